This is an optimization exercise on Yosys and OpenROAD, whose aim is small area, a short achievable clock period and few clock cycles per item, not a production implementation. Only simulation tests tie the RTL to the original design; equivalence was not proved. The runs stand in the order in which they began. Some may have run side by side, so a run need not build on the results above it, and the first need not be the original design. The series may have gaps, and a smaller design here may also do less where the tests do not look.

`design/flow/design.v`:
```
module filt_fma (
    input  wire [31:0] a,
    input  wire [31:0] b,
    input  wire [31:0] c,
    output reg  [31:0] r
);
    wire        sa = a[31];
    wire        sb = b[31];
    wire        sc = c[31];
    wire [7:0]  ea = a[30:23];
    wire [7:0]  eb = b[30:23];
    wire [7:0]  ec = c[30:23];
    wire        az = (ea == 8'd0);
    wire        bz = (eb == 8'd0);
    wire        cz = (ec == 8'd0);
    wire        pz = az | bz;
    wire        sp = sa ^ sb;
    wire [23:0] ma = {1'b1, a[22:0]};
    wire [23:0] mb = {1'b1, b[22:0]};
    wire [23:0] mc = {1'b1, c[22:0]};
    wire [47:0]        prod = ma * mb;
    wire signed [11:0] pe   = $signed({4'd0, ea}) + $signed({4'd0, eb}) - 12'sd127;
    wire signed [11:0] ce   = $signed({4'd0, ec});
    wire [51:0] pfield = {1'b0, prod, 3'b000};
    wire [51:0] cfield = {2'b00, mc, 26'd0};
    reg  [51:0]        op_big, op_small;
    reg                sbig, ssmall;
    reg signed [11:0]  ebig;
    reg  [11:0]        diff;
    reg  [5:0]         sh;
    reg  [115:0]       wide;
    reg  [51:0]        al_small;
    reg                sticky;
    reg  [52:0]        sum;
    reg                neg;
    reg  [52:0]        mag;
    reg                sres;
    reg  [5:0]         lz;
    reg  [52:0]        norm;
    reg signed [11:0]  er;
    reg  [23:0]        mant;
    reg                rnd, stk, rup;
    reg  [24:0]        mant_r;
    reg signed [11:0]  ef;
    integer            i;
    always @* begin
        if (pz) begin
            op_big = cz ? 52'd0 : cfield;  sbig = sc;  ebig = ce;
            op_small = 52'd0;              ssmall = sp;
            diff = 12'd0;
        end else if (cz) begin
            op_big = pfield;  sbig = sp;  ebig = pe;
            op_small = 52'd0; ssmall = sc;
            diff = 12'd0;
        end else if (pe >= ce) begin
            op_big = pfield;  sbig = sp;  ebig = pe;
            op_small = cfield; ssmall = sc;
            diff = pe - ce;
        end else begin
            op_big = cfield;  sbig = sc;  ebig = ce;
            op_small = pfield; ssmall = sp;
            diff = ce - pe;
        end
        sh       = (diff > 12'd63) ? 6'd63 : diff[5:0];
        wide     = {op_small, 64'd0} >> sh;
        al_small = wide[115:64];
        sticky   = |wide[63:0];
        al_small[0] = al_small[0] | sticky;
        if (sbig ^ ssmall)
            sum = {1'b0, op_big} - {1'b0, al_small};
        else
            sum = {1'b0, op_big} + {1'b0, al_small};
        neg  = (sbig ^ ssmall) & sum[52];
        mag  = neg ? (~sum + 53'd1) : sum;
        sres = sbig ^ neg;
        lz = 6'd53;
        for (i = 0; i <= 52; i = i + 1)
            if (mag[i]) lz = 6'd52 - i[5:0];
        norm = mag << lz;
        er   = ebig + 12'sd3 - $signed({6'd0, lz});
        mant = norm[52:29];
        rnd  = norm[28];
        stk  = |norm[27:0];
        rup  = rnd & (stk | mant[0]);
        mant_r = {1'b0, mant} + {24'd0, rup};
        ef   = mant_r[24] ? (er + 12'sd1) : er;
        if (mag == 53'd0) begin
            r = {(pz & cz) ? (sp & sc) : 1'b0, 31'd0};
        end else if (er < 12'sd0) begin
            r = {sres, 31'd0};
        end else if (er == 12'sd0) begin
            if (mant == 24'hFFFFFF)
                r = {sres, 8'd1, 23'd0};
            else
                r = {sres, 31'd0};
        end else if (ef >= 12'sd255) begin
            r = {sres, 8'hFE, 23'h7FFFFF};
        end else begin
            r = {sres, ef[7:0], mant_r[24] ? 23'd0 : mant_r[22:0]};
        end
    end
endmodule
module filt_engine (
    input  wire        clk,
    input  wire        rst,
    input  wire        cfg_we,
    input  wire [4:0]  cfg_addr,
    input  wire [31:0] cfg_data,
    input  wire        in_valid,
    output wire        in_ready,
    input  wire [23:0] in_x,
    input  wire        in_missing,
    input  wire        in_last,
    output reg         out_valid,
    output reg  [31:0] out_y,
    output reg  [31:0] out_peak,
    output reg         out_gap
);
    localparam NB = 4;
    localparam [2:0] S_IDLE  = 3'd0,
                     S_SCALE = 3'd1,
                     S_BQ    = 3'd2,
                     S_FIN   = 3'd3;
    reg [31:0] coef [0:5*NB-1];    
    reg [31:0] scale_r;
    reg [31:0] offset_r;
    reg [2:0]  nbq_r;
    reg [10:0] dec_r;
    reg [31:0] s1 [0:NB-1];
    reg [31:0] s2 [0:NB-1];
    reg [23:0] x_prev;
    reg [10:0] dc;
    reg [31:0] out_r;
    reg [31:0] pk;
    reg        gap;
    reg [2:0]  state;
    reg [1:0]  j;
    reg [2:0]  op;
    reg        last_r;
    reg [31:0] xr;
    reg [31:0] yr;
    reg [31:0] tr;
    reg [31:0] t2r;
    integer k;
    assign in_ready = (state == S_IDLE);
    wire [23:0] x24  = in_missing ? x_prev : in_x;
    wire        xneg = x24[23];
    wire [23:0] xmag = xneg ? (~x24 + 24'd1) : x24;
    reg  [4:0]  xlz;
    reg  [23:0] xnorm;
    reg  [31:0] xf;
    integer     n;
    always @* begin
        xlz = 5'd24;
        for (n = 0; n <= 23; n = n + 1)
            if (xmag[n]) xlz = 5'd23 - n[4:0];
        xnorm = xmag << xlz;
        if (x24 == 24'd0)
            xf = 32'd0;
        else
            xf = {xneg, 8'd150 - {3'd0, xlz}, xnorm[22:0]};
    end
    wire [31:0] b0 = coef[5*j + 0];
    wire [31:0] b1 = coef[5*j + 1];
    wire [31:0] b2 = coef[5*j + 2];
    wire [31:0] a1 = coef[5*j + 3];
    wire [31:0] a2 = coef[5*j + 4];
    reg  [31:0] fa, fb, fc;
    wire [31:0] fr;
    always @* begin
        fa = xr;
        fb = scale_r;
        fc = offset_r;
        if (state == S_BQ) begin
            case (op)
                3'd0: begin fa = b0;                  fb = xr; fc = s1[j];        end  
                3'd1: begin fa = b1;                  fb = xr; fc = s2[j];        end  
                3'd2: begin fa = {~a1[31], a1[30:0]}; fb = yr; fc = tr;           end  
                3'd3: begin fa = b2;                  fb = xr; fc = 32'h8000_0000; end  
                default: begin fa = {~a2[31], a2[30:0]}; fb = yr; fc = t2r;       end  
            endcase
        end
    end
    filt_fma u_fma (.a(fa), .b(fb), .c(fc), .r(fr));
    wire [31:0] ax      = {1'b0, xr[30:0]};
    wire [31:0] pk_new  = (ax > pk) ? ax : pk;
    wire [10:0] dc_inc  = dc + 11'd1;
    wire        dec_hit = (dc_inc == dec_r);
    wire [31:0] out_new = dec_hit ? xr : out_r;
    always @(posedge clk) begin
        if (cfg_we) begin
            if (cfg_addr < 5'd20)       coef[cfg_addr] <= cfg_data;
            else if (cfg_addr == 5'd20) scale_r  <= cfg_data;
            else if (cfg_addr == 5'd21) offset_r <= cfg_data;
            else if (cfg_addr == 5'd22) nbq_r    <= cfg_data[2:0];
            else if (cfg_addr == 5'd23) dec_r    <= cfg_data[10:0];
        end
    end
    always @(posedge clk) begin
        if (rst) begin
            state     <= S_IDLE;
            x_prev    <= 24'd0;
            dc        <= 11'd0;
            out_r     <= 32'd0;
            pk        <= 32'd0;
            gap       <= 1'b0;
            out_valid <= 1'b0;
            for (k = 0; k < NB; k = k + 1) begin
                s1[k] <= 32'd0;
                s2[k] <= 32'd0;
            end
        end else begin
            out_valid <= 1'b0;
            case (state)
                S_IDLE: begin
                    if (in_valid) begin
                        x_prev <= x24;
                        gap    <= gap | in_missing;
                        last_r <= in_last;
                        xr     <= xf;
                        state  <= S_SCALE;
                    end
                end
                S_SCALE: begin
                    xr <= fr;
                    j  <= 2'd0;
                    op <= 3'd0;
                    state <= (nbq_r == 3'd0) ? S_FIN : S_BQ;
                end
                S_BQ: begin
                    case (op)
                        3'd0: yr    <= fr;
                        3'd1: tr    <= fr;
                        3'd2: s1[j] <= fr;
                        3'd3: t2r   <= fr;
                        default: begin
                            s2[j] <= fr;
                            xr    <= yr;
                        end
                    endcase
                    if (op == 3'd4) begin
                        op <= 3'd0;
                        if ({1'b0, j} == nbq_r - 3'd1)
                            state <= S_FIN;
                        else
                            j <= j + 2'd1;
                    end else begin
                        op <= op + 3'd1;
                    end
                end
                default: begin  
                    dc    <= dec_hit ? 11'd0 : dc_inc;
                    out_r <= out_new;
                    if (last_r) begin
                        out_valid <= 1'b1;
                        out_y     <= out_new;
                        out_peak  <= pk_new;
                        out_gap   <= gap;
                        pk        <= 32'd0;
                        gap       <= 1'b0;
                    end else begin
                        pk <= pk_new;
                    end
                    state <= S_IDLE;
                end
            endcase
        end
    end
endmodule
```
`design/flow/run.sh`:
```
#!/bin/bash
# synth_recipe.tcl (not shown) runs the flow's synth.tcl, then flattens the netlist and writes it again
# the make line also repeats each setting of config.mk as NAME=value (left out here)
make -C /OpenROAD-flow-scripts/flow DESIGN_CONFIG=/design/flow/config.mk WORK_HOME=/design/flow/orfs CLKGATE_MAP_FILE= SYNTH_SCRIPT=/design/flow/synth_recipe.tcl finish
```
`design/flow/config.mk`:
```
export PLATFORM = sky130hd
export DESIGN_NAME = filt_engine
export DESIGN_NICKNAME = filt_engine
export VERILOG_FILES = /design/flow/design.v
export SDC_FILE = /design/flow/constraint.sdc
export NUM_CORES = 4
export LEC_CHECK = 0
export CAP_MARGIN = 20
export CORE_MARGIN = 2
export CORE_UTILIZATION = 40
export SLEW_MARGIN = 20
```
`design/flow/constraint.sdc`:
```
create_clock -name core_clock -period 40.0 [get_ports {clk}]
set_input_delay 8.0000 -clock core_clock [delete_from_list [all_inputs] [get_ports {clk}]]
set_output_delay 8.0000 -clock core_clock [all_outputs]
set_load 0.01 [all_outputs]
```
==> impl_metrics.env, run 1 <==
export IMPL_synthFlopType="edfxtp_1"
export IMPL_antenna_found_initial=28
export IMPL_gp_congestion=0.995
export IMPL_viasPerCell=6.58
export IMPL_synthArstFlopShare_pct=0
export IMPL_core_area_mm2=0.268
export IMPL_synth_seq_area_share_pct=34.7
export IMPL_start_kind="flop"
export IMPL_num_nets_final=10857
export IMPL_cts_made_buffers=131
export IMPL_crit_fanout=147
export IMPL_dr_total_vias=89935
export IMPL_slew_limit_headroom_pct=14.9
export IMPL_critPathCaptureType="flop"
export IMPL_cts_tree="done"
export IMPL_fill_cells=25094
export IMPL_ant_nets=0
export IMPL_core_rowCount=190
export IMPL_clk_path_buf_depth=3
export IMPL_first_pass_iters=9
export IMPL_grt_max_degree=148
export IMPL_drc=0
export IMPL_cts_hold_fix_buffers=0
export IMPL_min_period_ps=32120
export IMPL_layout_drive_gt1_share_pct=15.3
export IMPL_synth_edf_count=1173
export IMPL_ys_ff_latch=1278
export IMPL_multi_input_area_mm2=0.0655
export IMPL_wirelength_um=423000
export IMPL_dieWidth_um=522
export IMPL_yosysWarnings=2
export IMPL_cts_sinks=1278
export IMPL_grt_usage_pct=30.5
export IMPL_avgSynthCellArea_um2=10.6
export IMPL_final_common_cell="edfxtp_1"
export IMPL_status="no timing/DRC/antenna violations"
export IMPL_io_pins=134
export IMPL_synth_top_area_cell="edfxtp_1"
export IMPL_crit_top_cell="nor2_1"
export IMPL_synthTopCellsByArea="edfxtp_1, mux4_2, fa_1, ha_1, nand2_1"
export IMPL_arrival_ps=32730
export IMPL_dieArea_mm2=0.273
export IMPL_fmax_ghz=0.0311
export IMPL_fin_skew_ps=38.1
export IMPL_syn2layout_area_growth_pct=9.57
export IMPL_clock_latency_ps=800
export IMPL_initial_core_util_pct=40.1
export IMPL_maxCapViolCount=0
export IMPL_fin_setup_tns_ps=0
export IMPL_die_y_um=522
export IMPL_hp_class="flop to flop"
export IMPL_setup_viol=0
export IMPL_postSynthCellCount=10121
export IMPL_port_buffers=133
export IMPL_clockRootBuffer="clkbuf_16"
export IMPL_seq_area_mm2=0.0373
export IMPL_crit_slowest_cell="nor4_4"
export IMPL_crit_type="flop to flop"
export IMPL_worst_pin_slew_ps=1270
export IMPL_h_tree_depth=4
export IMPL_grt_pass1_wl_um=614000
export IMPL_syn_cell_area_mm2=0.107
export IMPL_yosys_area_top_type_share_pct=32.8
export IMPL_postCtsSetupRepairBufs=0
export IMPL_wl_per_cell_um=31.0
export IMPL_critPathRequiredTime_ps=40610
export IMPL_period_share_pct=80.3
export IMPL_dp_hpwl_um=305000
export IMPL_hold_violations=0
export IMPL_place_area_mm2=0.113
export IMPL_maxSlewViolCount=0
export IMPL_stdcell_area_mm2=0.118
export IMPL_grt_pass1_vias=88270
export IMPL_grt_setup_unrepaired="false"
export IMPL_clk_transition_reported_paths_ps=60
export IMPL_post_cts_resized=0
export IMPL_synth_distinct_cells=131
export IMPL_slowest_delay_ps=970
export IMPL_dr_first_iter_drc_count=11984
export IMPL_layout_common_cells="edfxtp_1, nand2_1, nor2_1, mux4_2, inv_1"
export IMPL_grt_overflow=0
==> logic make-up after synthesis <==
logic type,synth area share [%]
AO/OA/AOI/OAI,13.8
XOR/XNOR,2.44
adder cells (fa/ha/maj),12.7
buffers and inverters,4.94
flip-flops,34.7
multiplexers,17.6
AND/OR/NAND/NOR,13.7
==> critical path, delay by kind of cell, from the launching register on <==
family / cells / cell delay, ps
AOI/OAI and AO/OA: 29 / 9830
xor gates and xnor gates: 2 / 770
adders and majority gates: 12 / 6040
buffers and inverters: 14 / 6110
DFF: 1 / 370
muxes: 3 / 1350
and+or+nand+nor: 29 / 7070
==> worst paths after layout <==
path	slack [ps]	end	cells after the start	from
min reg2reg	460	x_prev[21]	2	x_prev[21]
max reg2reg	7880	tr[21]	89	j[0]
max	7880	tr[21]	89	j[0]
min	460	x_prev[21]	2	x_prev[21]
==> cell type report <==
type,instances,share of cell area [%]
Clock buffer,160,2.98
Tap cell,3552,3.77
Multi-Input combinational cell,7508,55.6
Sequential cell,1278,31.7
Timing Repair Buffer,414,2.99
Clock inverter,76,0.803
Antenna cell,16,0.0340
Inverter,655,2.09
==> registers in the layout, summed over array words and instances (netlist names), 24 cells and up, named ones only <==
register,flops
coef,640
offset_r,32
out_peak,32
out_r,32
out_y,32
pk,32
s1,128
s2,128
scale_r,32
t2r,32
tr,32
x_prev,24
xr,32
yr,32
==> cells in the mapped netlist (93+ instances only) <==
cell,number
nor3_1,164
a21oi_1,485
o21ai_0,368
clkbuf_1,443
nor2_1,1012
o211ai_1,94
xor2_1,115
nand4_1,93
nand3_1,188
and2_1,127
mux2i_1,275
buf_1,93
xnor2_1,177
nand2b_1,119
fa_1,486
ha_1,316
edfxtp_1,1173
a211oi_1,98
mux4_2,647
inv_1,636
mux2_2,136
a31oi_1,148
buf_2,109
nand2_1,1023
dfxtp_1,105
==> per-stage QoR <==
step                worst slack (ps)  utilization [%]  std cells  hold WS (ps)
floorplan                      13330                -      10121           409
global placement                9120             42.3      13400           442
detailed placement              8680             42.3      13403           448
CTS                             8580             43.9      13639           457
global route                    6370             44.0      13648           476
finish                          7880             44.0      13659           458
==> routing by layer <==
layer,track usage (%),wire length (µm)
met1,39.3,159000
met2,48.6,195000
met3,6.58,45800
met4,14.7,23500
met5,0,126
Testbench counts, summed over its fixed seeds: cycles 47,112, items 2,048.
Power of run 1 is not shown: default switching activity piles up to over one toggle a cycle in this logic, so the estimate is an artifact.
==> run 2: changes to the inputs <==
==> design/flow/design.v (replaced) <==
module filt_fma (
    input  wire        clk,
    input  wire [31:0] a,
    input  wire [31:0] b,
    input  wire [31:0] c,
    output reg  [31:0] r
);
    wire        pz1  = (a[30:23] == 8'd0) | (b[30:23] == 8'd0);
    wire [47:0] prod1 = {1'b1, a[22:0]} * {1'b1, b[22:0]};
    wire [9:0]  pe1  = {2'b0, a[30:23]} + {2'b0, b[30:23]} - 10'd127;
    reg  [47:0] q_prod;
    reg  [9:0]  q_pe;
    reg         q_sp, q_pz;
    always @(posedge clk) begin
        q_prod <= prod1;
        q_pe   <= pe1;
        q_sp   <= a[31] ^ b[31];
        q_pz   <= pz1;
    end
    wire        sc  = c[31];
    wire        cz  = (c[30:23] == 8'd0);
    wire [9:0]  ce  = {2'b0, c[30:23]};
    wire [9:0]  dpc = q_pe - ce;
    wire [9:0]  dcp = ce - q_pe;
    wire        pbig = ~q_pz & (cz | ~dpc[9]);
    wire [51:0] pfield = {1'b0, q_prod, 3'b000};
    wire [51:0] cfield = {2'b00, 1'b1, c[22:0], 26'd0};
    wire [51:0] big   = pbig ? pfield : ((q_pz & cz) ? 52'd0 : cfield);
    wire [51:0] smll = (q_pz | cz) ? 52'd0 : (pbig ? cfield : pfield);
    wire        sbig  = pbig ? q_sp : sc;
    wire        ssml  = pbig ? sc : q_sp;
    wire [9:0]  ebig  = pbig ? q_pe : ce;
    wire [9:0]  diff  = pbig ? dpc : dcp;
    wire [5:0]  sh    = (diff[9:6] != 4'd0) ? 6'd63 : diff[5:0];
    wire [51:0] al     = smll >> sh;
    wire [51:0] lomask = ~({52{1'b1}} << sh);
    wire        sticky = |(smll & lomask);
    wire [51:0] als    = {al[51:1], al[0] | sticky};
    wire        sub    = sbig ^ ssml;
    wire [52:0] sum2   = {1'b0, big} + ({1'b0, als} ^ {53{sub}}) + {52'd0, sub};
    reg  [52:0] q_sum;
    reg         q_neg, q_sbig, q_zs;
    reg  [9:0]  q_eb;
    always @(posedge clk) begin
        q_sum  <= sum2;
        q_neg  <= sub & sum2[52];
        q_sbig <= sbig;
        q_eb   <= ebig;
        q_zs   <= q_pz & cz & q_sp & sc;
    end
    wire [52:0] mag  = q_neg ? (~q_sum + 53'd1) : q_sum;
    wire        sres = q_sbig ^ q_neg;
    reg  [5:0]  lz;
    integer     i;
    always @* begin
        lz = 6'd53;
        for (i = 0; i <= 52; i = i + 1)
            if (mag[i]) lz = 6'd52 - i[5:0];
    end
    wire [52:0]        norm   = mag << lz;
    wire signed [11:0] er     = $signed({{2{q_eb[9]}}, q_eb}) + 12'sd3 - $signed({6'd0, lz});
    wire [23:0]        mant   = norm[52:29];
    wire               rnd    = norm[28];
    wire               stk    = |norm[27:0];
    wire               rup    = rnd & (stk | mant[0]);
    wire [24:0]        mant_r = {1'b0, mant} + {24'd0, rup};
    wire signed [11:0] ef     = mant_r[24] ? (er + 12'sd1) : er;
    reg [31:0] res;
    always @* begin
        if (mag == 53'd0)
            res = {q_zs, 31'd0};
        else if (er < 12'sd0)
            res = {sres, 31'd0};
        else if (er == 12'sd0)
            res = (mant == 24'hFFFFFF) ? {sres, 8'd1, 23'd0} : {sres, 31'd0};
        else if (ef >= 12'sd255)
            res = {sres, 8'hFE, 23'h7FFFFF};
        else
            res = {sres, ef[7:0], mant_r[24] ? 23'd0 : mant_r[22:0]};
    end
    always @(posedge clk)
        r <= res;
endmodule
module filt_engine (
    input  wire        clk,
    input  wire        rst,
    input  wire        cfg_we,
    input  wire [4:0]  cfg_addr,
    input  wire [31:0] cfg_data,
    input  wire        in_valid,
    output wire        in_ready,
    input  wire [23:0] in_x,
    input  wire        in_missing,
    input  wire        in_last,
    output reg         out_valid,
    output wire [31:0] out_y,
    output wire [31:0] out_peak,
    output wire        out_gap
);
    localparam [31:0] ONE  = 32'h3F80_0000;
    localparam [31:0] NZER = 32'h8000_0000;
    reg [31:0] cb0 [0:3];
    reg [31:0] cb1 [0:3];
    reg [31:0] cb2 [0:3];
    reg [31:0] ca1 [0:3];
    reg [31:0] ca2 [0:3];
    reg [31:0] scale_r;
    reg [31:0] offset_r;
    reg [2:0]  nbq_r;
    reg [10:0] dec_r;
    integer k;
    always @(posedge clk) begin
        if (cfg_we) begin
            for (k = 0; k < 4; k = k + 1) begin
                if (cfg_addr == 5*k + 0) cb0[k] <= cfg_data;
                if (cfg_addr == 5*k + 1) cb1[k] <= cfg_data;
                if (cfg_addr == 5*k + 2) cb2[k] <= cfg_data;
                if (cfg_addr == 5*k + 3) ca1[k] <= {~cfg_data[31], cfg_data[30:0]};
                if (cfg_addr == 5*k + 4) ca2[k] <= {~cfg_data[31], cfg_data[30:0]};
            end
            if (cfg_addr == 5'd20) scale_r  <= cfg_data;
            if (cfg_addr == 5'd21) offset_r <= cfg_data;
            if (cfg_addr == 5'd22) nbq_r    <= cfg_data[2:0];
            if (cfg_addr == 5'd23) dec_r    <= cfg_data[10:0];
        end
    end
    reg [5:0] ph;
    always @(posedge clk) begin
        if (rst) ph <= 6'b000001;
        else     ph <= {ph[4:0], ph[5]};
    end
    wire [5:0] slA = ph;
    wire [5:0] slB = {ph[2:0], ph[5:3]};
    reg        rdy;
    reg        iv_r, im_r, il_r;
    reg [23:0] ix_r;
    reg [23:0] x_prev;
    reg [31:0] xf_r;
    assign in_ready = rdy;
    always @(posedge clk) begin
        rdy  <= ~rst & ph[2];
        iv_r <= in_valid;
        im_r <= in_missing;
        il_r <= in_last;
        ix_r <= in_x;
    end
    wire        acc  = iv_r & ph[4];
    wire [23:0] x24  = im_r ? x_prev : ix_r;
    wire        xneg = x24[23];
    wire [23:0] xmag = xneg ? (~x24 + 24'd1) : x24;
    reg  [4:0]  xlz;
    reg  [23:0] xnorm;
    reg  [31:0] xf;
    integer     n;
    always @* begin
        xlz = 5'd24;
        for (n = 0; n <= 23; n = n + 1)
            if (xmag[n]) xlz = 5'd23 - n[4:0];
        xnorm = xmag << xlz;
        if (x24 == 24'd0)
            xf = 32'd0;
        else
            xf = {xneg, 8'd150 - {3'd0, xlz}, xnorm[22:0]};
    end
    always @(posedge clk) begin
        if (rst)
            x_prev <= 24'd0;
        else if (acc)
            x_prev <= x24;
        if (ph[4])
            xf_r <= xf;
    end
    reg [2:0] tgA, tgB, tgC, tgD;
    always @(posedge clk) begin
        if (rst) begin
            tgA <= 3'd0; tgB <= 3'd0; tgC <= 3'd0; tgD <= 3'd0;
        end else if (ph[4]) begin
            tgA <= {acc, il_r, im_r};
            tgB <= tgA;
            tgC <= tgB;
            tgD <= tgC;
        end
    end
    reg [3:0] act;
    always @(posedge clk) begin
        if (rst) act <= 4'd0;
        else begin
            if (ph[1]) act[0] <= tgB[2] & (nbq_r > 3'd0);
            if (ph[4]) act[1] <= tgB[2] & (nbq_r > 3'd1);
            if (ph[1]) act[2] <= tgC[2] & (nbq_r > 3'd2);
            if (ph[4]) act[3] <= tgC[2] & (nbq_r > 3'd3);
        end
    end
    wire [31:0] R  [0:3];      
    reg  [31:0] yh [0:3];      
    reg  [31:0] s1 [0:3];
    reg  [31:0] s2 [0:3];
    reg  [3:0]  z1, z2;        
    reg  [31:0] x0h;           
    genvar j;
    generate
        for (j = 0; j < 4; j = j + 1) begin : u
            wire [5:0] sl  = (j % 2 == 0) ? slA : slB;
            wire       byp = (nbq_r <= j);
            wire [31:0] xin0, xin1;
            if (j == 0) begin : x_first
                assign xin0 = x0h;
                assign xin1 = x0h;
            end else begin : x_next
                assign xin0 = R[j-1];
                assign xin1 = yh[j-1];
            end
            wire [31:0] fa =
                  ({32{sl[0] & ~byp}} & cb0[j])
                | ({32{sl[0] &  byp}} & ONE)
                | ({32{sl[1]}} & cb1[j])
                | ({32{sl[2]}} & cb2[j])
                | ({32{sl[3]}} & ca1[j])
                | ({32{sl[4]}} & ca2[j])
                | ((j == 0) ? ({32{sl[5]}} & scale_r) : 32'd0);
            wire [31:0] fb =
                  ({32{sl[0]}} & xin0)
                | ({32{sl[1] | sl[2]}} & xin1)
                | ({32{sl[3]}} & R[j])
                | ({32{sl[4]}} & yh[j])
                | ((j == 0) ? ({32{sl[5]}} & xf_r) : 32'd0);
            wire [31:0] fc =
                  ({32{sl[1] & ~byp & ~z1[j]}} & s1[j])
                | ({32{sl[2] & ~z2[j]}} & s2[j])
                | ({32{sl[4] | sl[5]}} & R[j])
                | ((j == 0) ? ({32{sl[0]}} & offset_r) : 32'd0)
                | {(sl[1] & byp) | sl[3], 31'd0};
            filt_fma fma (.clk(clk), .a(fa), .b(fb), .c(fc), .r(R[j]));
            always @(posedge clk) begin
                if (sl[3]) yh[j] <= R[j];
                if (sl[0] & act[j]) s1[j] <= R[j];
                if (sl[1] & act[j]) s2[j] <= R[j];
                if (rst) begin
                    z1[j] <= 1'b1;
                    z2[j] <= 1'b1;
                end else begin
                    if (sl[0] & act[j]) z1[j] <= 1'b0;
                    if (sl[1] & act[j]) z2[j] <= 1'b0;
                end
            end
        end
    endgenerate
    always @(posedge clk)
        if (ph[2]) x0h <= R[0];
    reg [31:0] out_r;
    reg [31:0] pk;
    reg        gap;
    reg        clr;      
    reg [10:0] dc;
    wire [31:0] xo      = R[3];
    wire [31:0] ax      = {1'b0, xo[30:0]};
    wire [31:0] pkc     = clr ? 32'd0 : pk;
    wire [10:0] dc_inc  = dc + 11'd1;
    wire        dec_hit = (dc_inc == dec_r);
    wire        eos     = ph[0] & tgD[2];
    always @(posedge clk) begin
        if (rst) begin
            out_valid <= 1'b0;
            out_r     <= 32'd0;
            dc        <= 11'd0;
            clr       <= 1'b1;
        end else begin
            out_valid <= eos & tgD[1];
            if (eos) begin
                pk  <= (ax > pkc) ? ax : pkc;
                gap <= (~clr & gap) | tgD[0];
                clr <= tgD[1];
                dc  <= dec_hit ? 11'd0 : dc_inc;
                if (dec_hit) out_r <= xo;
            end
        end
    end
    assign out_y    = out_r;
    assign out_peak = pk;
    assign out_gap  = gap;
endmodule
==> impl_metrics.env, run 2 <==
export IMPL_wl_per_cell_um=27.9
export IMPL_avgSynthCellArea_um2=8.70
export IMPL_final_common_cell="nand2_1"
export IMPL_grt_overflow=0
export IMPL_postCtsSetupRepairBufs=0
export IMPL_crit_slowest_cell="dfxtp_4"
export IMPL_hp_class="flop to flop"
export IMPL_grt_pass1_vias=171850
export IMPL_grt_usage_pct=31.5
export IMPL_yosysWarnings=18
export IMPL_worst_hold_path_num_cells=2
export IMPL_dp_hpwl_um=639000
export IMPL_clk_path_buf_depth=4
export IMPL_crit_top_cell="buf_4"
export IMPL_core_rowCount=261
export IMPL_crit_fanout=44
export IMPL_place_inst=29360
export IMPL_start_kind="flop"
export IMPL_synth_seq_area_share_pct=25.3
export IMPL_port_buffers=133
export IMPL_period_share_pct=32.9
export IMPL_maxCapViolCount=0
export IMPL_dieWidth_um=715
export IMPL_reg_top3="u.fma.q_sum x212, u.fma.q_prod x192"
export IMPL_crit_type="flop to flop"
export IMPL_grt_pass1_wl_um=1200000
export IMPL_layout_common_cells="nand2_1, inv_1, nor2_1, fa_1, edfxtp_1"
export IMPL_min_period_ps=13170
export IMPL_arrival_ps=13950
export IMPL_cts_tree="done"
export IMPL_syn_cell_area_mm2=0.202
export IMPL_viasPerCell=6.03
export IMPL_first_pass_iters=13
export IMPL_cts_sinks=1958
export IMPL_synth_top_area_cell="fa_1"
export IMPL_fin_skew_ps=94.0
export IMPL_ant_nets=0
export IMPL_gp_congestion=1.00
export IMPL_status="no timing/DRC/antenna violations"
export IMPL_clk_transition_reported_paths_ps=60
export IMPL_clockRootBuffer="clkbuf_16"
export IMPL_grt_max_degree=144
export IMPL_clock_latency_ps=970
export IMPL_die_y_um=715
export IMPL_ys_ff_latch=1958
export IMPL_h_tree_depth=4
export IMPL_io_pins=134
export IMPL_dieArea_mm2=0.511
export IMPL_fin_setup_tns_ps=0
export IMPL_slowest_delay_ps=750
export IMPL_cts_made_buffers=214
export IMPL_ff2ff_path_depth=43
export IMPL_wirelength_um=831000
export IMPL_setup_viol=0
export IMPL_initial_core_util_pct=40.1
export IMPL_slew_limit_headroom_pct=7.97
export IMPL_syn2layout_area_growth_pct=8.43
export IMPL_fmax_ghz=0.0759
export IMPL_postSynthCellCount=23243
export IMPL_critPathRequiredTime_ps=40780
export IMPL_synthTopCellsByArea="fa_1, edfxtp_1, dfxtp_1, ha_1, nand2_1"
export IMPL_hold_violations=0
export IMPL_fill_cells=49924
export IMPL_synthFlopType="edfxtp_1"
export IMPL_grt_setup_unrepaired="false"
export IMPL_antenna_found_initial=79
export IMPL_cts_hold_fix_buffers=0
export IMPL_worst_pin_slew_ps=1370
export IMPL_final_cells=29806
export IMPL_synthArstFlopShare_pct=0
export IMPL_dr_first_iter_drc_count=23290
export IMPL_synth_distinct_cells=144
export IMPL_top_register="u.fma.q_sum"
export IMPL_yosys_area_top_type_share_pct=19.3
export IMPL_yosysMostFrequentCell="nand2_1"
export IMPL_num_nets_final=25958
export IMPL_yosys_top_cells_count="nand2_1, inv_1, nor2_1, fa_1, edfxtp_1"
export IMPL_core_area_mm2=0.504
export IMPL_maxSlewViolCount=0
export IMPL_dr_total_vias=179824
export IMPL_layout_drive_gt1_share_pct=6.28
export IMPL_post_cts_resized=0
export IMPL_largest_register_ffs=212
export IMPL_drc=0
export IMPL_synth_edf_count=1199
export IMPL_critPathCaptureType="flop"
-- run 2: cell types whose count changed after synthesis, moves of 254 or more --
| cell | change |
|---|---|
| nand3_1 | +425 |
| ha_1 | +759 |
| fa_1 | +1458 |
| mux4_2 | -633 |
| o21ai_0 | +635 |
| dfxtp_1 | +654 |
| clkbuf_1 | +531 |
| xor2_1 | +254 |
| nand2_1 | +2423 |
| inv_1 | +1740 |
| a21oi_1 | +698 |
| nor2_1 | +1051 |
| xnor2_1 | +548 |
-- run 2: per-stage QoR --
step	instance area (µm²)	setup slack [ps]	utilization [%]	hold slack, ps
2_1_floorplan	202000	28100	-	401
6_report	219000	26830	43.5	449
4_1_cts	219000	27070	43.4	451
3_3_place_gp	212000	27170	42.0	425
3_5_place_dp	212000	27140	42.0	440
5_1_grt	219000	26050	43.5	467
-- run 2: final timing paths --
kind,startpoint,endpoint,slack [ps]
worst max-delay path,ph[1],u[0].fma.q_sum[52],26830
worst min-delay path,ix_r[16],x_prev[16],450
worst max register to register,ph[1],u[0].fma.q_sum[52],26830
worst min register to register,ix_r[16],x_prev[16],450
-- run 2: routing by layer --
metal  vias up  part of all wire [%]  GRT usage (%)  routed length (µm)
li1      79201                     -              -                   -
met1     89230                    42           44.4              352000
met2      9736                    42           46.8              353000
met3      1619                    11           7.41               90300
met4        38                   4.4           12.0               36600
met5         -                 0.030              0                 251
-- run 2: cell families after synthesis --
| group | share of synthesized area (%) |
|---|---|
| simple gates | 17.2 |
| fa+ha+maj | 25.9 |
| compound gates | 16.5 |
| other cells | 0.00186 |
| buf+inv | 7.26 |
| mux | 3.02 |
| flops | 25.3 |
| xor+xnor | 4.76 |
-- run 2: critical path, delay by kind of cell, from the launching register on --
kind / cells / cell delay [ps]
compound gates: 22 / 5750
buf+inv: 8 / 2330
simple gates: 8 / 2290
fa+ha+maj: 4 / 1090
flops: 1 / 750
xor+xnor: 1 / 700
-- run 2: area by class of cell --
| type | count | area [µm²] | share of cell area, % |
|---|---|---|---|
| clock inverters | 113 | 1250 | 0.569 |
| diodes | 45 | 113 | 0.0514 |
| well taps | 6706 | 8390 | 3.83 |
| multi-input cells | 17535 | 137000 | 62.5 |
| repair buffers | 717 | 5800 | 2.65 |
| inverters | 2446 | 9180 | 4.19 |
| clock buffers | 286 | 6130 | 2.80 |
| flip-flops and latches | 1958 | 51200 | 23.4 |
Testbench counts for the RTL of run 2, summed over its fixed seeds: cycles 12,443, items 2,048.
Power of run 2 is left out for the same reason.
==> run 3: changes to the inputs <==
==> design/flow/design.v (replaced) <==
module filt_fma (
    input  wire        clk,
    input  wire [31:0] a,
    input  wire [31:0] b,
    input  wire [31:0] c,
    output reg  [31:0] r
);
    wire        pz1  = (a[30:23] == 8'd0) | (b[30:23] == 8'd0);
    wire [47:0] prod1 = {1'b1, a[22:0]} * {1'b1, b[22:0]};
    wire [9:0]  pe1  = {2'b0, a[30:23]} + {2'b0, b[30:23]} - 10'd127;
    reg  [47:0] q_prod;
    reg  [9:0]  q_pe;
    reg         q_sp, q_pz;
    always @(posedge clk) begin
        q_prod <= prod1;
        q_pe   <= pe1;
        q_sp   <= a[31] ^ b[31];
        q_pz   <= pz1;
    end
    wire        sc  = c[31];
    wire        cz  = (c[30:23] == 8'd0);
    wire [9:0]  ce  = {2'b0, c[30:23]};
    wire [9:0]  dpc = q_pe - ce;
    wire [9:0]  dcp = ce - q_pe;
    wire        pbig = ~q_pz & (cz | ~dpc[9]);
    wire [51:0] pfield = {1'b0, q_prod, 3'b000};
    wire [51:0] cfield = {2'b00, 1'b1, c[22:0], 26'd0};
    wire [51:0] big   = pbig ? pfield : ((q_pz & cz) ? 52'd0 : cfield);
    wire [51:0] smll = (q_pz | cz) ? 52'd0 : (pbig ? cfield : pfield);
    wire        sbig  = pbig ? q_sp : sc;
    wire        ssml  = pbig ? sc : q_sp;
    wire [9:0]  ebig  = pbig ? q_pe : ce;
    wire [9:0]  diff  = pbig ? dpc : dcp;
    wire [5:0]  sh    = (diff[9:6] != 4'd0) ? 6'd63 : diff[5:0];
    wire [51:0] al     = smll >> sh;
    wire [51:0] lomask = ~({52{1'b1}} << sh);
    wire        sticky = |(smll & lomask);
    wire [51:0] als    = {al[51:1], al[0] | sticky};
    wire        sub    = sbig ^ ssml;
    wire [52:0] sum2   = {1'b0, big} + ({1'b0, als} ^ {53{sub}}) + {52'd0, sub};
    reg  [52:0] q_sum;
    reg         q_neg, q_sbig, q_zs;
    reg  [9:0]  q_eb;
    always @(posedge clk) begin
        q_sum  <= sum2;
        q_neg  <= sub & sum2[52];
        q_sbig <= sbig;
        q_eb   <= ebig;
        q_zs   <= q_pz & cz & q_sp & sc;
    end
    wire [52:0] mag  = q_neg ? (~q_sum + 53'd1) : q_sum;
    wire        sres = q_sbig ^ q_neg;
    reg  [5:0]  lz;
    integer     i;
    always @* begin
        lz = 6'd53;
        for (i = 0; i <= 52; i = i + 1)
            if (mag[i]) lz = 6'd52 - i[5:0];
    end
    wire [52:0]        norm   = mag << lz;
    wire signed [11:0] er     = $signed({{2{q_eb[9]}}, q_eb}) + 12'sd3 - $signed({6'd0, lz});
    wire [23:0]        mant   = norm[52:29];
    wire               rnd    = norm[28];
    wire               stk    = |norm[27:0];
    wire               rup    = rnd & (stk | mant[0]);
    wire [24:0]        mant_r = {1'b0, mant} + {24'd0, rup};
    wire signed [11:0] ef     = mant_r[24] ? (er + 12'sd1) : er;
    always @* begin
        if (mag == 53'd0)
            r = {q_zs, 31'd0};
        else if (er < 12'sd0)
            r = {sres, 31'd0};
        else if (er == 12'sd0)
            r = (mant == 24'hFFFFFF) ? {sres, 8'd1, 23'd0} : {sres, 31'd0};
        else if (ef >= 12'sd255)
            r = {sres, 8'hFE, 23'h7FFFFF};
        else
            r = {sres, ef[7:0], mant_r[24] ? 23'd0 : mant_r[22:0]};
    end
endmodule
module filt_engine (
    input  wire        clk,
    input  wire        rst,
    input  wire        cfg_we,
    input  wire [4:0]  cfg_addr,
    input  wire [31:0] cfg_data,
    input  wire        in_valid,
    output wire        in_ready,
    input  wire [23:0] in_x,
    input  wire        in_missing,
    input  wire        in_last,
    output reg         out_valid,
    output wire [31:0] out_y,
    output wire [31:0] out_peak,
    output wire        out_gap
);
    localparam [31:0] ONE  = 32'h3F80_0000;
    localparam [31:0] NZER = 32'h8000_0000;
    reg [31:0] cb0 [0:3];
    reg [31:0] cb1 [0:3];
    reg [31:0] cb2 [0:3];
    reg [31:0] ca1 [0:3];
    reg [31:0] ca2 [0:3];
    reg [31:0] scale_r;
    reg [31:0] offset_r;
    reg [2:0]  nbq_r;
    reg [10:0] dec_r;
    reg        we_r;
    reg [4:0]  wa_r;
    reg [31:0] wd_r;
    always @(posedge clk) begin
        we_r <= cfg_we;
        wa_r <= cfg_addr;
        wd_r <= cfg_data;
    end
    integer k;
    always @(posedge clk) begin
        if (we_r) begin
            for (k = 0; k < 4; k = k + 1) begin
                if (wa_r == 5*k + 0) cb0[k] <= wd_r;
                if (wa_r == 5*k + 1) cb1[k] <= wd_r;
                if (wa_r == 5*k + 2) cb2[k] <= wd_r;
                if (wa_r == 5*k + 3) ca1[k] <= {~wd_r[31], wd_r[30:0]};
                if (wa_r == 5*k + 4) ca2[k] <= {~wd_r[31], wd_r[30:0]};
            end
            if (wa_r == 5'd20) scale_r  <= wd_r;
            if (wa_r == 5'd21) offset_r <= wd_r;
            if (wa_r == 5'd22) nbq_r    <= wd_r[2:0];
            if (wa_r == 5'd23) dec_r    <= wd_r[10:0];
        end
    end
    reg rst_r;
    always @(posedge clk)
        rst_r <= rst;
    reg [5:0] ph;
    always @(posedge clk) begin
        if (rst_r) ph <= 6'b000001;
        else     ph <= {ph[4:0], ph[5]};
    end
    wire [5:0] slA = ph;
    wire [5:0] slB = {ph[2:0], ph[5:3]};
    reg        rdy;
    reg        iv_r, im_r, il_r;
    reg [23:0] ix_r;
    reg [23:0] x_prev;
    assign in_ready = rdy;
    always @(posedge clk) begin
        rdy  <= ~rst & ~rst_r & ph[5];
        iv_r <= in_valid & rdy;
        im_r <= in_missing;
        il_r <= in_last;
        ix_r <= in_x;
    end
    wire        acc  = iv_r;
    wire [23:0] x24  = im_r ? x_prev : ix_r;
    wire        xneg = x24[23];
    wire [23:0] xmag = xneg ? (~x24 + 24'd1) : x24;
    reg  [4:0]  xlz;
    reg  [23:0] xnorm;
    reg  [31:0] xf;
    integer     n;
    always @* begin
        xlz = 5'd24;
        for (n = 0; n <= 23; n = n + 1)
            if (xmag[n]) xlz = 5'd23 - n[4:0];
        xnorm = xmag << xlz;
        if (x24 == 24'd0)
            xf = 32'd0;
        else
            xf = {xneg, 8'd150 - {3'd0, xlz}, xnorm[22:0]};
    end
    always @(posedge clk) begin
        if (rst_r)
            x_prev <= 24'd0;
        else if (acc)
            x_prev <= x24;
    end
    reg [2:0] tgA, tgB, tgC;
    always @(posedge clk) begin
        if (rst_r) begin
            tgA <= 3'd0; tgB <= 3'd0; tgC <= 3'd0;
        end else if (ph[1]) begin
            tgA <= {acc, il_r, im_r};
            tgB <= tgA;
            tgC <= tgB;
        end
    end
    reg [3:0] act;
    always @(posedge clk) begin
        if (rst_r) act <= 4'd0;
        else begin
            if (ph[0]) act[0] <= tgA[2] & (nbq_r > 3'd0);
            if (ph[3]) act[1] <= tgB[2] & (nbq_r > 3'd1);
            if (ph[0]) act[2] <= tgB[2] & (nbq_r > 3'd2);
            if (ph[3]) act[3] <= tgC[2] & (nbq_r > 3'd3);
        end
    end
    wire [31:0] res [0:3];     
    reg  [31:0] opa [0:3];
    reg  [31:0] opb [0:3];
    reg  [31:0] opc [0:3];
    reg  [31:0] s1  [0:3];
    reg  [31:0] s2  [0:3];
    reg  [3:0]  z1, z2;        
    genvar j;
    generate
        for (j = 0; j < 4; j = j + 1) begin : u
            wire [5:0] sl  = (j % 2 == 0) ? slA : slB;
            wire       byp = (nbq_r <= j);
            wire [31:0] xin;
            wire        xld;
            if (j == 0) begin : x_first
                assign xin = res[1];
                assign xld = sl[4];
            end else begin : x_next
                assign xin = res[j-1];
                assign xld = sl[5];
            end
            always @(posedge clk) begin
                opa[j] <= ({32{sl[5] & ~byp}} & cb0[j])
                        | ({32{sl[5] &  byp}} & ONE)
                        | ({32{sl[0]}} & cb1[j])
                        | ({32{sl[1]}} & cb2[j])
                        | ({32{sl[2]}} & ca1[j])
                        | ({32{sl[3]}} & ca2[j])
                        | ((j == 1) ? ({32{sl[4]}} & scale_r) : 32'd0);
                if (xld) opb[j] <= xin;
                if (sl[2]) opb[j] <= res[j];
                if (j == 1 && sl[4]) opb[j] <= xf;
                opc[j] <= ({32{sl[0] & ~byp & ~z1[j]}} & s1[j])
                        | ({32{sl[1] & ~z2[j]}} & s2[j])
                        | ({32{sl[3] | sl[4]}} & res[j])
                        | ((j == 1) ? ({32{sl[5]}} & offset_r) : 32'd0)
                        | {(sl[0] & byp) | sl[2], 31'd0};
                if (sl[5] & act[j]) s1[j] <= res[j];
                if (sl[0] & act[j]) s2[j] <= res[j];
                if (rst_r) begin
                    z1[j] <= 1'b1;
                    z2[j] <= 1'b1;
                end else begin
                    if (sl[5] & act[j]) z1[j] <= 1'b0;
                    if (sl[0] & act[j]) z2[j] <= 1'b0;
                end
            end
            filt_fma fma (.clk(clk), .a(opa[j]), .b(opb[j]), .c(opc[j]), .r(res[j]));
        end
    endgenerate
    reg [31:0] out_r;
    reg [31:0] pk;
    reg        gap;
    reg        clr;      
    reg [10:0] dc;
    wire [31:0] xo      = opb[3];
    wire [31:0] ax      = {1'b0, xo[30:0]};
    wire [31:0] pkc     = clr ? 32'd0 : pk;
    wire [10:0] dc_inc  = dc + 11'd1;
    wire        dec_hit = (dc_inc == dec_r);
    wire        eos     = ph[0] & tgC[2];
    always @(posedge clk) begin
        if (rst | rst_r)
            out_valid <= 1'b0;
        else
            out_valid <= eos & tgC[1];
        if (rst_r) begin
            out_r     <= 32'd0;
            dc        <= 11'd0;
            clr       <= 1'b1;
        end else begin
            if (eos) begin
                pk  <= (ax > pkc) ? ax : pkc;
                gap <= (~clr & gap) | tgC[0];
                clr <= tgC[1];
                dc  <= dec_hit ? 11'd0 : dc_inc;
                if (dec_hit) out_r <= xo;
            end
        end
    end
    assign out_y    = out_r;
    assign out_peak = pk;
    assign out_gap  = gap;
endmodule
--- a/design/flow/config.mk
+++ b/design/flow/config.mk
@@ -8,4 +8,4 @@
 export CAP_MARGIN = 20
 export CORE_MARGIN = 2
-export CORE_UTILIZATION = 40
+export CORE_UTILIZATION = 50
 export SLEW_MARGIN = 20
==> impl_metrics.env, run 3 <==
export IMPL_status="no timing/DRC/antenna violations"
export IMPL_synthFlopType="edfxtp_1"
export IMPL_postCtsSetupRepairBufs=0
export IMPL_fmax_ghz=0.0863
export IMPL_viasPerCell=6.13
export IMPL_worst_pin_slew_ps=1170
export IMPL_clk_transition_reported_paths_ps=60
export IMPL_ant_nets=0
export IMPL_core_rowCount=234
export IMPL_slowest_delay_ps=700
export IMPL_critPathRequiredTime_ps=40700
export IMPL_holdPathEnd="opa[1][6]"
export IMPL_initial_core_util_pct=50.3
export IMPL_syn2layout_area_growth_pct=7.33
export IMPL_dr_total_vias=172578
export IMPL_dieArea_mm2=0.415
export IMPL_grt_pass1_wl_um=1090000
export IMPL_dr_first_iter_drc_count=18548
export IMPL_grt_setup_unrepaired="false"
export IMPL_crit_type="flop to flop"
export IMPL_worstReg2RegStart="u[2].fma.q_sum[9]"
export IMPL_arrival_ps=12280
export IMPL_cts_tree="done"
export IMPL_synthTopCellsByArea="fa_1, edfxtp_1, dfxtp_1, ha_1, nand2_1"
export IMPL_crit_fanout=48
export IMPL_min_period_ps=11590
export IMPL_hp_class="flop to flop"
export IMPL_yosysWarnings=22
export IMPL_io_pins=134
export IMPL_period_share_pct=29.0
export IMPL_hold_violations=0
export IMPL_reg2reg_slack_ps=28410
export IMPL_wl_per_cell_um=25.9
export IMPL_synth_seq_area_share_pct=25.7
export IMPL_fin_setup_tns_ps=0
export IMPL_layout_drive_gt1_share_pct=6.02
export IMPL_layout_common_cells="nand2_1, inv_1, fa_1, nor2_1, edfxtp_1"
export IMPL_start_kind="flop"
export IMPL_grt_pass1_vias=169261
export IMPL_yosys_area_top_type_share_pct=19.0
export IMPL_critPathCaptureType="flop"
export IMPL_grt_usage_pct=34.4
export IMPL_die_y_um=644
export IMPL_synth_edf_count=1135
export IMPL_maxCapViolCount=0
export IMPL_reg_top3="u.fma.q_sum x212, u.fma.q_prod x192"
export IMPL_port_buffers=133
export IMPL_clockRootBuffer="clkbuf_16"
export IMPL_cts_made_buffers=226
export IMPL_postSynthCellCount=22940
export IMPL_drc=0
export IMPL_synth_distinct_cells=129
export IMPL_yosysMostFrequentCell="nand2_1"
export IMPL_num_nets_final=25596
export IMPL_clock_latency_ps=1010
export IMPL_ys_ff_latch=2058
export IMPL_antenna_found_initial=46
export IMPL_post_cts_resized=0
export IMPL_yosys_top_cells_count="nand2_1, inv_1, fa_1, nor2_1, edfxtp_1"
export IMPL_maxSlewViolCount=0
export IMPL_largest_register_ffs=212
export IMPL_grt_max_degree=79
export IMPL_cts_hold_fix_buffers=0
export IMPL_top_register="u.fma.q_sum"
export IMPL_final_common_cell="nand2_1"
export IMPL_slew_limit_headroom_pct=21.2
export IMPL_ff2ff_path_depth=33
export IMPL_wirelength_um=728000
export IMPL_crit_slowest_cell="nor2_1"
export IMPL_dieWidth_um=644
export IMPL_clk_path_buf_depth=4
export IMPL_grt_overflow=0
export IMPL_fin_skew_ps=145
export IMPL_worst_hold_path_num_cells=2
export IMPL_hp_start="cb0[1][6]"
export IMPL_setup_viol=0
export IMPL_core_area_mm2=0.407
export IMPL_first_pass_iters=8
export IMPL_h_tree_depth=4
export IMPL_gp_congestion=1.01
export IMPL_synthArstFlopShare_pct=0
export IMPL_cts_sinks=2058
export IMPL_syn_cell_area_mm2=0.205
export IMPL_crit_top_cell="nor2_1"
export IMPL_avgSynthCellArea_um2=8.92
export IMPL_synth_top_area_cell="fa_1"
export IMPL_dp_hpwl_um=546000
export IMPL_reg2reg_to="opc[2][25]"
run 3: final cells by class:
type	instances	area, µm²
inverters	2567	9640
fillers	37824	187000
diodes	17	42.5
repair buffers	613	4930
clock buffers	316	6370
flip-flops and latches	2058	52600
clock inverters	107	1160
multi-input cells	17041	138000
well taps	5428	6790
run 3: worst max path at each step:
stage / startpoint / end / slack, ps / depth (start not counted)
floorplan: opc[1][24] / u[1].fma.q_sum[52] / 30490 / 40
global placement: opc[1][24] / u[1].fma.q_sum[52] / 28690 / 40
detailed placement: opc[1][24] / u[1].fma.q_sum[52] / 28640 / 42
CTS: opc[1][24] / u[1].fma.q_sum[52] / 28610 / 42
global route: u[2].fma.q_sum[9] / opb[2][10] / 27420 / 33
finish: u[2].fma.q_sum[9] / opc[2][25] / 28410 / 33
run 3: critical path: cells and delay by family, from the launching register on:
kind	cells	cell delay (ps)
simple gates	11	4550
mux	1	370
xor+xnor	1	480
flops	1	360
fa+ha+maj	1	150
compound gates	14	4000
buf+inv	5	1370
run 3: metal layers:
layer / global-route usage, % / share of wire [%] / vias up
met5: 0 / 0.0085 / -
met4: 15.4 / 5.2 / 10
met3: 5.69 / 8.3 / 1601
met2: 54.7 / 45 / 7895
met1: 46.4 / 41 / 85634
li1: - / - / 77438
run 3: kinds of logic after synthesis:
| family | synth area share, % |
|---|---|
| flops | 25.7 |
| buf+inv | 7.14 |
| mux | 4.70 |
| compound gates | 15.2 |
| simple gates | 17.0 |
| xor+xnor | 4.66 |
| fa+ha+maj | 25.6 |
run 3: through the flow:
stage	hold slack [ps]	std cells	utilization [%]	setup WS, ps	cell area [µm²]
after floorplan	406	22940	-	30490	205000
after detailed placement	422	27707	52.1	28640	212000
after global routing	418	28133	54.0	27420	220000
final	390	28147	54.0	28410	220000
after global placement	408	27706	52.1	28690	212000
after CTS	376	28130	54.0	28610	220000
Testbench counts for the RTL of run 3, summed over its fixed seeds: cycles 12,421, items 2,048.
Power of run 3 is left out for the same reason.
==> run 4: changes to the inputs <==
--- a/design/flow/design.v
+++ b/design/flow/design.v
@@ -7,12 +7,16 @@
 );
     wire        pz1  = (a[30:23] == 8'd0) | (b[30:23] == 8'd0);
-    wire [47:0] prod1 = {1'b1, a[22:0]} * {1'b1, b[22:0]};
+    wire [47:0] prod1;
+    filt_mul24 mul (.af(a[22:0]), .bf(b[22:0]), .p(prod1));
     wire [9:0]  pe1  = {2'b0, a[30:23]} + {2'b0, b[30:23]} - 10'd127;
-    reg  [47:0] q_prod;
-    reg  [9:0]  q_pe;
-    reg         q_sp, q_pz;
+    reg  [51:0] q_pf;
+    reg  [9:0]  q_pe0, q_pe1;
+    reg         q_p47, q_sp, q_pz;
+    wire [9:0]  q_pe = q_p47 ? q_pe1 : q_pe0;
     always @(posedge clk) begin
-        q_prod <= prod1;
-        q_pe   <= pe1;
+        q_pf   <= prod1[47] ? {2'b00, prod1, 2'b00} : {1'b0, prod1, 3'b000};
+        q_p47  <= prod1[47];
+        q_pe0  <= pe1;
+        q_pe1  <= pe1 + 10'd1;
         q_sp   <= a[31] ^ b[31];
         q_pz   <= pz1;
@@ -23,9 +27,10 @@
     wire [9:0]  dpc = q_pe - ce;
     wire [9:0]  dcp = ce - q_pe;
-    wire        pbig = ~q_pz & (cz | ~dpc[9]);
-    wire [51:0] pfield = {1'b0, q_prod, 3'b000};
     wire [51:0] cfield = {2'b00, 1'b1, c[22:0], 26'd0};
-    wire [51:0] big   = pbig ? pfield : ((q_pz & cz) ? 52'd0 : cfield);
-    wire [51:0] smll = (q_pz | cz) ? 52'd0 : (pbig ? cfield : pfield);
+    wire        deq  = (dpc == 10'd0);
+    wire        pge  = (q_pf >= cfield);
+    wire        pbig = ~q_pz & (cz | (~dpc[9] & ~deq) | (deq & pge));
+    wire [51:0] big   = pbig ? q_pf : ((q_pz & cz) ? 52'd0 : cfield);
+    wire [51:0] smll = (q_pz | cz) ? 52'd0 : (pbig ? cfield : q_pf);
     wire        sbig  = pbig ? q_sp : sc;
     wire        ssml  = pbig ? sc : q_sp;
@@ -38,17 +43,17 @@
     wire [51:0] als    = {al[51:1], al[0] | sticky};
     wire        sub    = sbig ^ ssml;
-    wire [52:0] sum2   = {1'b0, big} + ({1'b0, als} ^ {53{sub}}) + {52'd0, sub};
-    reg  [52:0] q_sum;
-    reg         q_neg, q_sbig, q_zs;
+    wire [50:0] sum2;
+    filt_add51 add (.a(big[50:0]), .b(als[50:0] ^ {51{sub}}), .ci(sub), .s(sum2));
+    reg  [50:0] q_sum;
+    reg         q_sbig, q_zs;
     reg  [9:0]  q_eb;
     always @(posedge clk) begin
         q_sum  <= sum2;
-        q_neg  <= sub & sum2[52];
         q_sbig <= sbig;
         q_eb   <= ebig;
         q_zs   <= q_pz & cz & q_sp & sc;
     end
-    wire [52:0] mag  = q_neg ? (~q_sum + 53'd1) : q_sum;
-    wire        sres = q_sbig ^ q_neg;
+    wire [52:0] mag  = {2'b00, q_sum};
+    wire        sres = q_sbig;
     reg  [5:0]  lz;
     integer     i;
@@ -79,4 +84,61 @@
     end
 endmodule
+module filt_mul24 (
+    input  wire [22:0] af,
+    input  wire [22:0] bf,
+    output wire [47:0] p
+);
+    wire [23:0] a  = {1'b1, af};          
+    wire [26:0] bx = {3'b001, bf, 1'b0};  
+    reg  [47:0] rows [0:12];
+    reg  [47:0] nrow;
+    reg  [24:0] mag;
+    reg  [24:0] pp;
+    reg         sg, db, ng;
+    integer i;
+    always @* begin
+        nrow = 48'd0;
+        for (i = 0; i < 13; i = i + 1) begin
+            sg  = bx[2*i+1] ^ bx[2*i];
+            db  = (bx[2*i+2] & ~bx[2*i+1] & ~bx[2*i]) | (~bx[2*i+2] & bx[2*i+1] & bx[2*i]);
+            ng  = bx[2*i+2] & ~(bx[2*i+1] & bx[2*i]);
+            mag = ({25{sg}} & {1'b0, a}) | ({25{db}} & {a, 1'b0});
+            pp  = mag ^ {25{ng}};
+            if (i == 0)
+                rows[i] = {20'd0, ~ng, ng, ng, pp};
+            else
+                rows[i] = {21'd0, 1'b1, ~ng, pp} << (2*i);
+            nrow = nrow | ({47'd0, ng} << (2*i));
+        end
+    end
+    function [95:0] csa;
+        input [47:0] x, y, z;
+        begin
+            csa[47:0]  = x ^ y ^ z;
+            csa[95:48] = {(x[46:0] & y[46:0]) | (x[46:0] & z[46:0]) | (y[46:0] & z[46:0]), 1'b0};
+        end
+    endfunction
+    wire [95:0] l1a = csa(rows[0],  rows[1],  rows[2]);
+    wire [95:0] l1b = csa(rows[3],  rows[4],  rows[5]);
+    wire [95:0] l1c = csa(rows[6],  rows[7],  rows[8]);
+    wire [95:0] l1d = csa(rows[9],  rows[10], rows[11]);
+    wire [95:0] l2a = csa(l1a[47:0], l1a[95:48], l1b[47:0]);
+    wire [95:0] l2b = csa(l1b[95:48], l1c[47:0], l1c[95:48]);
+    wire [95:0] l2c = csa(l1d[47:0], l1d[95:48], rows[12]);
+    wire [95:0] l3a = csa(l2a[47:0], l2a[95:48], l2b[47:0]);
+    wire [95:0] l3b = csa(l2b[95:48], l2c[47:0], l2c[95:48]);
+    wire [95:0] l4a = csa(l3a[47:0], l3a[95:48], l3b[47:0]);
+    wire [95:0] l5a = csa(l4a[47:0], l4a[95:48], l3b[95:48]);
+    wire [95:0] l6a = csa(l5a[47:0], l5a[95:48], nrow);
+    assign p = l6a[47:0] + l6a[95:48];
+endmodule
+module filt_add51 (
+    input  wire [50:0] a,
+    input  wire [50:0] b,
+    input  wire        ci,
+    output wire [50:0] s
+);
+    assign s = a + b + {50'd0, ci};
+endmodule
 module filt_engine (
     input  wire        clk,
@@ -251,6 +313,5 @@
     reg        clr;      
     reg [10:0] dc;
-    wire [31:0] xo      = opb[3];
-    wire [31:0] ax      = {1'b0, xo[30:0]};
+    wire [31:0] ax      = {1'b0, opb[3][30:0]};
     wire [31:0] pkc     = clr ? 32'd0 : pk;
     wire [10:0] dc_inc  = dc + 11'd1;
@@ -272,5 +333,5 @@
                 clr <= tgC[1];
                 dc  <= dec_hit ? 11'd0 : dc_inc;
-                if (dec_hit) out_r <= xo;
+                if (dec_hit) out_r <= opb[3];
             end
         end
--- a/design/flow/config.mk
+++ b/design/flow/config.mk
@@ -8,4 +8,5 @@
 export CAP_MARGIN = 20
 export CORE_MARGIN = 2
-export CORE_UTILIZATION = 50
+export CORE_UTILIZATION = 45
 export SLEW_MARGIN = 20
+export SYNTH_HIERARCHICAL = 1
==> impl_metrics.env, run 4 <==
export IMPL_core_rowCount=244
export IMPL_dp_hpwl_um=523000
export IMPL_post_cts_resized=0
export IMPL_ys_ff_latch=2090
export IMPL_hp_class="flop to flop"
export IMPL_top_register="u.fma.q_sum"
export IMPL_min_period_ps=10000
export IMPL_clockRootBuffer="clkbuf_16"
export IMPL_cts_tree="done"
export IMPL_hp_start="ca2[2][19]"
export IMPL_clk_path_buf_depth=4
export IMPL_postCtsSetupRepairBufs=0
export IMPL_grt_pass1_vias=164285
export IMPL_avgSynthCellArea_um2=9.11
export IMPL_fin_setup_tns_ps=0
export IMPL_synth_top_area_cell="edfxtp_1"
export IMPL_core_area_mm2=0.442
export IMPL_layout_drive_gt1_share_pct=9.20
export IMPL_slowest_delay_ps=580
export IMPL_critical_path_buf_inv_count=1
export IMPL_hold_violations=0
export IMPL_status="no timing/DRC/antenna violations"
export IMPL_synthFlopType="edfxtp_1"
export IMPL_dr_total_vias=171873
export IMPL_dieArea_mm2=0.449
export IMPL_antenna_found_initial=36
export IMPL_critPathCaptureType="primary output"
export IMPL_dr_first_iter_drc_count=21242
export IMPL_synth_distinct_cells=149
export IMPL_h_tree_depth=4
export IMPL_period_share_pct=25.0
export IMPL_die_y_um=670
export IMPL_initial_core_util_pct=45.2
export IMPL_io_pins=134
export IMPL_maxSlewViolCount=0
export IMPL_dieWidth_um=670
export IMPL_start_kind="flop"
export IMPL_reg_top3="u.fma.q_sum x204, u.fma.q_pf x192"
export IMPL_largest_register_ffs=204
export IMPL_grt_overflow=0
export IMPL_gp_congestion=0.997
export IMPL_reg2reg_to="u[1].fma.q_sum[44]"
export IMPL_worst_pin_slew_ps=1260
export IMPL_holdPathEnd="opa[2][19]"
export IMPL_cpLargestDelayFamily="buffers and inverters"
export IMPL_clk_transition_reported_paths_ps=60
export IMPL_yosysMostFrequentCell="nand2_1"
export IMPL_grt_pass1_wl_um=1060000
export IMPL_fill_cells=42101
export IMPL_yosys_top_cells_count="nand2_1, inv_1, xnor2_1, a22oi_1, ha_1"
export IMPL_cts_sinks=2090
export IMPL_ant_nets=0
export IMPL_cts_hold_fix_buffers=0
export IMPL_setup_viol=0
export IMPL_crit_fanout=2
export IMPL_yosys_area_top_type_share_pct=17.1
export IMPL_synthArstFlopShare_pct=0
export IMPL_yosysWarnings=30
export IMPL_fmax_ghz=0.100
export IMPL_clock_latency_ps=1010
export IMPL_syn2layout_area_growth_pct=7.30
export IMPL_grt_setup_unrepaired="false"
export IMPL_cp_cell_sequence="clkdlybuf4s50_1"
export IMPL_worstReg2RegStart="u[1].fma.q_p47"
export IMPL_wl_per_cell_um=26.0
export IMPL_viasPerCell=6.28
export IMPL_port_buffers=133
export IMPL_fin_skew_ps=168
export IMPL_synth_seq_area_share_pct=26.6
export IMPL_ff2ff_path_depth=32
export IMPL_worst_hold_path_num_cells=2
export IMPL_maxCapViolCount=0
export IMPL_synth_edf_count=1135
export IMPL_slew_limit_headroom_pct=15.9
export IMPL_first_pass_iters=11
export IMPL_syn_cell_area_mm2=0.200
export IMPL_final_common_cell="nand2_1"
export IMPL_crit_type="flop to primary output"
export IMPL_num_nets_final=23587
export IMPL_synthTopCellsByArea="edfxtp_1, fa_1, dfxtp_1, ha_1, xnor2_1"
export IMPL_wirelength_um=712000
export IMPL_cts_made_buffers=224
export IMPL_drc=0
export IMPL_grt_max_degree=87
export IMPL_layout_common_cells="nand2_1, inv_1, xnor2_1, a22oi_1, ha_1"
export IMPL_arrival_ps=2000
export IMPL_crit_slowest_cell="clkdlybuf4s50_1"
export IMPL_grt_usage_pct=30.4
export IMPL_critPathRequiredTime_ps=32000
export IMPL_reg2reg_slack_ps=30140
export IMPL_postSynthCellCount=21943
-- run 4: cell types whose count changed after synthesis, sizes merged, moves of 258 or more --
| cell | before | now |
|---|---|---|
| nor2 | 1386 | 1128 |
| nand2 | 2957 | 1773 |
| inv | 2559 | 1773 |
| mux2 | 134 | 504 |
| a22oi | 349 | 1283 |
| fa | 1944 | 1056 |
| xnor2 | 752 | 1394 |
| xor2 | 336 | 669 |
| and2 | 1050 | 154 |
-- run 4: per-module statistics from Yosys (local to each module, per instance) --
module	flip-flops and latches	area, µm²	cells inside
filt_engine	1554	56500	3763
filt_add51	0	2830	405
filt_fma	134	17000	2303
filt_mul24	0	15900	1837
-- run 4: kinds of logic (layout without fill, tap and decap cells) --
kind of cell	after synthesis	after routing	synth area share [%]
mux	1275	1275	6.77
fa+ha+maj	2250	2250	18.0
flops	2090	2090	26.6
compound gates	5674	5674	20.1
simple gates	5261	5261	12.8
xor+xnor	2063	2063	9.06
other cells	4	28	0.00751
buf+inv	3326	2841	6.63
-- run 4: tightest hold or removal path: stages (launching register included) --
cell and delay [ps]:
edfxtp_1 330, a22oi_1 60, nand3_1 70
-- run 4: how the worst max path moves through the flow --
stage	from	endpoint	slack (ps)	cells past startpoint
floorplan	gap	out_gap	31590	0
global placement	u[0].fma.q_p47	u[0].fma.q_sum[44]	30150	29
detailed placement	u[1].fma.q_p47	u[1].fma.q_sum[44]	30330	32
CTS	out_r[31]	out_y[31]	29910	1
global route	u[1].fma.q_p47	u[1].fma.q_sum[48]	29500	30
finish	out_r[31]	out_y[31]	30000	1
-- run 4: final cells by class --
class | count | area (µm²) | share of cell area [%]
diodes | 12 | 30.0 | 0.0140
clock buffers | 300 | 6280 | 2.93
clock inverters | 122 | 1370 | 0.638
inverters | 1785 | 6700 | 3.12
multi-input cells | 16539 | 134000 | 62.6
flip-flops and latches | 2090 | 53200 | 24.8
well taps | 5904 | 7390 | 3.45
repair buffers | 634 | 5170 | 2.41
-- run 4: through the flow --
| step | hold WS, ps | instances | setup slack (ps) | instance area, µm² | util, % |
|---|---|---|---|---|---|
| floorplan | 406 | 21955 | 31590 | 200000 | - |
| global placement | 414 | 26944 | 30150 | 207000 | 46.7 |
| detailed placement | 426 | 26949 | 30330 | 207000 | 46.8 |
| CTS | 411 | 27371 | 29910 | 214000 | 48.5 |
| global route | 440 | 27377 | 29500 | 214000 | 48.5 |
| finish | 406 | 27386 | 30000 | 214000 | 48.5 |
-- run 4: routing by layer --
layer	global-route usage, %	share of wire, %
met3	5.30	9.5
met4	11.6	4.2
met2	45.1	42
met5	0	0.0081
met1	43.9	44
Testbench counts for the RTL of run 4, summed over its fixed seeds: cycles 12,421, items 2,048.
Power of run 4 is left out for the same reason.
==> run 5: changes to the inputs <==
--- a/design/flow/design.v
+++ b/design/flow/design.v
@@ -1,13 +1,15 @@
 module filt_fma (
     input  wire        clk,
-    input  wire [31:0] a,
+    input  wire        as,
+    input  wire [7:0]  ae,
+    input  wire [35:0] ad,
     input  wire [31:0] b,
     input  wire [31:0] c,
     output reg  [31:0] r
 );
-    wire        pz1  = (a[30:23] == 8'd0) | (b[30:23] == 8'd0);
+    wire        pz1  = (ae == 8'd0) | (b[30:23] == 8'd0);
     wire [47:0] prod1;
-    filt_mul24 mul (.af(a[22:0]), .bf(b[22:0]), .p(prod1));
-    wire [9:0]  pe1  = {2'b0, a[30:23]} + {2'b0, b[30:23]} - 10'd127;
+    filt_mul24 mul (.mf(b[22:0]), .d(ad), .p(prod1));
+    wire [9:0]  pe1  = {2'b0, ae} + {2'b0, b[30:23]} - 10'd127;
     reg  [51:0] q_pf;
     reg  [9:0]  q_pe0, q_pe1;
@@ -19,5 +21,5 @@
         q_pe0  <= pe1;
         q_pe1  <= pe1 + 10'd1;
-        q_sp   <= a[31] ^ b[31];
+        q_sp   <= as ^ b[31];
         q_pz   <= pz1;
     end
@@ -64,8 +66,9 @@
     end
     wire [52:0]        norm   = mag << lz;
+    wire [52:0]        nmask = {53{1'b1}} >> ({1'b0, lz} + 7'd25);
     wire signed [11:0] er     = $signed({{2{q_eb[9]}}, q_eb}) + 12'sd3 - $signed({6'd0, lz});
     wire [23:0]        mant   = norm[52:29];
     wire               rnd    = norm[28];
-    wire               stk    = |norm[27:0];
+    wire               stk    = |(mag & nmask);
     wire               rup    = rnd & (stk | mant[0]);
     wire [24:0]        mant_r = {1'b0, mant} + {24'd0, rup};
@@ -84,11 +87,24 @@
     end
 endmodule
+module filt_benc (
+    input  wire [22:0] f,
+    output reg  [35:0] d
+);
+    wire [26:0] fx = {3'b001, f, 1'b0};
+    integer i;
+    always @* begin
+        for (i = 0; i < 12; i = i + 1) begin
+            d[3*i]   = fx[2*i+1] ^ fx[2*i];
+            d[3*i+1] = (fx[2*i+2] & ~fx[2*i+1] & ~fx[2*i]) | (~fx[2*i+2] & fx[2*i+1] & fx[2*i]);
+            d[3*i+2] = fx[2*i+2] & ~(fx[2*i+1] & fx[2*i]);
+        end
+    end
+endmodule
 module filt_mul24 (
-    input  wire [22:0] af,
-    input  wire [22:0] bf,
+    input  wire [22:0] mf,
+    input  wire [35:0] d,
     output wire [47:0] p
 );
-    wire [23:0] a  = {1'b1, af};          
-    wire [26:0] bx = {3'b001, bf, 1'b0};  
+    wire [23:0] m = {1'b1, mf};
     reg  [47:0] rows [0:12];
     reg  [47:0] nrow;
@@ -100,8 +116,14 @@
         nrow = 48'd0;
         for (i = 0; i < 13; i = i + 1) begin
-            sg  = bx[2*i+1] ^ bx[2*i];
-            db  = (bx[2*i+2] & ~bx[2*i+1] & ~bx[2*i]) | (~bx[2*i+2] & bx[2*i+1] & bx[2*i]);
-            ng  = bx[2*i+2] & ~(bx[2*i+1] & bx[2*i]);
-            mag = ({25{sg}} & {1'b0, a}) | ({25{db}} & {a, 1'b0});
+            if (i < 12) begin
+                sg = d[3*i];
+                db = d[3*i+1];
+                ng = d[3*i+2];
+            end else begin
+                sg = 1'b1;
+                db = 1'b0;
+                ng = 1'b0;
+            end
+            mag = ({25{sg}} & {1'b0, m}) | ({25{db}} & {m, 1'b0});
             pp  = mag ^ {25{ng}};
             if (i == 0)
@@ -259,5 +281,6 @@
     end
     wire [31:0] res [0:3];     
-    reg  [31:0] opa [0:3];
+    reg  [8:0]  opa [0:3];     
+    reg  [35:0] opd [0:3];     
     reg  [31:0] opb [0:3];
     reg  [31:0] opc [0:3];
@@ -279,12 +302,16 @@
                 assign xld = sl[5];
             end
+            wire [31:0] an = ({32{sl[5] & ~byp}} & cb0[j])
+                           | ({32{sl[5] &  byp}} & ONE)
+                           | ({32{sl[0]}} & cb1[j])
+                           | ({32{sl[1]}} & cb2[j])
+                           | ({32{sl[2]}} & ca1[j])
+                           | ({32{sl[3]}} & ca2[j])
+                           | ((j == 1) ? ({32{sl[4]}} & scale_r) : 32'd0);
+            wire [35:0] adg;
+            filt_benc benc (.f(an[22:0]), .d(adg));
             always @(posedge clk) begin
-                opa[j] <= ({32{sl[5] & ~byp}} & cb0[j])
-                        | ({32{sl[5] &  byp}} & ONE)
-                        | ({32{sl[0]}} & cb1[j])
-                        | ({32{sl[1]}} & cb2[j])
-                        | ({32{sl[2]}} & ca1[j])
-                        | ({32{sl[3]}} & ca2[j])
-                        | ((j == 1) ? ({32{sl[4]}} & scale_r) : 32'd0);
+                opa[j] <= an[31:23];
+                opd[j] <= adg;
                 if (xld) opb[j] <= xin;
                 if (sl[2]) opb[j] <= res[j];
@@ -305,5 +332,6 @@
                 end
             end
-            filt_fma fma (.clk(clk), .a(opa[j]), .b(opb[j]), .c(opc[j]), .r(res[j]));
+            filt_fma fma (.clk(clk), .as(opa[j][8]), .ae(opa[j][7:0]), .ad(opd[j]),
+                          .b(opb[j]), .c(opc[j]), .r(res[j]));
         end
     endgenerate
==> impl_metrics.env, run 5 <==
export IMPL_synth_seq_area_share_pct=27.2
export IMPL_yosysMostFrequentCell="nand2_1"
export IMPL_crit_fanout=31
export IMPL_post_cts_resized=0
export IMPL_top_register="u.fma.q_sum"
export IMPL_h_tree_depth=4
export IMPL_postCtsSetupRepairBufs=0
export IMPL_grt_setup_unrepaired="false"
export IMPL_grt_pass1_wl_um=1090000
export IMPL_clk_transition_reported_paths_ps=60
export IMPL_hold_ws_ps=372
export IMPL_clockRootBuffer="clkbuf_16"
export IMPL_slew_limit_headroom_pct=13.5
export IMPL_reg_top3="u.fma.q_sum x204, u.fma.q_pf x192, opd x144"
export IMPL_core_rowCount=244
export IMPL_grt_max_degree=144
export IMPL_crit_top_cell="a21oi_1"
export IMPL_ant_nets=0
export IMPL_fin_skew_ps=146
export IMPL_start_kind="flop"
export IMPL_cts_tree="done"
export IMPL_gp_congestion=0.987
export IMPL_status="no timing/DRC/antenna violations"
export IMPL_final_util_pct=48.5
export IMPL_final_common_cell="nand2_1"
export IMPL_cts_sinks=2142
export IMPL_maxSlewViolCount=0
export IMPL_wirelength_um=740000
export IMPL_dieWidth_um=669
export IMPL_min_period_ps=10400
export IMPL_initial_core_util_pct=45.1
export IMPL_drc=0
export IMPL_dieArea_mm2=0.448
export IMPL_avgSynthCellArea_um2=9.31
export IMPL_layout_common_cells="nand2_1, inv_1, xnor2_1, a22oi_1, ha_1"
export IMPL_synth_top_area_cell="edfxtp_1"
export IMPL_arrival_ps=11240
export IMPL_port_buffers=133
export IMPL_grt_usage_pct=32.0
export IMPL_crit_slowest_cell="dfxtp_1"
export IMPL_maxCapViolCount=0
export IMPL_yosys_area_top_type_share_pct=17.1
export IMPL_antenna_found_initial=35
export IMPL_dp_hpwl_um=539000
export IMPL_num_nets_final=23149
export IMPL_syn2layout_area_growth_pct=7.53
export IMPL_cts_hold_fix_buffers=0
export IMPL_hp_class="flop to flop"
export IMPL_grt_overflow=0
export IMPL_fill_cells=41701
export IMPL_period_share_pct=26.0
export IMPL_synth_edf_count=1135
export IMPL_synthTopCellsByArea="edfxtp_1, fa_1, dfxtp_1, ha_1, xnor2_1"
export IMPL_core_area_mm2=0.441
export IMPL_critPathCaptureType="flop"
export IMPL_postSynthCellCount=21384
export IMPL_dr_total_vias=169598
export IMPL_first_pass_iters=10
export IMPL_synth_distinct_cells=142
export IMPL_layout_drive_gt1_share_pct=9.68
export IMPL_cts_made_buffers=234
export IMPL_yosys_top_cells_count="nand2_1, inv_1, xnor2_1, a22oi_1, ha_1"
export IMPL_worst_pin_slew_ps=1300
export IMPL_multi_input_area_mm2=0.133
export IMPL_synthArstFlopShare_pct=0
export IMPL_yosysWarnings=33
export IMPL_synthFlopType="edfxtp_1"
export IMPL_hold_violations=0
export IMPL_syn_cell_area_mm2=0.199
export IMPL_dr_first_iter_drc_count=20196
export IMPL_setup_viol=0
export IMPL_critPathRequiredTime_ps=40840
export IMPL_seq_area_mm2=0.0543
export IMPL_clock_latency_ps=1020
export IMPL_slowest_delay_ps=740
export IMPL_die_y_um=669
export IMPL_largest_register_ffs=204
export IMPL_wl_per_cell_um=27.4
export IMPL_fmax_ghz=0.0962
export IMPL_fin_setup_tns_ps=0
export IMPL_grt_pass1_vias=162088
export IMPL_ys_ff_latch=2142
export IMPL_crit_type="flop to flop"
export IMPL_clk_path_buf_depth=4
export IMPL_viasPerCell=6.29
export IMPL_io_pins=134
run 5: cell count changes in the layout (fill, tap and decap cells not counted), moves of 103 or more:
cell,change
a21oi_2,+123
a31oi_1,-178
mux2i_1,+167
nand3_1,-118
o211ai_1,-103
xnor2_1,+177
xor2_1,-184
run 5: layer usage:
metal / global-route usage, % / vias to the layer above / routed length (µm)
li1: - / 75661 / -
met1: 44.6 / 83682 / 315000
met2: 48.4 / 8588 / 321000
met3: 6.96 / 1641 / 72200
met4: 11.9 / 26 / 31800
met5: 0 / - / 175
run 5: per-module statistics from Yosys (local to each module, per instance):
| module | area (µm²) | flip-flops and latches | copies in the design |
|---|---|---|---|
| filt_benc | 429 | 0 | 4 |
| filt_add51 | 2830 | 0 | 4 |
| filt_mul24 | 15300 | 0 | 4 |
| filt_engine | 57400 | 1606 | 1 |
| filt_fma | 16800 | 134 | 4 |
run 5: final cells by class:
class	instances	area share, %
Antenna cell	12	0.0140
Tap cell	5904	3.45
Multi-Input combinational cell	16155	62.0
Inverter	1708	3.02
Sequential cell	2142	25.4
Timing Repair Buffer	595	2.30
Clock inverter	129	0.735
Clock buffer	312	3.10
run 5: worst max-delay path, delay by kind of cell (launching register included):
kind	cells	cell delay (ps)
AO/OA/AOI/OAI	15	4570
XOR/XNOR	2	420
adder cells (fa/ha/maj)	3	940
flip-flops	1	740
multiplexers	2	820
AND/OR/NAND/NOR	6	1640
buffers and inverters	4	1110
run 5: kinds of logic after synthesis:
group	count (synthesis)	share of synthesized area, %
DFF	2142	27.2
adders and majority gates	2246	18.1
xor gates and xnor gates	2045	9.00
muxes	1409	7.72
buffers and inverters	3099	6.34
other	4	0.00754
AOI/OAI and AO/OA	5347	19.1
and+or+nand+nor	5092	12.5
run 5: through the flow:
| stage | std cells | setup slack, ps | cell area [µm²] |
|---|---|---|---|
| floorplan | 21396 | 31590 | 199000 |
| global placement | 26498 | 29610 | 206000 |
| detailed placement | 26501 | 29760 | 206000 |
| CTS | 26942 | 29700 | 214000 |
| global route | 26948 | 29050 | 214000 |
| finish | 26957 | 29600 | 214000 |
run 5: path summary, 6_finish.rpt:
kind | startpoint | endpoint | depth (start not counted) | slack [ps]
worst max-delay path | u[3].fma.q_p47 | u[3].fma.q_sum[44] | 32 | 29600
worst min-delay path | s1[1][23] | opc[1][23] | 2 | 370
worst max register to register | u[3].fma.q_p47 | u[3].fma.q_sum[44] | 32 | 29600
worst min register to register | s1[1][23] | opc[1][23] | 2 | 370
Testbench counts for the RTL of run 5, summed over its fixed seeds: cycles 12,421, items 2,048.
Power of run 5 is left out for the same reason.
==> run 6: changes to the inputs <==
--- a/design/flow/design.v
+++ b/design/flow/design.v
@@ -13,12 +13,9 @@
     wire [9:0]  pe1  = {2'b0, ae} + {2'b0, b[30:23]} - 10'd127;
     reg  [51:0] q_pf;
-    reg  [9:0]  q_pe0, q_pe1;
-    reg         q_p47, q_sp, q_pz;
-    wire [9:0]  q_pe = q_p47 ? q_pe1 : q_pe0;
+    reg  [9:0]  q_pe;
+    reg         q_sp, q_pz;
     always @(posedge clk) begin
         q_pf   <= prod1[47] ? {2'b00, prod1, 2'b00} : {1'b0, prod1, 3'b000};
-        q_p47  <= prod1[47];
-        q_pe0  <= pe1;
-        q_pe1  <= pe1 + 10'd1;
+        q_pe   <= prod1[47] ? pe1 + 10'd1 : pe1;
         q_sp   <= as ^ b[31];
         q_pz   <= pz1;
==> impl_metrics.env, run 6 <==
export IMPL_synth_distinct_cells=152
export IMPL_place_inst=27462
export IMPL_setup_viol=0
export IMPL_grt_pass1_wl_um=1120000
export IMPL_num_nets_final=24060
export IMPL_avgSynthCellArea_um2=9.03
export IMPL_syn_cell_area_mm2=0.202
export IMPL_synth_top_area_cell="edfxtp_1"
export IMPL_synth_edf_count=1135
export IMPL_dp_hpwl_um=558000
export IMPL_grt_pass1_vias=169655
export IMPL_reg_top3="u.fma.q_sum x204, u.fma.q_pf x192, opd x144"
export IMPL_synthArstFlopShare_pct=0
export IMPL_crit_type="flop to primary output"
export IMPL_maxCapViolCount=0
export IMPL_h_tree_depth=4
export IMPL_synth_seq_area_share_pct=26.4
export IMPL_clock_latency_ps=1010
export IMPL_hold_violations=0
export IMPL_cts_tree="done"
export IMPL_largest_register_ffs=204
export IMPL_core_rowCount=246
export IMPL_arrival_ps=1980
export IMPL_layout_drive_gt1_share_pct=9.37
export IMPL_yosys_top_cells_count="nand2_1, inv_1, xnor2_1, a22oi_1, a21oi_1"
export IMPL_start_kind="flop"
export IMPL_initial_core_util_pct=45.1
export IMPL_dieWidth_um=675
export IMPL_wirelength_um=755000
export IMPL_cpLargestDelayFamily="buffers and inverters"
export IMPL_antenna_found_initial=48
export IMPL_synthTopCellsByArea="edfxtp_1, fa_1, dfxtp_1, ha_1, xnor2_1"
export IMPL_dr_first_iter_drc_count=21999
export IMPL_top_register="u.fma.q_sum"
export IMPL_slowest_delay_ps=630
export IMPL_yosysMostFrequentCell="nand2_1"
export IMPL_status="no timing/DRC/antenna violations"
export IMPL_gp_congestion=0.996
export IMPL_critPathCaptureType="primary output"
export IMPL_crit_slowest_cell="clkdlybuf4s50_1"
export IMPL_ant_nets=0
export IMPL_cts_hold_fix_buffers=0
export IMPL_min_period_ps=9980
export IMPL_io_pins=134
export IMPL_dieArea_mm2=0.455
export IMPL_syn2layout_area_growth_pct=7.33
export IMPL_final_cells=27921
export IMPL_grt_usage_pct=32.0
export IMPL_place_area_mm2=0.209
export IMPL_critical_path_buf_inv_count=1
export IMPL_first_pass_iters=12
export IMPL_yosys_area_top_type_share_pct=16.8
export IMPL_cts_sinks=2098
export IMPL_clk_path_buf_depth=4
export IMPL_layout_common_cells="nand2_1, inv_1, xnor2_1, a22oi_1, a21oi_1"
export IMPL_fmax_ghz=0.100
export IMPL_crit_fanout=2
export IMPL_final_common_cell="nand2_1"
export IMPL_viasPerCell=6.35
export IMPL_postSynthCellCount=22416
export IMPL_fin_setup_tns_ps=0
export IMPL_port_buffers=133
export IMPL_core_area_mm2=0.448
export IMPL_hp_class="flop to flop"
export IMPL_fin_skew_ps=114
export IMPL_fill_cells=42919
export IMPL_ys_ff_latch=2098
export IMPL_grt_overflow=0
export IMPL_post_cts_resized=0
export IMPL_grt_setup_unrepaired="false"
export IMPL_die_y_um=675
export IMPL_slew_limit_headroom_pct=15.3
export IMPL_clk_transition_reported_paths_ps=60
export IMPL_final_util_pct=48.4
export IMPL_synthFlopType="edfxtp_1"
export IMPL_dr_total_vias=177368
export IMPL_worst_pin_slew_ps=1270
export IMPL_cp_cell_sequence="clkdlybuf4s50_1"
export IMPL_postCtsSetupRepairBufs=0
export IMPL_maxSlewViolCount=0
export IMPL_period_share_pct=25.0
export IMPL_critPathRequiredTime_ps=32000
export IMPL_grt_max_degree=170
export IMPL_stdcell_area_mm2=0.217
export IMPL_wl_per_cell_um=27.1
export IMPL_cts_made_buffers=232
export IMPL_drc=0
export IMPL_yosysWarnings=33
export IMPL_clockRootBuffer="clkbuf_16"
==> run 6: modules after synthesis, one instance, submodules excluded <==
module	flops+latches	cells	cell area [µm²]	copies in the design
filt_add51	0	405	2830	4
filt_benc	0	58	429	4
filt_engine	1606	3796	57400	1
filt_fma	123	2456	17400	4
filt_mul24	0	1736	15600	4
==> run 6: kinds of logic (layout without fill, tap and decap cells) <==
family / count (synthesis) / in the layout / share of synthesized area (%)
buf+inv: 3251 / 2771 / 6.44
mux: 1065 / 1065 / 5.61
compound gates: 6015 / 6015 / 21.2
xor+xnor: 2029 / 2029 / 8.78
flops: 2098 / 2098 / 26.4
other cells: 4 / 37 / 0.00742
fa+ha+maj: 2250 / 2250 / 17.8
simple gates: 5704 / 5704 / 13.8
==> run 6: worst paths after layout <==
check	from	end	slack [ps]	depth (start not counted)
min	ca1[3][28]	opa[3][5]	440	2
max reg2reg	opc[3][24]	u[3].fma.q_sum[44]	30650	30
min reg2reg	ca1[3][28]	opa[3][5]	440	2
max	pk[6]	out_peak[6]	30020	1
==> run 6: area by class of cell <==
type / instances / area [µm²] / area share [%]
antenna: 21 / 52.6 / 0.0242
clock buffer: 305 / 6510 / 3.00
clock inverter: 130 / 1450 / 0.669
inverter: 1708 / 6420 / 2.96
multi-input combinational: 17079 / 137000 / 62.9
sequential: 2098 / 53400 / 24.6
tap: 5952 / 7450 / 3.43
timing repair buffer: 628 / 5250 / 2.42
==> run 6: metal layers <==
| layer | up-vias | global-route usage [%] | share of wire (%) |
|---|---|---|---|
| li1 | 79506 | - | - |
| met5 | - | 0 | 0.0054 |
| met3 | 1501 | 5.87 | 9.4 |
| met4 | 6 | 12.0 | 4.2 |
| met1 | 87357 | 45.3 | 43 |
| met2 | 8998 | 48.6 | 43 |
==> run 6: through the flow <==
stage	worst slack, ps	hold slack [ps]
2_1_floorplan	31590	406
3_3_place_gp	31020	434
3_5_place_dp	30980	435
4_1_cts	29970	437
5_1_grt	29980	457
6_report	30020	438
Testbench counts for the RTL of run 6, summed over its fixed seeds: cycles 12,421, items 2,048.
Power of run 6 is left out for the same reason.
==> run 7: changes to the inputs <==
--- a/design/flow/config.mk
+++ b/design/flow/config.mk
@@ -9,4 +9,6 @@
 export CORE_MARGIN = 2
 export CORE_UTILIZATION = 45
+export CTS_CLUSTER_DIAMETER = 100
+export CTS_CLUSTER_SIZE = 20
 export SLEW_MARGIN = 20
 export SYNTH_HIERARCHICAL = 1
==> impl_metrics.env, run 7 <==
export IMPL_status="no timing/DRC/antenna violations"
export IMPL_dieWidth_um=675
export IMPL_cpLargestDelayFamily="buffers and inverters"
export IMPL_avgSynthCellArea_um2=9.03
export IMPL_num_nets_final=23971
export IMPL_maxSlewViolCount=0
export IMPL_critPathCaptureType="primary output"
export IMPL_final_common_cell="nand2_1"
export IMPL_worst_pin_slew_ps=1260
export IMPL_synthTopCellsByArea="edfxtp_1, fa_1, dfxtp_1, ha_1, xnor2_1"
export IMPL_hold_violations=0
export IMPL_first_pass_iters=10
export IMPL_die_y_um=675
export IMPL_syn2layout_area_growth_pct=5.63
export IMPL_clk_transition_reported_paths_ps=80
export IMPL_grt_setup_unrepaired="false"
export IMPL_port_buffers=133
export IMPL_post_cts_resized=0
export IMPL_ys_ff_latch=2098
export IMPL_synth_distinct_cells=152
export IMPL_crit_slowest_cell="clkdlybuf4s50_1"
export IMPL_dp_hpwl_um=558000
export IMPL_synth_top_area_cell="edfxtp_1"
export IMPL_synthArstFlopShare_pct=0
export IMPL_largest_register_ffs=204
export IMPL_gp_congestion=0.996
export IMPL_min_period_ps=9900
export IMPL_clk_path_buf_depth=4
export IMPL_ant_nets=0
export IMPL_yosysMostFrequentCell="nand2_1"
export IMPL_io_pins=134
export IMPL_fin_setup_tns_ps=0
export IMPL_yosys_top_cells_count="nand2_1, inv_1, xnor2_1, a22oi_1, a21oi_1"
export IMPL_drc=0
export IMPL_grt_overflow=0
export IMPL_dr_first_iter_drc_count=21200
export IMPL_arrival_ps=1890
export IMPL_fin_skew_ps=50.1
export IMPL_yosys_area_top_type_share_pct=16.8
export IMPL_grt_pass1_vias=168628
export IMPL_yosysWarnings=33
export IMPL_postSynthCellCount=22416
export IMPL_viasPerCell=6.37
export IMPL_grt_usage_pct=31.9
export IMPL_fmax_ghz=0.101
export IMPL_period_share_pct=24.7
export IMPL_synth_edf_count=1135
export IMPL_slew_limit_headroom_pct=14.6
export IMPL_critical_path_buf_inv_count=1
export IMPL_syn_cell_area_mm2=0.202
export IMPL_dr_total_vias=176640
export IMPL_cts_hold_fix_buffers=0
export IMPL_initial_core_util_pct=45.1
export IMPL_layout_common_cells="nand2_1, inv_1, xnor2_1, a22oi_1, a21oi_1"
export IMPL_grt_pass1_wl_um=1120000
export IMPL_critPathRequiredTime_ps=32000
export IMPL_dieArea_mm2=0.455
export IMPL_slowest_delay_ps=620
export IMPL_h_tree_depth=4
export IMPL_top_register="u.fma.q_sum"
export IMPL_cts_tree="done"
export IMPL_crit_fanout=2
export IMPL_grt_max_degree=170
export IMPL_core_area_mm2=0.448
export IMPL_antenna_found_initial=52
export IMPL_synthFlopType="edfxtp_1"
export IMPL_maxCapViolCount=0
export IMPL_postCtsSetupRepairBufs=0
export IMPL_cts_made_buffers=143
export IMPL_wirelength_um=753000
export IMPL_setup_viol=0
export IMPL_layout_drive_gt1_share_pct=8.59
export IMPL_core_rowCount=246
export IMPL_reg_top3="u.fma.q_sum x204, u.fma.q_pf x192, opd x144"
export IMPL_synth_seq_area_share_pct=26.4
export IMPL_clockRootBuffer="clkbuf_16"
export IMPL_start_kind="flop"
export IMPL_hp_class="flop to flop"
export IMPL_clock_latency_ps=920
export IMPL_cp_cell_sequence="clkdlybuf4s50_1"
export IMPL_crit_type="flop to primary output"
export IMPL_wl_per_cell_um=27.2
export IMPL_cts_sinks=2098
run 7: kinds of logic (layout without fill, tap and decap cells):
family / after synthesis / in the layout / share of synthesized area [%]
AND/OR/NAND/NOR: 5704 / 5704 / 13.8
buffers and inverters: 3251 / 2588 / 6.44
adder cells (fa/ha/maj): 2250 / 2250 / 17.8
flip-flops: 2098 / 2098 / 26.4
other: 4 / 29 / 0.00742
XOR/XNOR: 2029 / 2029 / 8.78
multiplexers: 1065 / 1065 / 5.61
AO/OA/AOI/OAI: 6015 / 6015 / 21.2
run 7: metal layers:
layer	wire length (µm)	track usage, %
met1	323000	45.2
met2	325000	48.4
met3	72400	5.84
met4	31800	11.9
met5	81	0
run 7: path summary, 6_finish.rpt:
path	slack [ps]	depth (start not counted)	start	end
max	30110	1	pk[3]	out_peak[3]
min	450	2	il_r	tgA[1]
max reg2reg	30740	30	opc[3][24]	u[3].fma.q_sum[44]
min reg2reg	450	2	il_r	tgA[1]
run 7: final cells by class:
class / count / area [µm²]
Fill cell: 43224 / 235000
Timing Repair Buffer: 628 / 5250
Clock buffer: 210 / 3870
Tap cell: 5952 / 7450
Antenna cell: 13 / 32.5
Multi-Input combinational cell: 17079 / 137000
Sequential cell: 2098 / 53400
Clock inverter: 42 / 666
Inverter: 1708 / 6420
run 7: per-stage QoR:
stage                     util (%)  setup slack, ps  std cells  hold WS [ps]  cell area, µm²
after floorplan                  -            31590      22428           406          202000
after global placement        46.6            31020      27454           434          209000
after detailed placement      46.6            30980      27462           435          209000
after CTS                     47.6            30050      27714           439          214000
after global routing          47.7            30060      27719           458          214000
final                         47.7            30110      27730           446          214000
run 7: per-module statistics from Yosys, one instance, submodules excluded:
module | cells inside | area [µm²] | flip-flops and latches
filt_benc | 58 | 429 | 0
filt_engine | 3796 | 57400 | 1606
filt_fma | 2456 | 17400 | 123
filt_add51 | 405 | 2830 | 0
filt_mul24 | 1736 | 15600 | 0
Power of run 7 is left out for the same reason.
==> run 8: changes to the inputs <==
==> design/flow/design.v: back to that of run 4 <==
==> impl_metrics.env, run 8 <==
export IMPL_dieArea_mm2=0.449
export IMPL_critPathCaptureType="flop"
export IMPL_worst_pin_slew_ps=1340
export IMPL_maxCapViolCount=0
export IMPL_cts_hold_fix_buffers=0
export IMPL_fmax_ghz=0.101
export IMPL_core_rowCount=244
export IMPL_synthTopCellsByArea="edfxtp_1, fa_1, dfxtp_1, ha_1, xnor2_1"
export IMPL_cts_made_buffers=144
export IMPL_die_y_um=670
export IMPL_synthFlopType="edfxtp_1"
export IMPL_min_period_ps=9920
export IMPL_h_tree_depth=4
export IMPL_layout_common_cells="nand2_1, inv_1, xnor2_1, a22oi_1, ha_1"
export IMPL_cts_tree="done"
export IMPL_antenna_found_initial=34
export IMPL_dieWidth_um=670
export IMPL_synthArstFlopShare_pct=0
export IMPL_initial_core_util_pct=45.2
export IMPL_postSynthCellCount=21943
export IMPL_num_nets_final=23506
export IMPL_fill_cells=42414
export IMPL_first_pass_iters=9
export IMPL_critPathRequiredTime_ps=40790
export IMPL_postCtsSetupRepairBufs=0
export IMPL_synth_top_area_cell="edfxtp_1"
export IMPL_ant_nets=0
export IMPL_grt_max_degree=87
export IMPL_crit_fanout=86
export IMPL_clockRootBuffer="clkbuf_16"
export IMPL_cpLargestDelayFamily="compound AO/OA/AOI/OAI gates"
export IMPL_drc=0
export IMPL_multi_input_area_mm2=0.134
export IMPL_grt_setup_unrepaired="false"
export IMPL_yosysWarnings=30
export IMPL_maxSlewViolCount=0
export IMPL_ys_ff_latch=2090
export IMPL_yosys_area_top_type_share_pct=17.1
export IMPL_fin_skew_ps=99.7
export IMPL_post_cts_resized=0
export IMPL_slowest_delay_ps=710
export IMPL_wirelength_um=710000
export IMPL_crit_type="flop to flop"
export IMPL_syn_cell_area_mm2=0.200
export IMPL_io_pins=134
export IMPL_dp_hpwl_um=523000
export IMPL_port_buffers=133
export IMPL_hp_start="opa[3][31]"
export IMPL_dr_first_iter_drc_count=21512
export IMPL_crit_slowest_cell="dfxtp_1"
export IMPL_synth_distinct_cells=149
export IMPL_critical_path_buf_inv_count=4
export IMPL_final_common_cell="nand2_1"
export IMPL_synth_edf_count=1135
export IMPL_cts_sinks=2090
export IMPL_period_share_pct=24.8
export IMPL_wl_per_cell_um=26.1
export IMPL_yosysMostFrequentCell="nand2_1"
export IMPL_clock_latency_ps=920
export IMPL_arrival_ps=10710
export IMPL_status="no timing/DRC/antenna violations"
export IMPL_syn2layout_area_growth_pct=5.73
export IMPL_hp_class="flop to flop"
export IMPL_worstReg2RegStart="u[1].fma.q_p47"
export IMPL_fin_setup_tns_ps=0
export IMPL_largest_register_ffs=204
export IMPL_dr_total_vias=171177
export IMPL_grt_usage_pct=30.3
export IMPL_gp_congestion=0.997
export IMPL_grt_overflow=0
export IMPL_setup_viol=0
export IMPL_start_kind="flop"
export IMPL_top_register="u.fma.q_sum"
export IMPL_layout_drive_gt1_share_pct=8.40
export IMPL_hold_violations=0
export IMPL_seq_area_mm2=0.0532
export IMPL_synth_seq_area_share_pct=26.6
export IMPL_crit_path_start="u[1].fma.q_p47"
export IMPL_clk_transition_reported_paths_ps=90
export IMPL_avgSynthCellArea_um2=9.11
export IMPL_clk_path_buf_depth=4
export IMPL_yosys_top_cells_count="nand2_1, inv_1, xnor2_1, a22oi_1, ha_1"
export IMPL_reg_top3="u.fma.q_sum x204, u.fma.q_pf x192"
export IMPL_core_area_mm2=0.442
export IMPL_viasPerCell=6.29
export IMPL_grt_pass1_vias=163439
export IMPL_grt_pass1_wl_um=1060000
export IMPL_slew_limit_headroom_pct=10.4
-- run 8: cell count changes in the layout (fill, tap and decap cells not counted), sizes merged, moves of 131 or more --
cell / change
a21oi: -282
xor2: +239
xnor2: -205
a31oi: +177
o211ai: +138
nand2: -131
-- run 8: metal layers --
layer / GRT usage (%) / share of wire, % / vias to the layer above
met3: 5.24 / 9.4 / 1344
met4: 11.3 / 4.2 / 10
met1: 43.9 / 44 / 84052
met2: 45.0 / 42 / 8425
met5: 0 / 0.0082 / -
li1: - / - / 77346
-- run 8: kinds of logic (layout without fill, tap and decap cells) --
group	after synthesis	count (layout)	share of synthesized area, %
AOI/OAI and AO/OA	5674	5674	20.1
and+or+nand+nor	5261	5261	12.8
buffers and inverters	3326	2673	6.63
adders and majority gates	2250	2250	18.0
DFF	2090	2090	26.6
xor gates and xnor gates	2063	2063	9.06
muxes	1275	1275	6.77
other	4	20	0.00751
-- run 8: through the flow --
step | worst slack, ps | instance area [µm²] | std cells | hold WS, ps | utilization (%)
2_1_floorplan | 31590 | 200000 | 21955 | 406 | -
3_3_place_gp | 30150 | 207000 | 26944 | 414 | 46.7
3_5_place_dp | 30330 | 207000 | 26949 | 426 | 46.8
4_1_cts | 30020 | 211000 | 27204 | 430 | 47.8
5_1_grt | 29500 | 211000 | 27207 | 455 | 47.8
6_report | 30080 | 211000 | 27210 | 438 | 47.8
-- run 8: final timing paths --
check,endpoint,slack (ps),cells past startpoint
max,u[1].fma.q_sum[44],30080,32
min,u[3].fma.q_sp,440,1
max reg2reg,u[1].fma.q_sum[44],30080,32
min reg2reg,u[3].fma.q_sp,440,1
-- run 8: Yosys stat by module, one instance, submodules excluded --
module / flip-flops and latches / cells / copies in the design / cell area, µm²
filt_engine: 1554 / 3763 / 1 / 56500
filt_fma: 134 / 2303 / 4 / 17000
filt_mul24: 0 / 1837 / 4 / 15900
filt_add51: 0 / 405 / 4 / 2830
-- run 8: cell type report --
cell class / count / share of cell area (%)
multi-input cells: 16539 / 63.5
repair buffers: 633 / 2.44
diodes: 4 / 0.00474
flip-flops and latches: 2090 / 25.2
inverters: 1785 / 3.17
clock inverters: 43 / 0.295
clock buffers: 212 / 1.86
well taps: 5904 / 3.50
Testbench counts for the RTL of run 8, summed over its fixed seeds: cycles 12,421, items 2,048.
Power of run 8 is left out for the same reason.

-- afterwards: timing with drivers on the ports --
The results above use ideal ports. As a check the final layouts listed here were re-extracted and re-timed, cells and wires unchanged.
Step 1: set_driving_cell puts a clkbuf_16 on clk and a buf_2 on each other input, an assumption about the parent block.
Step 2 also shifts input and output timing later by t, the mid clock arrival at the registers, as if the neighbouring blocks saw the same clock.
Three values: ideal ports, drivers, drivers and shift; two values: the first two.
| run | t (ns) | slack for setup (ns) | cell pins on the clock port's net |
|---|---|---|---|
| run 1 | 0.863 | 7.878 / 7.878 / 7.878 | 1 |
| run 2 | 1.056 | 26.833 / 26.833 / 26.833 | 1 |
| run 3 | 1.051 | 28.414 / 28.414 / 28.414 | 1 |
| run 4 | 1.059 | 29.996 / 29.865 / 30.138 | 1 |
| run 5 | 1.064 | 29.602 / 29.602 / 29.602 | 1 |
| run 6 | 1.079 | 30.016 / 29.896 / 30.646 | 1 |
| run 7 | 1.012 | 30.105 / 29.986 / 30.737 | 1 |
| run 8 | 1.002 | 30.078 / 29.983 / 30.078 | 1 |
After both steps every run listed still meets setup and hold.
